What follows belongs to an exercise in optimizing a design on an open flow for small area; a production flow would make more cautious choices. The RTL was checked by simulation tests, not by an equivalence proof against the original design. The runs stand in the order in which they began. Some may have run side by side, so a run need not build on the results above it, and the first need not be the original design. Not every run is shown, and edits may drop behaviour that the tests do not exercise.

### run.sh
#!/bin/bash
# synth_recipe.tcl (not shown) runs the flow's synth.tcl, then flattens the netlist and writes it again
# the make line also repeats each setting of config.mk as NAME=value (left out here)
make -C /OpenROAD-flow-scripts/flow DESIGN_CONFIG=/design/flow/config.mk WORK_HOME=/design/flow/orfs CLKGATE_MAP_FILE= SYNTH_SCRIPT=/design/flow/synth_recipe.tcl finish
### config.mk
export PLATFORM = sky130hd
export DESIGN_NAME = loop_engine
export DESIGN_NICKNAME = loop_engine
export VERILOG_FILES = /design/flow/design.v
export SDC_FILE = /design/flow/constraint.sdc
export NUM_CORES = 4
export LEC_CHECK = 0
export ABC_AREA = 1
export CAP_MARGIN = 20
export CORE_MARGIN = 2
export CORE_UTILIZATION = 60
export PLACE_DENSITY = 0.75
export SLEW_MARGIN = 20
### constraint.sdc
create_clock -name core_clock -period 180.0 [get_ports {clk}]
set_input_delay 36.0000 -clock core_clock [delete_from_list [all_inputs] [get_ports {clk}]]
set_output_delay 36.0000 -clock core_clock [all_outputs]
set_load 0.01 [all_outputs]
### design.v
module loop_engine (
    input  wire         clk,
    input  wire         rst,             
    input  wire         start,           
    input  wire         init,            
    output wire         ready,
    output reg          done,
    input  wire         dact,            
    input  wire         d_on_pv,         
    input  wire [1:0]   nreg,            
    input  wire [1:0]   sch_src,         
    input  wire         pv_scaled,       
    input  wire [31:0]  pv_ofs,
    input  wire [15:0]  pv_scl,
    input  wire [4:0]   pv_sh,
    input  wire [1:0]   mode,            
    input  wire [1:0]   fault_act,       
    input  wire [15:0]  hold_max,
    input  wire [15:0]  man_out,
    input  wire [15:0]  out_hi,
    input  wire [15:0]  out_lo,
    input  wire [15:0]  fallback,
    input  wire [15:0]  bias,
    input  wire [15:0]  hyst,
    input  wire [15:0]  kf,
    input  wire [63:0]  re_kp,
    input  wire [15:0]  re_kp_sh,
    input  wire [63:0]  re_ki,
    input  wire [15:0]  re_ki_sh,
    input  wire [63:0]  re_kd,
    input  wire [15:0]  re_kd_sh,
    input  wire [63:0]  re_kff,
    input  wire [15:0]  re_kff_sh,
    input  wire [63:0]  re_bound,        
    input  wire [31:0]  pv_raw,
    input  wire [1:0]   pv_q,            
    input  wire [15:0]  sp_in,
    input  wire         sp_valid,
    input  wire [15:0]  ff_in,
    input  wire         ff_valid,
    input  wire [15:0]  trk_in,
    input  wire         trk_valid,
    input  wire [15:0]  sch_in,
    input  wire         sch_valid,
    input  wire [15:0]  out_ref_in,      
    output reg  [39:0]  i_acc,
    output reg  [15:0]  out,
    output reg  [15:0]  pv_last,
    output reg  [15:0]  x_prev,
    output reg  [15:0]  df,
    output reg  [15:0]  sp_eff,
    output reg  [15:0]  ff_last,
    output reg  [1:0]   region,
    output reg          sat_hi,
    output reg          sat_lo,
    output reg          in_fault,
    output reg  [1:0]   q_last,
    output reg          auto_st,
    output reg  [15:0]  bad,
    output reg          executed,        
    output reg          ev_fault,        
    output reg          ev_forced_man,   
    output reg          ev_region,       
    output reg          ev_sat           
);
    localparam [1:0] M_OFF = 2'd0, M_MANUAL = 2'd1, M_AUTO = 2'd2, M_TRACK = 2'd3;
    localparam [5:0] S_IDLE = 6'd0,
                     S_PVH  = 6'd1,    
                     S_PV   = 6'd2,    
                     S_X1   = 6'd3,    
                     S_X2   = 6'd4,    
                     S_DF   = 6'd5,    
                     S_G1   = 6'd6,    
                     S_G2   = 6'd7,    
                     S_G3   = 6'd8,    
                     S_G4   = 6'd9,    
                     S_G5   = 6'd10,   
                     S_G6   = 6'd11,   
                     S_G7   = 6'd12,   
                     S_CL   = 6'd13,   
                     S_L1   = 6'd14,   
                     S_L2   = 6'd15,
                     S_L3   = 6'd16,
                     S_L4   = 6'd17,   
                     S_C1   = 6'd18,   
                     S_C2   = 6'd19,
                     S_C3   = 6'd20,
                     S_C4   = 6'd21,   
                     S_A1   = 6'd22,   
                     S_A2   = 6'd23,   
                     S_A3   = 6'd24,   
                     S_A4   = 6'd25,   
                     S_A5   = 6'd26,   
                     S_A6   = 6'd27,
                     S_A7   = 6'd28,
                     S_A8   = 6'd29,   
                     S_A9   = 6'd30,   
                     S_M1   = 6'd31,   
                     S_M2   = 6'd32,   
                     S_M3   = 6'd33;   
    reg  [5:0]  st;
    reg  [48:0] acc;
    reg         valid_seen;
    reg         mode_was_off;
    reg         c_last_ok;
    reg  [15:0] cl_kp, cl_kd, cl_kff;
    reg  [3:0]  cl_kp_sh, cl_kd_sh, cl_kff_sh;
    reg         f_below, f_above, f_b1, f_b2, f_stop;
    assign ready = 1'b1;
    wire valid = (pv_q == 2'd0);
    wire fault = in_fault;                           
    wire auto_n = (mode == M_AUTO) & ~fault;
    wire forced_man = fault & (mode == M_AUTO) & (fault_act == 2'd2);
    reg         zsp;
    wire [15:0] sp0 = zsp ? 16'd0 : sp_eff;
    wire [16:0] e_a = dact ? {pv_last[15], pv_last} : {sp0[15], sp0};
    wire [16:0] e_b = dact ? {sp0[15], sp0} : {pv_last[15], pv_last};
    wire [16:0] e_d = e_a - e_b;
    wire [15:0] e_s = (e_d[16] != e_d[15]) ? {e_d[16], {15{~e_d[16]}}} : e_d[15:0];
    wire        acc_big = ~((&acc[48:15]) | ~(|acc[48:15]));
    wire [15:0] acc16 = acc_big ? {acc[48], {15{~acc[48]}}} : acc[15:0];
    wire [15:0] c_kp     = re_kp    [16*region +: 16];
    wire [3:0]  c_kp_sh  = re_kp_sh [4*region  +: 4];
    wire [15:0] c_ki     = re_ki    [16*region +: 16];
    wire [3:0]  c_ki_sh  = re_ki_sh [4*region  +: 4];
    wire [15:0] c_kd     = re_kd    [16*region +: 16];
    wire [3:0]  c_kd_sh  = re_kd_sh [4*region  +: 4];
    wire [15:0] c_kff    = re_kff   [16*region +: 16];
    wire [3:0]  c_kff_sh = re_kff_sh[4*region  +: 4];
    reg  [16:0] ma;
    reg  [15:0] mb;
    reg  [3:0]  msh;
    wire signed [32:0] prod = $signed(ma) * $signed(mb);
    wire [46:0] tw = {{15{prod[31]}}, prod[31:0]} << msh;
    wire        t_ovf = ~((&tw[46:39]) | ~(|tw[46:39]));
    wire [39:0] term = t_ovf ? {tw[46], {39{~tw[46]}}} : tw[39:0];
    reg  [48:0] opa, opb;
    reg         sub, sat_en;
    wire [48:0] sum = opa + (sub ? ~opb : opb) + {48'd0, sub};
    wire        s_ovf = sat_en & ~((&sum[48:39]) | ~(|sum[48:39]));
    wire [48:0] res = s_ovf ? {{10{sum[48]}}, {39{~sum[48]}}} : sum;
    wire        res_neg = res[48];
    wire signed [24:0] res_hi = res[39:15];
    wire        gt_hi = ($signed(res_hi) > $signed(out_hi)) |
                        (($signed(res_hi) == $signed(out_hi)) & (|res[14:0]));
    wire        lt_lo = $signed(res_hi) < $signed(out_lo);
    wire [39:0] hi30 = {{9{out_hi[15]}}, out_hi, 15'd0};
    wire [39:0] lo30 = {{9{out_lo[15]}}, out_lo, 15'd0};
    wire [39:0] clamped = gt_hi ? hi30 : lt_lo ? lo30 : res[39:0];
    reg  [4:0]  rk;
    wire [49:0] rw = {res, 1'b0};
    wire [49:0] rv = $signed(rw) >>> rk;             
    reg         r_fit;
    integer i;
    always @* begin
        r_fit = 1'b1;
        for (i = 16; i < 48; i = i + 1)
            if (rk <= i - 16 && res[i] != res[48]) r_fit = 1'b0;
    end
    wire [18:0] rv1 = {rv[17], rv[17:0]} + 19'd1;
    wire [17:0] rz = rv1[18:1];
    wire        r_ovh = r_fit ? ($signed(rz) > 18'sd32767)  : ~res[48];
    wire        r_ovl = r_fit ? ($signed(rz) < -18'sd32768) :  res[48];
    wire [15:0] r16 = r_ovh ? 16'h7FFF : r_ovl ? 16'h8000 : rz[15:0];
    reg  [15:0] xs;
    reg         xs_ok;
    always @* begin
        case (sch_src)
            2'd0:    begin xs = pv_last; xs_ok = valid;     end
            2'd1:    begin xs = sp_eff;  xs_ok = sp_valid;  end
            2'd2:    begin xs = out;     xs_ok = 1'b1;      end
            default: begin xs = sch_in;  xs_ok = sch_valid; end
        endcase
    end
    wire [1:0] r_cur = (region > nreg) ? nreg : region;
    wire [1:0] r_nxt = r_cur + 2'd1;
    reg  [1:0] bsel;
    wire [15:0] bnd = re_bound[16*bsel +: 16];
    wire f_b3 = ~res_neg;
    wire below_ok = (r_cur == 2'd0) | f_below;
    wire above_ok = (r_cur == nreg) | f_above;
    wire [1:0] r_direct = (f_b3 && nreg == 2'd3) ? 2'd3 :
                          (f_b2 && nreg >= 2'd2) ? 2'd2 :
                          (f_b1 && nreg != 2'd0) ? 2'd1 : 2'd0;
    wire [1:0] r_sel = (!xs_ok || nreg == 2'd0 || (below_ok && above_ok)) ? r_cur : r_direct;
    reg  [15:0] want_o;
    reg         held;
    always @* begin
        held = 1'b0;
        if (forced_man) want_o = out;
        else case (mode)
            M_MANUAL: want_o = man_out;
            M_TRACK:  begin want_o = trk_valid ? trk_in : out; held = ~trk_valid; end
            default:  begin want_o = (fault_act == 2'd1) ? fallback : out;
                            held   = (fault_act != 2'd1); end
        endcase
    end
    wire        o_auto = (st == S_A9);
    wire [15:0] w_val = o_auto ? r16 : want_o;
    wire        w_hi = o_auto ? (r_ovh | ($signed(r16) > $signed(out_hi))) :
                                (~held & ($signed(want_o) > $signed(out_hi)));
    wire        w_lo = o_auto ? (r_ovl | ($signed(r16) < $signed(out_lo))) :
                                (~held & ($signed(want_o) < $signed(out_lo)));
    wire [15:0] out_n = w_hi ? out_hi : w_lo ? out_lo : w_val;
    wire [15:0] pv_n   = valid ? (pv_scaled ? r16 : pv_raw[15:0]) : pv_last;
    wire [15:0] bad_n  = valid ? 16'd0 :
                         (pv_q == 2'd3) ? bad :
                         (&bad) ? bad : bad + 16'd1;
    wire        seen_n = valid_seen | valid;
    wire        fault_n = (pv_q == 2'd3) | (bad_n > hold_max) | ~seen_n | (in_fault & ~valid);
    localparam [48:0] Z49 = 49'd0;
    always @* begin
        ma = {e_s[15], e_s};
        mb = cl_kp;
        msh = cl_kp_sh;
        opa = Z49;
        opb = {{9{term[39]}}, term};
        sub = 1'b0;
        sat_en = 1'b1;
        rk = 5'd15;
        zsp = 1'b0;
        bsel = 2'd1;
        case (st)
            S_IDLE: begin
                opa = {{17{pv_raw[31]}}, pv_raw};
                opb = {{17{pv_ofs[31]}}, pv_ofs};
                sub = 1'b1; sat_en = 1'b0;
            end
            S_PVH: begin
                ma = acc[32:16]; mb = pv_scl;
            end
            S_PV: begin
                ma = {1'b0, acc[15:0]}; mb = pv_scl;
                opa = {acc[48:16], 16'd0};
                opb = {{16{prod[32]}}, prod};
                sat_en = 1'b0; rk = pv_sh;
            end
            S_X1: begin
                zsp = d_on_pv;
                opa = {{33{e_s[15]}}, e_s};
                opb = {{33{x_prev[15]}}, x_prev};
                sub = 1'b1;
            end
            S_X2: begin
                opa = {{33{acc16[15]}}, acc16};
                opb = {{33{df[15]}}, df};
                sub = 1'b1;
            end
            S_DF: begin
                ma = {acc16[15], acc16}; mb = kf;
                opa = {{18{df[15]}}, df, 15'd0};
                opb = {{16{prod[32]}}, prod};
                sat_en = 1'b0;
            end
            S_G1, S_G3: begin
                opa = {{33{xs[15]}}, xs};
                opb = {33'd0, hyst};
                sub = (st == S_G3);
            end
            S_G2, S_G4: begin
                bsel = (st == S_G2) ? r_cur : r_nxt;
                opa = acc;
                opb = {{33{bnd[15]}}, bnd};
                sub = 1'b1;
            end
            S_G5, S_G6, S_G7: begin
                bsel = st[1:0] - 2'd1;       
                opa = {{33{xs[15]}}, xs};
                opb = {{33{bnd[15]}}, bnd};
                sub = 1'b1;
            end
            S_L1, S_C1, S_A5: begin
                ma = {e_s[15], e_s}; mb = cl_kp; msh = cl_kp_sh;
            end
            S_L2, S_C2, S_A6: begin
                ma = {df[15], df}; mb = cl_kd; msh = cl_kd_sh;
                opa = acc;
            end
            S_L3, S_C3, S_A7: begin
                ma = {ff_last[15], ff_last}; mb = cl_kff; msh = cl_kff_sh;
                opa = acc;
            end
            S_L4, S_C4: begin
                opa = {{9{i_acc[39]}}, i_acc};
                opb = acc;
                sub = (st == S_C4);
            end
            S_A1, S_A8: begin
                opa = acc;
                opb = {{18{bias[15]}}, bias, 15'd0};
            end
            S_A2, S_A9: begin
                opa = {{9{i_acc[39]}}, i_acc};
                opb = acc;
            end
            S_A3, S_A4: begin
                ma = {e_s[15], e_s}; mb = c_ki; msh = c_ki_sh;
                opa = (st == S_A3) ? acc : {{9{i_acc[39]}}, i_acc};
                opb = (!valid || (st == S_A4 && f_stop)) ? Z49 : {{9{term[39]}}, term};
            end
            S_M2: begin
                opa = {{18{out[15]}}, out, 15'd0};
                opb = acc;
                sub = 1'b1;
            end
            S_M3: begin
                opa = acc;
                opb = {{18{bias[15]}}, bias, 15'd0};
                sub = 1'b1;
            end
            default: ;
        endcase
    end
    wire go = start & (st == S_IDLE);
    always @(posedge clk) begin
        if (rst) begin
            st            <= S_IDLE;
            done          <= 1'b0;
            executed      <= 1'b0;
            ev_fault      <= 1'b0;
            ev_forced_man <= 1'b0;
            ev_region     <= 1'b0;
            ev_sat        <= 1'b0;
            valid_seen    <= 1'b0;
            mode_was_off  <= 1'b1;
            c_last_ok     <= 1'b0;
            i_acc         <= 40'd0;
            out           <= 16'd0;
            pv_last       <= 16'd0;
            x_prev        <= 16'd0;
            df            <= 16'd0;
            sp_eff        <= 16'd0;
            ff_last       <= 16'd0;
            region        <= 2'd0;
            sat_hi        <= 1'b0;
            sat_lo        <= 1'b0;
            in_fault      <= 1'b0;
            q_last        <= 2'd0;
            auto_st       <= 1'b0;
            bad           <= 16'd0;
        end else begin
            done <= 1'b0;
            case (st)
                S_IDLE: if (go) begin
                    acc <= res;
                    if (init) begin
                        valid_seen <= 1'b0;
                        c_last_ok  <= 1'b0;
                        i_acc      <= 40'd0;
                        out        <= 16'd0;
                        pv_last    <= 16'd0;
                        x_prev     <= 16'd0;
                        df         <= 16'd0;
                        sp_eff     <= 16'd0;
                        ff_last    <= 16'd0;
                        region     <= 2'd0;
                        sat_hi     <= 1'b0;
                        sat_lo     <= 1'b0;
                        in_fault   <= 1'b0;
                        q_last     <= 2'd0;
                        auto_st    <= 1'b0;
                        bad        <= 16'd0;
                    end
                    executed      <= 1'b0;
                    ev_fault      <= 1'b0;
                    ev_forced_man <= 1'b0;
                    ev_region     <= 1'b0;
                    ev_sat        <= 1'b0;
                    if (mode == M_OFF) begin
                        mode_was_off <= 1'b1;
                        done         <= 1'b1;
                    end else begin
                        mode_was_off <= 1'b0;
                        executed     <= 1'b1;
                        if (init || mode_was_off) out <= out_ref_in;
                        if (sp_valid) sp_eff <= sp_in;
                        if (ff_valid) ff_last <= ff_in;
                        st <= S_PVH;
                    end
                end
                S_PVH: begin
                    acc <= {prod, acc[15:0]};
                    st  <= S_PV;
                end
                S_PV: begin
                    pv_last    <= pv_n;
                    bad        <= bad_n;
                    valid_seen <= seen_n;
                    in_fault   <= fault_n;
                    ev_fault   <= fault_n & ~in_fault;
                    q_last     <= pv_q;
                    st         <= S_X1;
                end
                S_X1: begin
                    acc <= res;
                    if (valid) x_prev <= e_s;
                    st  <= S_X2;
                end
                S_X2: begin
                    acc <= res;
                    st  <= S_DF;
                end
                S_DF: begin
                    if (valid) df <= r16;
                    st <= S_G1;
                end
                S_G1, S_G3: begin
                    acc <= res;
                    st  <= st + 6'd1;
                end
                S_G2: begin
                    f_below <= ~res_neg;
                    st      <= S_G3;
                end
                S_G4: begin
                    f_above <= res_neg;
                    st      <= S_G5;
                end
                S_G5: begin
                    f_b1 <= ~res_neg;
                    st   <= S_G6;
                end
                S_G6: begin
                    f_b2 <= ~res_neg;
                    st   <= S_G7;
                end
                S_G7: begin
                    region    <= r_sel;
                    ev_region <= (r_sel != region);
                    st        <= S_CL;
                end
                S_CL: begin
                    if (!c_last_ok) begin
                        cl_kp <= c_kp;   cl_kp_sh  <= c_kp_sh;
                        cl_kd <= c_kd;   cl_kd_sh  <= c_kd_sh;
                        cl_kff <= c_kff; cl_kff_sh <= c_kff_sh;
                    end
                    st <= S_L1;
                end
                S_L4: begin
                    i_acc     <= res[39:0];
                    c_last_ok <= 1'b1;
                    cl_kp <= c_kp;   cl_kp_sh  <= c_kp_sh;
                    cl_kd <= c_kd;   cl_kd_sh  <= c_kd_sh;
                    cl_kff <= c_kff; cl_kff_sh <= c_kff_sh;
                    st <= S_C1;
                end
                S_C4: begin
                    i_acc         <= res[39:0];
                    ev_forced_man <= forced_man;
                    auto_st       <= auto_n;
                    st            <= auto_n ? S_A1 : S_M1;
                end
                S_A3: begin
                    f_stop <= valid & ((~term[39] & (|term) & gt_hi) | (term[39] & lt_lo));
                    st     <= S_A4;
                end
                S_A4: begin
                    i_acc <= clamped;
                    st    <= S_A5;
                end
                S_A9, S_M1: begin
                    out    <= out_n;
                    sat_hi <= w_hi;
                    sat_lo <= w_lo;
                    ev_sat <= (w_hi | w_lo) & ~(sat_hi | sat_lo);
                    if (st == S_A9) begin
                        done <= 1'b1;
                        st   <= S_IDLE;
                    end else begin
                        st   <= S_M2;
                    end
                end
                S_M2: begin
                    acc <= res;
                    st  <= S_M3;
                end
                S_M3: begin
                    i_acc <= clamped;
                    done  <= 1'b1;
                    st    <= S_IDLE;
                end
                default: begin       
                    acc <= res;
                    st  <= st + 6'd1;
                end
            endcase
        end
    end
endmodule
==> results.tsv, run 1 <==
stage	metric	value	unit
status	Stopped at	global routing	
yosys	ys async rst share	0	
floorplan	Die Wd	280	microns
yosys	Yosys top cell by area	nand2_1	
placed_design	GPL Wtd Cong	1.23	
global_route	Total GRT Usage	0.687	
yosys	ys flop type	dfxtp_1	
status	error msg	[ERROR GRT-0116] Global routing finished with congestion. Check the congestion regions in the DRC Viewer.	
yosys	compound-gate portion of the synthesized area	0.207	
yosys	number of synthesized register bits	289	
global_route	first-pass GRT wire length	393	mm
floorplan	# rows	101	
placed_design	final HPWL from detailed placement	201	mm
yosys	simple-gate portion of the synthesized area	0.296	
yosys	cells after synthesis	7165	
clock_tree	setup bufs post-CTS	0	
yosys	Synthesis Warnings	1	
placed_design	Port Buffer Count	863	
clock_tree	post_cts resized	0	
clock_tree	CTS sink cnt	289	
yosys	largest family of logic cells by synthesized area	simple AND/OR/NAND/NOR gates	
floorplan	Die H	280	microns
yosys	multiplexer share of the synthesized area	0.00154	
floorplan	I/O pin cnt	865	
yosys	Synth Cell Area	45600	sq um
clock_tree	Max clock buf depth	3	
global_route	grt total ovfl	8	
yosys	Post-synth EDFFs	114	
clock_tree	root buf cell	clkbuf_16	
yosys	top cell type's share of synthesized area	0.138	
yosys	top post-synthesis cells by area	nand2_1 (14%), fa_1 (12%), ha_1 (7.8%), dfxtp_1 (7.7%), inv_1 (7.7%)	
floorplan	Initial Utilization	0.603	
yosys	adder-cell share of the synthesized area	0.201	
status	status	aborted with a tool error	
clock_tree	total clock buffers created by CTS	38	
yosys	area share of xor/xnor cells in the synthesized design	0.0297	
yosys	Yosys cell types	75	
yosys	Mean Syn Cell Area	6.36	sq um
global_route	vias in the first global route	59100	
clock_tree	Post-CTS Hold Fix Bufs	0	
yosys	Seq/Total Area, Yosys	0.152	
global_route	largest net degree at the start of global routing	89	
clock_tree	# H-tree levels	2	
[through the flow]
step / hold WS, ns / worst slack (ns) / utilization / cells / instance area, sq um
4_1_cts: 0.460 / 120.26 / 0.743 / 8824 / 56100
3_5_place_dp: 0.442 / 119.80 / 0.725 / 8755 / 54800
3_3_place_gp: 0.439 / 120.44 / 0.725 / 8754 / 54800
2_1_floorplan: 0.423 / 126.04 / - / 7165 / 45600
[kinds of logic after synthesis]
| group | after synthesis |
|---|---|
| multiplexers | 7 |
| other | 1 |
| adder cells (fa/ha/maj) | 565 |
| AND/OR/NAND/NOR | 3228 |
| flip-flops | 289 |
| buffers and inverters | 1325 |
| XOR/XNOR | 154 |
| AO/OA/AOI/OAI | 1596 |
[routing by layer]
metal / overflow / global-route usage
met2: 2 / 0.891
met5: 1 / 0.171
met4: 4 / 0.681
met3: 1 / 0.489
met1: 0 / 0.690
[worst max-delay path by stage]
| stage | start | endpoint | slack, ns | cells past startpoint |
|---|---|---|---|---|
| 4_1_cts | dact | out[2] | 120.26 | 117 |
| 3_5_place_dp | dact | out[2] | 119.80 | 117 |
| 3_3_place_gp | dact | out[1] | 120.44 | 117 |
| 2_1_floorplan | d_on_pv | out[14] | 126.04 | 126 |
[cells in the mapped netlist (6+ instances only)]
cell type,count
a211oi_1,18
a21o_1,7
a21oi_1,419
a221oi_1,71
a22o_1,7
a22oi_1,40
a31o_2,6
a31oi_1,43
a32oi_1,15
buf_1,29
buf_2,36
buf_4,20
buf_6,6
clkbuf_1,250
clkinv_1,15
dfxtp_1,175
edfxtp_1,114
fa_1,279
ha_1,286
inv_1,931
inv_2,32
mux2i_1,7
nand2_1,1682
nand2_2,49
nand3_1,520
nand3_2,11
nand3b_1,6
nand4_1,66
nor2_1,761
nor2_2,19
nor3_1,57
nor4_1,23
o2111ai_1,48
o211ai_1,60
o21a_1,16
o21ai_0,648
o21ai_1,16
o21bai_1,7
o221ai_1,50
o22ai_1,81
o31ai_1,15
or2_2,10
xnor2_1,45
xor2_1,108
==> run 2: changes to the inputs <==
--- a/design.v
+++ b/design.v
@@ -130,10 +130,33 @@
     reg  [16:0] ma;
     reg  [15:0] mb;
     reg  [3:0]  msh;
-    wire signed [32:0] prod = $signed(ma) * $signed(mb);
-    wire [46:0] tw = {{15{prod[31]}}, prod[31:0]} << msh;
-    wire        t_ovf = ~((&tw[46:39]) | ~(|tw[46:39]));
-    wire [39:0] term = t_ovf ? {tw[46], {39{~tw[46]}}} : tw[39:0];
+    reg  [32:0] prod;
+    reg  [2:0]  bg;
+    reg  [17:0] bm;
+    reg         b_one, b_two, b_neg;
+    integer     bk;
+    always @* begin
+        prod = 33'd0;
+        for (bk = 0; bk < 8; bk = bk + 1) begin
+            bg    = {mb[2*bk+1], mb[2*bk], (bk == 0) ? 1'b0 : mb[2*bk-1]};
+            b_one = bg[0] ^ bg[1];
+            b_two = (bg == 3'b011) | (bg == 3'b100);
+            b_neg = bg[2] & ~(bg[1] & bg[0]);
+            bm    = b_one ? {ma[16], ma} : b_two ? {ma, 1'b0} : 18'd0;
+            bm    = b_neg ? ~bm : bm;
+            prod  = prod + ({15'd0, ~bm[17], bm[16:0]} << (2*bk)) + ({32'd0, b_neg} << (2*bk));
+        end
+        prod = prod - 33'h0_AAAA_0000;
+    end
+    wire [39:0] tw = {{8{prod[31]}}, prod[31:0]} << msh;
+    reg         t_ovf;
+    integer     ti;
+    always @* begin
+        t_ovf = 1'b0;
+        for (ti = 24; ti < 31; ti = ti + 1)
+            if (ti + msh >= 39 && prod[ti] != prod[31]) t_ovf = 1'b1;
+    end
+    wire [39:0] term = t_ovf ? {prod[31], {39{~prod[31]}}} : tw;
     reg  [48:0] opa, opb;
     reg         sub, sat_en;
     wire [48:0] sum = opa + (sub ? ~opb : opb) + {48'd0, sub};
--- a/config.mk
+++ b/config.mk
@@ -8,6 +8,6 @@
 export ABC_AREA = 1
 export CAP_MARGIN = 20
 export CORE_MARGIN = 2
-export CORE_UTILIZATION = 60
-export PLACE_DENSITY = 0.75
+export CORE_UTILIZATION = 45
+export PLACE_DENSITY = 0.65
 export SLEW_MARGIN = 20
==> run 2 against run 1 <==
  * Now clean on timing, DRC and antenna
  * Synthesized area shrank 8.3%
  * Synthesized cell count shrank 7.8%
==> results.tsv, run 2 <==
stage	metric	value	unit	change
global_route	initial antenna violation count	33		
job	max-cap violation count	0		
global_route	met3 Use GR	0.241		
setup_path	RR Startpoint	st[0]		
global_route	largest net degree at the start of global routing	136		
yosys	cell with the most instances after synthesis	nand2_1		
finish	final core occ	0.576		
timing	max_slew headroom	0.0904		
clock_tree	latest clock arrival within the worst-skew pair	0.66	ns	
setup_path	arrival time worst endpoint	61.44	ns	
finish	commonest non-fill, non-tap cells in the layout	nand2_1 (1,431), clkdlybuf4s50_1 (862), o21ai_0 (636), inv_1 (631), nor2_1 (611)		
finish	max FFs per register	49		
floorplan	Die Wd	309	microns	+10%
yosys	ys flop type	dfxtp_1		
clock_tree	setup bufs post-CTS	0		unchanged
placed_design	GPL Wtd Cong	1.14		-7.4%
placed_design	Cells after DPL	8456		-3.4%
setup_path	critical path class	input pin to register		
timing	RSZ-0062 raised after global routing	no		
setup_path	crit path max fanout	57		
finish	Reg area	6930	sq um	
yosys	Mean Syn Cell Area	6.33	sq um	-0.53%
setup_path	most frequent CP cell	nand2_1		
routing	DR iter-0 viols	10200		
yosys	Yosys cell types	75		unchanged
global_route	met1 Resource Use GR	0.647		
routing	drt total wl	271	mm	
clock_tree	post_cts resized	0		unchanged
floorplan	core footprint	91900	sq um	
placed_design	final HPWL from detailed placement	217	mm	+8.1%
setup_path	Startpoint Class	input pin		
setup_path	R2R depth	122		
routing	drt pass-1 iters	10		
global_route	global-route layer with the greatest usage	met2		
floorplan	Initial Utilization	0.455		-0.149
finish	final std cells w/o fill	8561		
finish	Multi-input gate area	31000	sq um	
yosys	Yosys top cell by area	nand2_1		
routing	via count	56900		
status	status	timing/DRC/antenna clean		
timing	final setup violation count	0		
setup_path	Worst Setup End Kind	register		
timing	Final Hold Viols	0		
yosys	cells after synthesis	6605		-7.8%
routing	Via density	6.64		
setup_path	CP peak stage delay	0.82	ns	
clock_tree	Post-CTS Hold Fix Bufs	0		unchanged
clock_tree	root buf cell	clkbuf_16		
floorplan	I/O pin cnt	865		unchanged
floorplan	Die H	309	microns	+10%
yosys	top cell type's share of synthesized area	0.129		-0.00991
yosys	ys async rst share	0		unchanged
finish	Reg with most FFs	acc		
clock_tree	Clock Pin Slew Worst Setup and Hold Paths	0.07	ns	
clock_tree	CTS tree	done		
timing	slew of the pin with the lowest slew margin	1.36	ns	
timing	fmax	16.4	MHz	
setup_path	Crit-path slowest cell	inv_2		
finish	commonest non-fill, non-tap cell in the layout	nand2_1		
timing	worst hold slack	0.487	ns	
setup_path	Worst Path Required	180.48	ns	
timing	final worst-path cycle share	0.339		
clock_tree	Max clock buf depth	3		unchanged
finish	top flop regs	acc x49, i_acc x40		
clock_tree	CTS sink cnt	289		unchanged
floorplan	# rows	111		+9.9%
yosys	top post-synthesis cells by area	nand2_1 (13%), ha_1 (9.3%), dfxtp_1 (8.4%), edfxtp_1 (8.2%), o21ai_0 (7.6%)		
yosys	number of synthesized register bits	289		unchanged
routing	mean routed wirelength per cell	31.7	microns	
yosys	most instantiated cells after synthesis	nand2_1 (1,432), o21ai_0 (638), inv_1 (634)		
timing	min cycle time layout	60.96	ns	
floorplan	die area	95400	sq um	
finish	number of fillers in the final layout	9028		
global_route	first-pass GRT wire length	374	mm	
timing	setup TNS	0	ns	
setup_path	Worst Setup EP	out[15]		
yosys	Seq/Total Area, Yosys	0.166		+0.0138
hold_path	Hold Path Class	register to register		
yosys	Post-synth EDFFs	114		unchanged
yosys	Synthesis Warnings	1		unchanged
global_route	vias in the first global route	51400		
routing	DRC Markers	0		
placed_design	Port Buffer Count	863		unchanged
finish	share of layout cells above drive strength 1	0.0451		
setup_path	R2R setup slack	153.43	ns	
setup_path	CP Launch Point	dact		
global_route	grt total ovfl	0		
clock_tree	total clock buffers created by CTS	40		+5.3%
timing	Worst Skew	0.0405	ns	
finish	Final #Nets	8357		
finish	P&R area growth vs syn	26.7	%	
global_route	Total GRT Usage	0.546		
clock_tree	# H-tree levels	2		unchanged
yosys	Synth Cell Area	41800	sq um	-8.3%
routing	DRT antenna net count	0		
timing	Slew Viols, Final	0		
setup_path	Worst R2R End	out[15]		
global_route	GR Layer Usage met2	0.757		
-- run 2: worst min-delay path by stage --
stage | start | to | slack, ns | depth (start not counted)
6_report | q_last[1] | q_last[1] | 0.49 | 2
5_1_grt | ev_fault | ev_fault | 0.49 | 2
4_1_cts | q_last[1] | q_last[1] | 0.48 | 2
3_5_place_dp | q_last[1] | q_last[1] | 0.46 | 2
3_3_place_gp | q_last[1] | q_last[1] | 0.45 | 2
2_1_floorplan | mode_was_off | mode_was_off | 0.44 | 2
-- run 2: cell families (layout without fill, tap and decap cells) --
kind of cell / after synthesis / in the layout / synth area share
and+or+nand+nor: 2777 / 2777 / 0.280
xor gates and xnor gates: 272 / 272 / 0.0570
DFF: 289 / 289 / 0.166
muxes: 33 / 33 / 0.00793
other: 1 / 29 / 0.0000897
buffers and inverters: 1050 / 1735 / 0.0971
AOI/OAI and AO/OA: 1782 / 1782 / 0.255
adders and majority gates: 401 / 401 / 0.136
-- run 2: final cells by class --
type / count / area share
Multi-Input combinational cell: 5266 / 0.584
Inverter: 689 / 0.0489
Clock inverter: 26 / 0.00569
Sequential cell: 289 / 0.131
Antenna cell: 28 / 0.00132
Tap cell: 1243 / 0.0293
Timing Repair Buffer: 972 / 0.179
Clock buffer: 48 / 0.0208
-- run 2: per-stage QoR --
| step | setup WS, ns | cell area [sq um] |
|---|---|---|
| global route | 117.35 | 52900 |
| CTS | 119.99 | 52900 |
| floorplan | 126.91 | 41800 |
| global placement | 120.10 | 51500 |
| detailed placement | 119.39 | 51500 |
| finish | 119.04 | 53000 |
-- run 2: worst max-delay path: cells and delay by family --
family / cells / cell delay (ns)
AOI/OAI and AO/OA: 33 / 6.94
xor gates and xnor gates: 5 / 1.07
adders and majority gates: 10 / 3.94
buffers and inverters: 19 / 4.18
and+or+nand+nor: 51 / 9.19
-- run 2: metal layers --
metal | wire (microns) | up-vias
met1 | 93600 | 26100
met3 | 45100 | 1336
met4 | 28900 | 30
met2 | 104000 | 5230
li1 | - | 24200
met5 | 220 | -
Power of run 2 is not shown: default switching activity piles up to over one toggle a cycle in this logic, so the estimate is an artifact.
==> run 3: changes to the inputs <==
==> flow/run.sh (new file) <==
#!/bin/bash
# Standard layout, with the port buffers made from the smallest buffer cell.
export BUFFER_PORTS_ARGS="-buffer_cell sky130_fd_sc_hd__buf_1"
bash standard.sh > standard.log 2>&1
==> standard.sh (new file) <==
#!/bin/bash
# synth_recipe.tcl (not shown) runs the flow's synth.tcl, then flattens the netlist and writes it again
# the make line also repeats each setting of config.mk as NAME=value (left out here)
make -C /OpenROAD-flow-scripts/flow DESIGN_CONFIG=/design/flow/config.mk WORK_HOME=/design/flow/orfs CLKGATE_MAP_FILE= SYNTH_SCRIPT=/design/flow/synth_recipe.tcl "${@:-finish}"
removed: run.sh
==> run 3 against run 2 <==
  * Still clean
  * Clock skew rose by 0.0043 ns
  * Register-to-register slack improved by 0.20 ns
  * Cell area fell by 10%
  * Critical path depth fell by 2
  * Highest routed layer unchanged
==> results.tsv, run 3 <==
stage	metric	value	unit	change
status	status	timing/DRC/antenna clean		
routing	Via density	6.60		-0.71%
floorplan	Die H	309	microns	unchanged
finish	P&R area growth vs syn	14.1	%	
global_route	met3 Use GR	0.235		-0.00617
clock_tree	Post-CTS Hold Fix Bufs	0		unchanged
finish	share of layout cells above drive strength 1	0.0464		+0.00131
clock_tree	latest clock arrival within the worst-skew pair	0.67	ns	about the same
yosys	Yosys top cell by area	nand2_1		
setup_path	crit path max fanout	59		+3.5%
finish	commonest non-fill, non-tap cells in the layout	nand2_1 (1,432), buf_1 (861), o21ai_0 (635), inv_1 (631), nor2_1 (612)		
clock_tree	Clock Pin Slew Worst Setup and Hold Paths	0.06	ns	about the same
yosys	Mean Syn Cell Area	6.33	sq um	unchanged
routing	drt total wl	274	mm	+0.93%
setup_path	Crit-path slowest cell	a21oi_1		
placed_design	Port Buffer Count	863		unchanged
setup_path	Startpoint Class	input pin		
yosys	ys flop type	dfxtp_1		
global_route	initial antenna violation count	30		-9.1%
hold_path	min-delay src	q_last[0]		
yosys	top post-synthesis cells by area	nand2_1 (13%), ha_1 (9.3%), dfxtp_1 (8.4%), edfxtp_1 (8.2%), o21ai_0 (7.6%)		
yosys	top cell type's share of synthesized area	0.129		unchanged
yosys	number of synthesized register bits	289		unchanged
hold_path	depth of the worst hold-timing path	2		unchanged
finish	top flop regs	acc x49, i_acc x40		
timing	Slew Viols, Final	0		unchanged
timing	min cycle time layout	60.71	ns	-0.255 ns
timing	final worst-path cycle share	0.337		-0.00142
floorplan	Die Wd	309	microns	unchanged
clock_tree	root buf cell	clkbuf_16		
routing	DRT antenna net count	0		unchanged
timing	Worst Skew	0.0448	ns	+0.00432 ns
setup_path	CP peak stage delay	0.63	ns	-0.19 ns
timing	setup TNS	0	ns	unchanged
finish	Final #Nets	8365		+0.096%
clock_tree	post_cts resized	0		unchanged
routing	via count	56500		-0.57%
placed_design	final HPWL from detailed placement	220	mm	+1.1%
finish	Reg with most FFs	acc		
yosys	Yosys cell types	75		unchanged
timing	Final Hold Viols	0		unchanged
yosys	cell with the most instances after synthesis	nand2_1		
global_route	met1 Resource Use GR	0.665		+0.0180
setup_path	R2R depth	121		-0.82%
routing	DR iter-0 viols	9391		-8.1%
global_route	largest net degree at the start of global routing	85		-38%
global_route	grt total ovfl	0		unchanged
setup_path	Worst Setup End Kind	register		
floorplan	Initial Utilization	0.455		unchanged
global_route	GR Layer Usage met2	0.748		-0.00904
global_route	vias in the first global route	50400		-2.0%
setup_path	arrival time worst endpoint	61.20	ns	-0.24 ns
timing	fmax	16.5	MHz	+0.42%
job	max-cap violation count	0		unchanged
hold_path	Worst Hold Path EP	q_last[0]		
yosys	Post-synth EDFFs	114		unchanged
global_route	first-pass GRT wire length	374	mm	-0.26%
timing	RSZ-0062 raised after global routing	no		
finish	commonest non-fill, non-tap cell in the layout	nand2_1		
yosys	Seq/Total Area, Yosys	0.166		unchanged
hold_path	Hold Path Class	register to register		
timing	max_slew headroom	0.109		+0.0182
yosys	most instantiated cells after synthesis	nand2_1 (1,432), o21ai_0 (638), inv_1 (634)		
finish	max FFs per register	49		unchanged
clock_tree	Max clock buf depth	3		unchanged
clock_tree	setup bufs post-CTS	0		unchanged
setup_path	most frequent CP cell	nand2_1		
clock_tree	# H-tree levels	2		unchanged
clock_tree	CTS tree	done		
timing	slew of the pin with the lowest slew margin	1.33	ns	-0.0272 ns
global_route	global-route layer with the greatest usage	met2		
floorplan	core footprint	91900	sq um	unchanged
yosys	Synthesis Warnings	1		unchanged
global_route	Total GRT Usage	0.550		+0.00474
routing	drt pass-1 iters	10		unchanged
setup_path	R2R setup slack	153.63	ns	+0.20 ns
routing	DRC Markers	0		unchanged
setup_path	critical path class	input pin to register		
yosys	cells after synthesis	6605		unchanged
setup_path	Worst R2R End	out[12]		
clock_tree	total clock buffers created by CTS	41		+2.5%
yosys	Synth Cell Area	41800	sq um	unchanged
floorplan	I/O pin cnt	865		unchanged
floorplan	die area	95400	sq um	unchanged
setup_path	Worst Path Required	180.49	ns	about the same
timing	final setup violation count	0		unchanged
clock_tree	CTS sink cnt	289		unchanged
routing	mean routed wirelength per cell	31.9	microns	+0.79%
yosys	ys async rst share	0		unchanged
setup_path	RR Startpoint	st[0]		
placed_design	GPL Wtd Cong	1.14		about the same
floorplan	# rows	111		unchanged
[run 3: area by class of cell]
cell class,count,area (sq um)
fill,9646,44200
multi-input combinational,5266,31000
sequential,289,6930
timing repair buffer,979,4120
inverter,689,2590
tap,1243,1560
clock buffer,55,1170
clock inverter,21,273
antenna,31,77.6
[run 3: worst max path at each step]
stage	endpoint	cells after the start	startpoint	slack (ns)
2_1_floorplan	out[5]	119	dact	126.91
3_3_place_gp	out[3]	117	dact	120.48
3_5_place_dp	out[1]	118	dact	119.76
4_1_cts	out[12]	117	dact	120.41
5_1_grt	out[13]	117	dact	117.85
6_report	out[12]	116	dact	119.29
[run 3: layer usage]
layer | up-vias | routed length (microns)
li1 | 24200 | -
met1 | 26100 | 97300
met2 | 4980 | 104000
met3 | 1219 | 44100
met4 | 18 | 28700
met5 | - | 156
[run 3: logic make-up (layout without fill, tap and decap cells)]
logic type	Yosys count	count (layout)	synth area share
AO/OA/AOI/OAI	1782	1782	0.255
XOR/XNOR	272	272	0.0570
adder cells (fa/ha/maj)	401	401	0.136
buffers and inverters	1050	1744	0.0971
flip-flops	289	289	0.166
multiplexers	33	33	0.00793
other	1	32	0.0000897
AND/OR/NAND/NOR	2777	2777	0.280
[run 3: worst max-delay path, delay by kind of cell]
kind | cells | cell delay [ns]
xor+xnor | 5 | 1.08
fa+ha+maj | 10 | 3.88
simple gates | 46 | 7.88
buf+inv | 21 | 4.70
compound gates | 34 | 7.54
[run 3: through the flow]
step	hold slack, ns	setup slack, ns	cell area (sq um)	instances	utilization
floorplan	0.437	126.91	41800	6605	-
global placement	0.452	120.48	46100	8464	0.502
detailed placement	0.459	119.76	46100	8464	0.502
CTS	0.472	120.41	47600	8540	0.518
global route	0.494	117.85	47600	8545	0.518
finish	0.474	119.29	47700	8573	0.519
Power of run 3 is left out for the same reason.
==> run 4: changes to the inputs <==
--- a/design.v
+++ b/design.v
@@ -97,7 +97,8 @@
                      S_A9   = 6'd30,   
                      S_M1   = 6'd31,   
                      S_M2   = 6'd32,   
-                     S_M3   = 6'd33;   
+                     S_M3   = 6'd33,   
+                     S_M4   = 6'd34;   
     reg  [5:0]  st;
     reg  [48:0] acc;
     reg         valid_seen;
@@ -117,8 +118,8 @@
     wire [16:0] e_b = dact ? {sp0[15], sp0} : {pv_last[15], pv_last};
     wire [16:0] e_d = e_a - e_b;
     wire [15:0] e_s = (e_d[16] != e_d[15]) ? {e_d[16], {15{~e_d[16]}}} : e_d[15:0];
-    wire        acc_big = ~((&acc[48:15]) | ~(|acc[48:15]));
-    wire [15:0] acc16 = acc_big ? {acc[48], {15{~acc[48]}}} : acc[15:0];
+    wire        acc_big = acc[16] ^ acc[15];
+    wire [15:0] acc16 = acc_big ? {acc[16], {15{~acc[16]}}} : acc[15:0];
     wire [15:0] c_kp     = re_kp    [16*region +: 16];
     wire [3:0]  c_kp_sh  = re_kp_sh [4*region  +: 4];
     wire [15:0] c_ki     = re_ki    [16*region +: 16];
@@ -158,8 +159,8 @@
     end
     wire [39:0] term = t_ovf ? {prod[31], {39{~prod[31]}}} : tw;
     reg  [48:0] opa, opb;
-    reg         sub, sat_en;
-    wire [48:0] sum = opa + (sub ? ~opb : opb) + {48'd0, sub};
+    reg         cin, sat_en;      
+    wire [48:0] sum = opa + opb + {48'd0, cin};
     wire        s_ovf = sat_en & ~((&sum[48:39]) | ~(|sum[48:39]));
     wire [48:0] res = s_ovf ? {{10{sum[48]}}, {39{~sum[48]}}} : sum;
     wire        res_neg = res[48];
@@ -220,10 +221,9 @@
     end
     wire        o_auto = (st == S_A9);
     wire [15:0] w_val = o_auto ? r16 : want_o;
-    wire        w_hi = o_auto ? (r_ovh | ($signed(r16) > $signed(out_hi))) :
-                                (~held & ($signed(want_o) > $signed(out_hi)));
-    wire        w_lo = o_auto ? (r_ovl | ($signed(r16) < $signed(out_lo))) :
-                                (~held & ($signed(want_o) < $signed(out_lo)));
+    wire        w_keep = ~o_auto & held;        
+    wire        w_hi = ~w_keep & ((o_auto & r_ovh) | ($signed(w_val) > $signed(out_hi)));
+    wire        w_lo = ~w_keep & ((o_auto & r_ovl) | ($signed(w_val) < $signed(out_lo)));
     wire [15:0] out_n = w_hi ? out_hi : w_lo ? out_lo : w_val;
     wire [15:0] pv_n   = valid ? (pv_scaled ? r16 : pv_raw[15:0]) : pv_last;
     wire [15:0] bad_n  = valid ? 16'd0 :
@@ -238,7 +238,7 @@
         msh = cl_kp_sh;
         opa = Z49;
         opb = {{9{term[39]}}, term};
-        sub = 1'b0;
+        cin = 1'b0;
         sat_en = 1'b1;
         rk = 5'd15;
         zsp = 1'b0;
@@ -246,51 +246,44 @@
         case (st)
             S_IDLE: begin
                 opa = {{17{pv_raw[31]}}, pv_raw};
-                opb = {{17{pv_ofs[31]}}, pv_ofs};
-                sub = 1'b1; sat_en = 1'b0;
+                opb = ~{{17{pv_ofs[31]}}, pv_ofs};
+                cin = 1'b1; sat_en = 1'b0;
             end
             S_PVH: begin
                 ma = acc[32:16]; mb = pv_scl;
             end
             S_PV: begin
-                ma = {1'b0, acc[15:0]}; mb = pv_scl;
+                ma = {1'b0, acc[15:0]}; mb = pv_scl; msh = 4'd0;
                 opa = {acc[48:16], 16'd0};
-                opb = {{16{prod[32]}}, prod};
                 sat_en = 1'b0; rk = pv_sh;
             end
             S_X1: begin
                 zsp = d_on_pv;
+                ma = {x_prev[15], x_prev}; mb = 16'hFFFF; msh = 4'd0;
                 opa = {{33{e_s[15]}}, e_s};
-                opb = {{33{x_prev[15]}}, x_prev};
-                sub = 1'b1;
             end
             S_X2: begin
+                ma = {df[15], df}; mb = 16'hFFFF; msh = 4'd0;
                 opa = {{33{acc16[15]}}, acc16};
-                opb = {{33{df[15]}}, df};
-                sub = 1'b1;
             end
             S_DF: begin
-                ma = {acc16[15], acc16}; mb = kf;
+                ma = {acc16[15], acc16}; mb = kf; msh = 4'd0;
                 opa = {{18{df[15]}}, df, 15'd0};
-                opb = {{16{prod[32]}}, prod};
                 sat_en = 1'b0;
             end
             S_G1, S_G3: begin
+                ma = {1'b0, hyst}; mb = (st == S_G3) ? 16'hFFFF : 16'd1; msh = 4'd0;
                 opa = {{33{xs[15]}}, xs};
-                opb = {33'd0, hyst};
-                sub = (st == S_G3);
             end
             S_G2, S_G4: begin
                 bsel = (st == S_G2) ? r_cur : r_nxt;
+                ma = {bnd[15], bnd}; mb = 16'hFFFF; msh = 4'd0;
                 opa = acc;
-                opb = {{33{bnd[15]}}, bnd};
-                sub = 1'b1;
             end
             S_G5, S_G6, S_G7: begin
                 bsel = st[1:0] - 2'd1;       
+                ma = {bnd[15], bnd}; mb = 16'hFFFF; msh = 4'd0;
                 opa = {{33{xs[15]}}, xs};
-                opb = {{33{bnd[15]}}, bnd};
-                sub = 1'b1;
             end
             S_L1, S_C1, S_A5: begin
                 ma = {e_s[15], e_s}; mb = cl_kp; msh = cl_kp_sh;
@@ -303,14 +296,14 @@
                 ma = {ff_last[15], ff_last}; mb = cl_kff; msh = cl_kff_sh;
                 opa = acc;
             end
-            S_L4, S_C4: begin
+            S_L4, S_C4, S_M3: begin
                 opa = {{9{i_acc[39]}}, i_acc};
-                opb = acc;
-                sub = (st == S_C4);
+                opb = (st == S_L4) ? acc : ~acc;
+                cin = (st != S_L4);
             end
-            S_A1, S_A8: begin
+            S_A1, S_A8, S_M4: begin
+                ma = {bias[15], bias}; mb = (st == S_M4) ? 16'hC000 : 16'd16384; msh = 4'd1;
                 opa = acc;
-                opb = {{18{bias[15]}}, bias, 15'd0};
             end
             S_A2, S_A9: begin
                 opa = {{9{i_acc[39]}}, i_acc};
@@ -322,19 +315,13 @@
                 opb = (!valid || (st == S_A4 && f_stop)) ? Z49 : {{9{term[39]}}, term};
             end
             S_M2: begin
-                opa = {{18{out[15]}}, out, 15'd0};
-                opb = acc;
-                sub = 1'b1;
-            end
-            S_M3: begin
-                opa = acc;
-                opb = {{18{bias[15]}}, bias, 15'd0};
-                sub = 1'b1;
+                ma = {out[15], out}; mb = 16'd16384; msh = 4'd1;
             end
             default: ;
         endcase
     end
-    wire go = start & (st == S_IDLE);
+    wire go  = start & (st == S_IDLE);
+    wire clr = rst | (go & init);        
     always @(posedge clk) begin
         if (rst) begin
             st            <= S_IDLE;
@@ -344,46 +331,15 @@
             ev_forced_man <= 1'b0;
             ev_region     <= 1'b0;
             ev_sat        <= 1'b0;
-            valid_seen    <= 1'b0;
             mode_was_off  <= 1'b1;
-            c_last_ok     <= 1'b0;
-            i_acc         <= 40'd0;
             out           <= 16'd0;
-            pv_last       <= 16'd0;
-            x_prev        <= 16'd0;
-            df            <= 16'd0;
             sp_eff        <= 16'd0;
             ff_last       <= 16'd0;
-            region        <= 2'd0;
-            sat_hi        <= 1'b0;
-            sat_lo        <= 1'b0;
-            in_fault      <= 1'b0;
-            q_last        <= 2'd0;
-            auto_st       <= 1'b0;
-            bad           <= 16'd0;
         end else begin
             done <= 1'b0;
             case (st)
                 S_IDLE: if (go) begin
-                    acc <= res;
-                    if (init) begin
-                        valid_seen <= 1'b0;
-                        c_last_ok  <= 1'b0;
-                        i_acc      <= 40'd0;
-                        out        <= 16'd0;
-                        pv_last    <= 16'd0;
-                        x_prev     <= 16'd0;
-                        df         <= 16'd0;
-                        sp_eff     <= 16'd0;
-                        ff_last    <= 16'd0;
-                        region     <= 2'd0;
-                        sat_hi     <= 1'b0;
-                        sat_lo     <= 1'b0;
-                        in_fault   <= 1'b0;
-                        q_last     <= 2'd0;
-                        auto_st    <= 1'b0;
-                        bad        <= 16'd0;
-                    end
+                    acc           <= res;
                     executed      <= 1'b0;
                     ev_fault      <= 1'b0;
                     ev_forced_man <= 1'b0;
@@ -392,12 +348,19 @@
                     if (mode == M_OFF) begin
                         mode_was_off <= 1'b1;
                         done         <= 1'b1;
+                        if (init) begin
+                            out     <= 16'd0;
+                            sp_eff  <= 16'd0;
+                            ff_last <= 16'd0;
+                        end
                     end else begin
                         mode_was_off <= 1'b0;
                         executed     <= 1'b1;
                         if (init || mode_was_off) out <= out_ref_in;
                         if (sp_valid) sp_eff <= sp_in;
+                        else if (init) sp_eff <= 16'd0;
                         if (ff_valid) ff_last <= ff_in;
+                        else if (init) ff_last <= 16'd0;
                         st <= S_PVH;
                     end
                 end
@@ -406,27 +369,14 @@
                     st  <= S_PV;
                 end
                 S_PV: begin
-                    pv_last    <= pv_n;
-                    bad        <= bad_n;
-                    valid_seen <= seen_n;
-                    in_fault   <= fault_n;
-                    ev_fault   <= fault_n & ~in_fault;
-                    q_last     <= pv_q;
-                    st         <= S_X1;
+                    ev_fault <= fault_n & ~in_fault;
+                    st       <= S_X1;
                 end
-                S_X1: begin
+                S_X1, S_X2: begin
                     acc <= res;
-                    if (valid) x_prev <= e_s;
-                    st  <= S_X2;
-                end
-                S_X2: begin
-                    acc <= res;
-                    st  <= S_DF;
-                end
-                S_DF: begin
-                    if (valid) df <= r16;
-                    st <= S_G1;
+                    st  <= st + 6'd1;
                 end
+                S_DF: st <= S_G1;
                 S_G1, S_G3: begin
                     acc <= res;
                     st  <= st + 6'd1;
@@ -448,7 +398,6 @@
                     st   <= S_G7;
                 end
                 S_G7: begin
-                    region    <= r_sel;
                     ev_region <= (r_sel != region);
                     st        <= S_CL;
                 end
@@ -461,31 +410,22 @@
                     st <= S_L1;
                 end
                 S_L4: begin
-                    i_acc     <= res[39:0];
-                    c_last_ok <= 1'b1;
                     cl_kp <= c_kp;   cl_kp_sh  <= c_kp_sh;
                     cl_kd <= c_kd;   cl_kd_sh  <= c_kd_sh;
                     cl_kff <= c_kff; cl_kff_sh <= c_kff_sh;
                     st <= S_C1;
                 end
                 S_C4: begin
-                    i_acc         <= res[39:0];
                     ev_forced_man <= forced_man;
-                    auto_st       <= auto_n;
                     st            <= auto_n ? S_A1 : S_M1;
                 end
                 S_A3: begin
                     f_stop <= valid & ((~term[39] & (|term) & gt_hi) | (term[39] & lt_lo));
                     st     <= S_A4;
                 end
-                S_A4: begin
-                    i_acc <= clamped;
-                    st    <= S_A5;
-                end
+                S_A4: st <= S_A5;
                 S_A9, S_M1: begin
                     out    <= out_n;
-                    sat_hi <= w_hi;
-                    sat_lo <= w_lo;
                     ev_sat <= (w_hi | w_lo) & ~(sat_hi | sat_lo);
                     if (st == S_A9) begin
                         done <= 1'b1;
@@ -494,12 +434,12 @@
                         st   <= S_M2;
                     end
                 end
-                S_M2: begin
+                S_M2: st <= S_M3;
+                S_M3: begin
                     acc <= res;
-                    st  <= S_M3;
+                    st  <= S_M4;
                 end
-                S_M3: begin
-                    i_acc <= clamped;
+                S_M4: begin
                     done  <= 1'b1;
                     st    <= S_IDLE;
                 end
@@ -510,4 +450,49 @@
             endcase
         end
     end
+    always @(posedge clk) begin
+        if (clr) begin
+            valid_seen <= 1'b0;
+            c_last_ok  <= 1'b0;
+            i_acc      <= 40'd0;
+            pv_last    <= 16'd0;
+            x_prev     <= 16'd0;
+            df         <= 16'd0;
+            region     <= 2'd0;
+            sat_hi     <= 1'b0;
+            sat_lo     <= 1'b0;
+            in_fault   <= 1'b0;
+            q_last     <= 2'd0;
+            auto_st    <= 1'b0;
+            bad        <= 16'd0;
+        end else begin
+            case (st)
+                S_PV: begin
+                    pv_last    <= pv_n;
+                    bad        <= bad_n;
+                    valid_seen <= seen_n;
+                    in_fault   <= fault_n;
+                    q_last     <= pv_q;
+                end
+                S_X1: if (valid) x_prev <= e_s;
+                S_DF: if (valid) df <= r16;
+                S_G7: region <= r_sel;
+                S_L4: begin
+                    i_acc     <= res[39:0];
+                    c_last_ok <= 1'b1;
+                end
+                S_C4: begin
+                    i_acc   <= res[39:0];
+                    auto_st <= auto_n;
+                end
+                S_A4, S_M4: i_acc <= clamped;
+                S_M2: i_acc <= res[39:0];
+                S_A9, S_M1: begin
+                    sat_hi <= w_hi;
+                    sat_lo <= w_lo;
+                end
+                default: ;
+            endcase
+        end
+    end
 endmodule
==> flow/run.sh (replaced) <==
#!/bin/bash
# Standard layout, with the port buffers made from the smallest buffer
# cell and no dummy loads added to balance the clock tree.
export BUFFER_PORTS_ARGS="-buffer_cell sky130_fd_sc_hd__buf_1"
export CTS_ARGS="-sink_clustering_enable -repair_clock_nets -dont_use_dummy_load"
bash standard.sh > standard.log 2>&1
--- a/config.mk
+++ b/config.mk
@@ -8,6 +8,6 @@
 export ABC_AREA = 1
 export CAP_MARGIN = 20
 export CORE_MARGIN = 2
-export CORE_UTILIZATION = 45
-export PLACE_DENSITY = 0.65
+export CORE_UTILIZATION = 40
+export PLACE_DENSITY = 0.55
 export SLEW_MARGIN = 20
==> run 4 against run 3 <==
  * Setup slack better by 2.0 ns
  * Largest cell class unchanged
  * First-iteration DRC count fell by 23%
  * Die area is 9.2% higher
  * Cell area fell by 3.2%
  * Critical path type unchanged
  * Wire length fell by 4.8%
  * Synthesized area down 2.9%
  * Register-to-register slack improved by 2.0 ns
  * Hold slack lost 0.014 ns
  * Critical path depth fell by 20
  * Via count is 5.4% lower
==> results.tsv, run 4 <==
stage	metric	value	unit	change
job	max-cap violation count	0		unchanged
finish	P&R area growth vs syn	13.7	%	
setup_path	Crit-path slowest cell	nor4_1		
setup_path	most frequent CP cell	nand2_1		
setup_path	CP peak stage delay	0.84	ns	+0.21 ns
yosys	Synthesis Warnings	1		unchanged
timing	Final Hold Viols	0		unchanged
timing	RSZ-0062 raised after global routing	no		
timing	final worst-path cycle share	0.326		-0.0111
timing	max_slew headroom	0.170		+0.0610
timing	Slew Viols, Final	0		unchanged
global_route	first-pass GRT wire length	359	mm	-4.0%
timing	setup TNS	0	ns	unchanged
clock_tree	root buf cell	clkbuf_16		
clock_tree	Clock Pin Slew Worst Setup and Hold Paths	0.05	ns	about the same
yosys	Yosys cell types	73		-2.7%
yosys	top cell type's share of synthesized area	0.129		about the same
timing	slew of the pin with the lowest slew margin	1.25	ns	-0.0866 ns
yosys	number of synthesized register bits	289		unchanged
yosys	cells after synthesis	6456		-2.3%
floorplan	die area	104000	sq um	+9.2%
yosys	Yosys top cell by area	nand2_1		
finish	final core occ	0.460		-0.0592
setup_path	arrival time worst endpoint	59.29	ns	-1.91 ns
timing	Worst Skew	0.0784	ns	+0.0335 ns
finish	Reg with most FFs	acc		
setup_path	Worst Path Required	180.58	ns	+0.09 ns
yosys	most instantiated cells after synthesis	nand2_1 (1,392), inv_1 (638), o21ai_0 (621)		
timing	min cycle time layout	58.71	ns	-2.00 ns
finish	top flop regs	acc x49, i_acc x40		
yosys	cell with the most instances after synthesis	nand2_1		
finish	commonest non-fill, non-tap cell in the layout	nand2_1		
placed_design	final HPWL from detailed placement	209	mm	-4.7%
clock_tree	total clock buffers created by CTS	41		unchanged
global_route	Total GRT Usage	0.484		-0.0661
clock_tree	post_cts resized	0		unchanged
routing	drt total wl	261	mm	-4.8%
global_route	grt total ovfl	0		unchanged
clock_tree	CTS sink cnt	289		unchanged
yosys	Post-synth EDFFs	114		unchanged
yosys	Seq/Total Area, Yosys	0.171		+0.00486
timing	fmax	17.0	MHz	+3.4%
setup_path	crit path max fanout	57		-3.4%
setup_path	Startpoint Class	input pin		
clock_tree	Post-CTS Hold Fix Bufs	0		unchanged
yosys	top post-synthesis cells by area	nand2_1 (13%), ha_1 (8.7%), dfxtp_1 (8.6%), edfxtp_1 (8.4%), o21ai_0 (7.7%)		
finish	Final #Nets	8178		-2.2%
global_route	vias in the first global route	48500		-3.8%
floorplan	Initial Utilization	0.404		-0.0503
floorplan	core footprint	100000	sq um	+9.2%
clock_tree	Max clock buf depth	3		unchanged
finish	share of layout cells above drive strength 1	0.0441		-0.00239
placed_design	GPL Wtd Cong	1.09		-4.5%
routing	Via density	6.30		-4.5%
setup_path	critical path class	input pin to register		
global_route	largest net degree at the start of global routing	72		-15%
yosys	Mean Syn Cell Area	6.29	sq um	-0.61%
finish	max FFs per register	49		unchanged
floorplan	Die H	323	microns	+4.5%
status	status	timing/DRC/antenna clean		
routing	via count	53500		-5.4%
routing	DR iter-0 viols	7268		-23%
timing	worst hold slack	0.459	ns	-0.0144 ns
global_route	initial antenna violation count	46		+53%
placed_design	Worst Setup Slack post-DPL	121.50	ns	+1.74 ns
timing	final setup violation count	0		unchanged
clock_tree	CTS tree	done		
yosys	ys flop type	dfxtp_1		
placed_design	Port Buffer Count	863		unchanged
clock_tree	setup bufs post-CTS	0		unchanged
clock_tree	# H-tree levels	2		unchanged
clock_tree	latest clock arrival within the worst-skew pair	0.65	ns	-0.02 ns
routing	drt pass-1 iters	9		-1
yosys	ys async rst share	0		unchanged
routing	DRT antenna net count	0		unchanged
floorplan	I/O pin cnt	865		unchanged
hold_path	Hold Path Class	register to register		
setup_path	Worst Setup End Kind	register		
finish	commonest non-fill, non-tap cells in the layout	nand2_1 (1,392), buf_1 (861), inv_1 (638), o21ai_0 (616), nor2_1 (594)		
floorplan	Die Wd	323	microns	+4.5%
timing	post-layout worst setup margin	121.29	ns	+2.00 ns
floorplan	# rows	116		+4.5%
routing	mean routed wirelength per cell	30.7	microns	-3.9%
routing	DRC Markers	0		unchanged
yosys	Synth Cell Area	40600	sq um	-2.9%
## run 4: changes by cell type after synthesis, moves of 21 or more
cell,delta
o22ai_1,+44
o211ai_1,-50
ha_1,-29
nand2_1,-40
a221oi_1,-22
nand3_1,+43
a21oi_1,+55
xor2_1,-40
a31oi_1,-26
o21ai_1,-21
## run 4: kinds of logic after synthesis
| kind of cell | share of synthesized area |
|---|---|
| mux | 0.00370 |
| fa+ha+maj | 0.132 |
| buf+inv | 0.101 |
| simple gates | 0.288 |
| flops | 0.171 |
| compound gates | 0.255 |
| other cells | 0.0000923 |
| xor+xnor | 0.0492 |
## run 4: worst max-delay path, delay by kind of cell
| family | cells | cell delay, ns |
|---|---|---|
| AO/OA/AOI/OAI | 33 | 7.53 |
| adder cells (fa/ha/maj) | 10 | 4.17 |
| buffers and inverters | 14 | 2.53 |
| AND/OR/NAND/NOR | 35 | 7.62 |
| XOR/XNOR | 4 | 1.38 |
## run 4: worst paths after layout
path / slack, ns / cells past startpoint / endpoint / startpoint
max: 121.29 / 96 / out[9] / dact
min: 0.46 / 2 / c_last_ok / c_last_ok
max reg2reg: 155.64 / 101 / out[9] / st[2]
min reg2reg: 0.46 / 2 / c_last_ok / c_last_ok
## run 4: cell type report
| cell class | instances | area, sq um |
|---|---|---|
| Tap cell | 1357 | 1700 |
| Sequential cell | 289 | 6930 |
| Inverter | 693 | 2610 |
| Multi-Input combinational cell | 5113 | 29800 |
| Antenna cell | 31 | 77.6 |
| Fill cell | 11000 | 54300 |
| Timing Repair Buffer | 969 | 4050 |
| Clock buffer | 41 | 1030 |
## run 4: per-layer routing
layer	share of wire	GRT usage	up-vias
met5	0.0012	0.0190	-
met4	0.090	0.356	26
met3	0.14	0.184	895
met2	0.40	0.691	3867
met1	0.37	0.589	25200
li1	-	-	23500
## run 4: through the flow
| step | instances | area (sq um) |
|---|---|---|
| finish | 8493 | 46200 |
| floorplan | 6456 | 40600 |
| global placement | 8417 | 45000 |
| CTS | 8458 | 46000 |
| global route | 8478 | 46100 |
| detailed placement | 8417 | 45000 |
Power of run 4 is left out for the same reason.
==> run 5: changes to the inputs <==
==> flow/run.sh (replaced) <==
#!/bin/bash
# Standard layout, with the port buffers made from the smallest buffer
# cell, the fanout buffers that ABC adds in synthesis removed at floorplan
# (timing has a wide margin), and no dummy loads added to the clock tree.
export BUFFER_PORTS_ARGS="-buffer_cell sky130_fd_sc_hd__buf_1"
export REMOVE_ABC_BUFFERS=1
export CTS_ARGS="-sink_clustering_enable -repair_clock_nets -dont_use_dummy_load -buf_list {sky130_fd_sc_hd__clkbuf_4 sky130_fd_sc_hd__clkbuf_8}"
bash standard.sh > standard.log 2>&1
==> run 5 against run 4 <==
  * Wire length is 3.9% lower
  * Synthesized cell count stayed put
  * Count of clock-buffer cells in the layout is 16 higher
  * Register-to-register slack worse by 0.61 ns
  * Sequential share of layout area is 0.13 points higher
  * Maximum frequency is 0.70% lower
  * Critical endpoint is now out[12]
==> results.tsv, run 5 <==
stage	metric	value	unit	change
global_route	largest net degree at the start of global routing	96		+33%
yosys	Mean Syn Cell Area	6.29	sq um	unchanged
timing	RSZ-0062 raised after global routing	no		
routing	DRT antenna net count	0		unchanged
setup_path	Worst Setup End Kind	register		
finish	max FFs per register	49		unchanged
setup_path	Startpoint Class	input pin		
routing	Via density	6.26		-0.52%
setup_path	R2R depth	110		+8.9%
floorplan	Die H	323	microns	unchanged
timing	worst hold slack	0.455	ns	-0.00436 ns
setup_path	Worst Path Required	180.70	ns	+0.12 ns
setup_path	RR Startpoint	st[0]		
global_route	grt total ovfl	0		unchanged
routing	met3 wire len	36.0	mm	+2.0%
finish	Final #Nets	8186		+0.098%
routing	mean routed wirelength per cell	29.5	microns	-3.8%
floorplan	I/O pin cnt	865		unchanged
timing	slew of the pin with the lowest slew margin	1.18	ns	-0.0687 ns
floorplan	Initial Utilization	0.404		unchanged
hold_path	Worst Hold Path EP	c_last_ok		
finish	number of fillers in the final layout	11100		+0.87%
routing	met2 wire length	98.6	mm	-5.5%
clock_tree	CTS sink cnt	289		unchanged
floorplan	# rows	116		unchanged
setup_path	crit path max fanout	57		unchanged
clock_tree	setup bufs post-CTS	0		unchanged
job	max-cap violation count	0		unchanged
clock_tree	root buf cell	clkbuf_8		
routing	met1 wire length	101	mm	+3.9%
clock_tree	latest clock arrival within the worst-skew pair	0.78	ns	+0.13 ns
placed_design	Port Buffer Count	863		unchanged
hold_path	min-delay src	c_last_ok		
finish	Reg area	6930	sq um	about the same
finish	Multi-input gate area	29700	sq um	-0.24%
finish	P&R area growth vs syn	12.6	%	
routing	DRC Markers	0		unchanged
setup_path	critical path class	input pin to register		
timing	Final Hold Viols	0		unchanged
yosys	Seq/Total Area, Yosys	0.171		unchanged
routing	drt pass-1 iters	8		-1
timing	max_slew headroom	0.195		+0.0255
global_route	first-pass GRT wire length	346	mm	-3.5%
timing	final setup violation count	0		unchanged
floorplan	core footprint	100000	sq um	unchanged
routing	drt total wl	251	mm	-3.9%
clock_tree	post_cts resized	0		unchanged
yosys	cells after synthesis	6456		unchanged
global_route	vias in the first global route	47500		-2.0%
clock_tree	Clock Pin Slew Worst Setup and Hold Paths	0.06	ns	about the same
yosys	ys async rst share	0		unchanged
finish	Reg with most FFs	acc		
hold_path	Hold Path Class	register to register		
clock_tree	# H-tree levels	2		unchanged
clock_tree	Max clock buf depth	3		unchanged
clock_tree	Post-CTS Hold Fix Bufs	0		unchanged
routing	DR iter-0 viols	8235		+13%
setup_path	Crit-path slowest cell	a21oi_2		
timing	setup TNS	0	ns	unchanged
yosys	Yosys cell types	73		unchanged
timing	fmax	16.9	MHz	-0.70%
timing	Worst Skew	0.103	ns	+0.0242 ns
global_route	Total GRT Usage	0.461		-0.0231
floorplan	die area	104000	sq um	unchanged
setup_path	Worst R2R End	out[12]		
setup_path	most frequent CP cell	nand2_1		
setup_path	CP peak stage delay	0.86	ns	+0.02 ns
clock_tree	total clock buffers created by CTS	57		+39%
timing	Slew Viols, Final	0		unchanged
status	status	timing/DRC/antenna clean		
timing	final worst-path cycle share	0.328		+0.00230
placed_design	GPL Wtd Cong	1.08		-0.83%
finish	commonest non-fill, non-tap cells in the layout	nand2_1 (1,392), buf_1 (861), inv_1 (638), o21ai_0 (620), nor2_1 (593)		
finish	share of layout cells above drive strength 1	0.0436		-0.000471
yosys	ys flop type	dfxtp_1		
clock_tree	CTS tree	done		
placed_design	final HPWL from detailed placement	204	mm	-2.5%
setup_path	R2R setup slack	155.03	ns	-0.61 ns
finish	top flop regs	acc x49, i_acc x40		
yosys	Synth Cell Area	40600	sq um	unchanged
yosys	Post-synth EDFFs	114		unchanged
yosys	Synthesis Warnings	1		unchanged
yosys	top post-synthesis cells by area	nand2_1 (13%), ha_1 (8.7%), dfxtp_1 (8.6%), edfxtp_1 (8.4%), o21ai_0 (7.7%)		
yosys	top cell type's share of synthesized area	0.129		unchanged
yosys	most instantiated cells after synthesis	nand2_1 (1,392), inv_1 (638), o21ai_0 (621)		
global_route	initial antenna violation count	17		-63%
finish	commonest non-fill, non-tap cell in the layout	nand2_1		
timing	min cycle time layout	59.13	ns	+0.414 ns
yosys	number of synthesized register bits	289		unchanged
setup_path	arrival time worst endpoint	59.83	ns	+0.54 ns
routing	topmost layer with routed signal wires	met5		
hold_path	depth of the worst hold-timing path	2		unchanged
routing	via count	53200		-0.59%
yosys	cell with the most instances after synthesis	nand2_1		
floorplan	Die Wd	323	microns	unchanged
yosys	Yosys top cell by area	nand2_1		
==> run 5: cell counts after synthesis <==
Identical to the previous run, type by type.
==> run 5: worst max path at each step <==
| stage | startpoint | end | slack, ns |
|---|---|---|---|
| final | dact | out[12] | 120.88 |
| after global routing | dact | out[12] | 119.35 |
| after CTS | dact | out[12] | 121.68 |
| after detailed placement | dact | out[12] | 120.90 |
| after global placement | dact | out[7] | 121.08 |
| after floorplan | d_on_pv | out[0] | 124.70 |
==> run 5: layout make-up <==
cell class / count / area share
multi-input cells: 5113 / 0.649
flip-flops and latches: 289 / 0.151
repair buffers: 961 / 0.0869
inverters: 693 / 0.0570
well taps: 1357 / 0.0371
clock buffers: 57 / 0.0171
diodes: 17 / 0.000930
==> run 5: routing by layer <==
metal  track usage  vias to the layer above
li1              -                    23500
met1         0.624                    25200
met2         0.645                     3760
met3         0.166                      628
met4         0.219                       10
met5             0                        -
==> run 5: cell families (layout without fill, tap and decap cells) <==
kind of cell | Yosys count | in the layout | synth area share
DFF | 289 | 289 | 0.171
buffers and inverters | 1054 | 1711 | 0.101
and+or+nand+nor | 2747 | 2747 | 0.288
xor gates and xnor gates | 228 | 228 | 0.0492
muxes | 15 | 15 | 0.00370
other | 1 | 18 | 0.0000923
adders and majority gates | 373 | 373 | 0.132
AOI/OAI and AO/OA | 1749 | 1749 | 0.255
==> run 5: per-stage QoR <==
step                      worst slack (ns)  std cells  cell area, sq um   util
after CTS                           121.68       8470             45700  0.455
after global placement              121.08       8413             44900  0.447
after detailed placement            120.90       8413             44900  0.447
after floorplan                     124.70       6095             39100      -
after global routing                119.35       8477             45700  0.455
final                               120.88       8487             45800  0.456
==> run 5: worst max-delay path, delay by kind of cell <==
kind / cells / cell delay [ns]
and+or+nand+nor: 43 / 8.23
adders and majority gates: 11 / 4.43
buffers and inverters: 14 / 2.53
xor gates and xnor gates: 4 / 0.87
AOI/OAI and AO/OA: 33 / 7.70
Power of run 5 is left out for the same reason.
==> run 6: changes to the inputs <==
--- a/design.v
+++ b/design.v
@@ -67,38 +67,39 @@
     localparam [5:0] S_IDLE = 6'd0,
                      S_PVH  = 6'd1,    
                      S_PV   = 6'd2,    
-                     S_X1   = 6'd3,    
-                     S_X2   = 6'd4,    
-                     S_DF   = 6'd5,    
-                     S_G1   = 6'd6,    
-                     S_G2   = 6'd7,    
-                     S_G3   = 6'd8,    
-                     S_G4   = 6'd9,    
-                     S_G5   = 6'd10,   
-                     S_G6   = 6'd11,   
-                     S_G7   = 6'd12,   
-                     S_CL   = 6'd13,   
-                     S_L1   = 6'd14,   
-                     S_L2   = 6'd15,
-                     S_L3   = 6'd16,
-                     S_L4   = 6'd17,   
-                     S_C1   = 6'd18,   
-                     S_C2   = 6'd19,
-                     S_C3   = 6'd20,
-                     S_C4   = 6'd21,   
-                     S_A1   = 6'd22,   
-                     S_A2   = 6'd23,   
-                     S_A3   = 6'd24,   
-                     S_A4   = 6'd25,   
-                     S_A5   = 6'd26,   
-                     S_A6   = 6'd27,
-                     S_A7   = 6'd28,
-                     S_A8   = 6'd29,   
-                     S_A9   = 6'd30,   
-                     S_M1   = 6'd31,   
-                     S_M2   = 6'd32,   
-                     S_M3   = 6'd33,   
-                     S_M4   = 6'd34;   
+                     S_PVR  = 6'd3,    
+                     S_X1   = 6'd4,    
+                     S_X2   = 6'd5,    
+                     S_DF   = 6'd6,    
+                     S_G1   = 6'd7,    
+                     S_G2   = 6'd8,    
+                     S_G3   = 6'd9,    
+                     S_G4   = 6'd10,    
+                     S_G5   = 6'd11,   
+                     S_G6   = 6'd12,   
+                     S_G7   = 6'd13,   
+                     S_CL   = 6'd14,   
+                     S_L1   = 6'd15,   
+                     S_L2   = 6'd16,
+                     S_L3   = 6'd17,
+                     S_L4   = 6'd18,   
+                     S_C1   = 6'd19,   
+                     S_C2   = 6'd20,
+                     S_C3   = 6'd21,
+                     S_C4   = 6'd22,   
+                     S_A1   = 6'd23,   
+                     S_A2   = 6'd24,   
+                     S_A3   = 6'd25,   
+                     S_A4   = 6'd26,   
+                     S_A5   = 6'd27,   
+                     S_A6   = 6'd28,
+                     S_A7   = 6'd29,
+                     S_A8   = 6'd30,   
+                     S_A9   = 6'd31,   
+                     S_M1   = 6'd32,   
+                     S_M2   = 6'd33,   
+                     S_M3   = 6'd34,   
+                     S_M4   = 6'd35;   
     reg  [5:0]  st;
     reg  [48:0] acc;
     reg         valid_seen;
@@ -149,7 +150,10 @@
         end
         prod = prod - 33'h0_AAAA_0000;
     end
-    wire [39:0] tw = {{8{prod[31]}}, prod[31:0]} << msh;
+    wire        pvr = (st == S_PVR);
+    wire [32:0] pv_y = pv_sh[4] ? acc[47:15] : {acc[31:0], 1'b0};
+    wire [32:0] sx = pvr ? pv_y : {prod[31], prod[31:0]};
+    wire [39:0] tw = {{7{sx[32]}}, sx} << msh;
     reg         t_ovf;
     integer     ti;
     always @* begin
@@ -171,20 +175,21 @@
     wire [39:0] hi30 = {{9{out_hi[15]}}, out_hi, 15'd0};
     wire [39:0] lo30 = {{9{out_lo[15]}}, out_lo, 15'd0};
     wire [39:0] clamped = gt_hi ? hi30 : lt_lo ? lo30 : res[39:0];
-    reg  [4:0]  rk;
-    wire [49:0] rw = {res, 1'b0};
-    wire [49:0] rv = $signed(rw) >>> rk;             
-    reg         r_fit;
+    reg         fit_pv;
     integer i;
     always @* begin
-        r_fit = 1'b1;
+        fit_pv = 1'b1;
         for (i = 16; i < 48; i = i + 1)
-            if (rk <= i - 16 && res[i] != res[48]) r_fit = 1'b0;
+            if (pv_sh <= i - 16 && acc[i] != acc[48]) fit_pv = 1'b0;
     end
+    wire        fit_15 = (&res[48:31]) | ~(|res[48:31]);
+    wire [17:0] rv    = pvr ? tw[32:15] : res[31:14];
+    wire        r_fit = pvr ? fit_pv : fit_15;
+    wire        r_sgn = pvr ? acc[48] : res[48];
     wire [18:0] rv1 = {rv[17], rv[17:0]} + 19'd1;
     wire [17:0] rz = rv1[18:1];
-    wire        r_ovh = r_fit ? ($signed(rz) > 18'sd32767)  : ~res[48];
-    wire        r_ovl = r_fit ? ($signed(rz) < -18'sd32768) :  res[48];
+    wire        r_ovh = r_fit ? ($signed(rz) > 18'sd32767)  : ~r_sgn;
+    wire        r_ovl = r_fit ? ($signed(rz) < -18'sd32768) :  r_sgn;
     wire [15:0] r16 = r_ovh ? 16'h7FFF : r_ovl ? 16'h8000 : rz[15:0];
     reg  [15:0] xs;
     reg         xs_ok;
@@ -240,7 +245,6 @@
         opb = {{9{term[39]}}, term};
         cin = 1'b0;
         sat_en = 1'b1;
-        rk = 5'd15;
         zsp = 1'b0;
         bsel = 2'd1;
         case (st)
@@ -252,10 +256,13 @@
             S_PVH: begin
                 ma = acc[32:16]; mb = pv_scl;
             end
+            S_PVR: begin
+                msh = ~pv_sh[3:0];
+            end
             S_PV: begin
                 ma = {1'b0, acc[15:0]}; mb = pv_scl; msh = 4'd0;
                 opa = {acc[48:16], 16'd0};
-                sat_en = 1'b0; rk = pv_sh;
+                sat_en = 1'b0;
             end
             S_X1: begin
                 zsp = d_on_pv;
@@ -281,7 +288,7 @@
                 opa = acc;
             end
             S_G5, S_G6, S_G7: begin
-                bsel = st[1:0] - 2'd1;       
+                bsel = (st == S_G5) ? 2'd1 : (st == S_G6) ? 2'd2 : 2'd3;
                 ma = {bnd[15], bnd}; mb = 16'hFFFF; msh = 4'd0;
                 opa = {{33{xs[15]}}, xs};
             end
@@ -369,6 +376,10 @@
                     st  <= S_PV;
                 end
                 S_PV: begin
+                    acc <= res;
+                    st  <= S_PVR;
+                end
+                S_PVR: begin
                     ev_fault <= fault_n & ~in_fault;
                     st       <= S_X1;
                 end
@@ -467,7 +478,7 @@
             bad        <= 16'd0;
         end else begin
             case (st)
-                S_PV: begin
+                S_PVR: begin
                     pv_last    <= pv_n;
                     bad        <= bad_n;
                     valid_seen <= seen_n;
--- a/config.mk
+++ b/config.mk
@@ -5,7 +5,7 @@
 export SDC_FILE = /design/flow/constraint.sdc
 export NUM_CORES = 4
 export LEC_CHECK = 0
-export ABC_AREA = 1
+export ABC_AREA = 0
 export CAP_MARGIN = 20
 export CORE_MARGIN = 2
 export CORE_UTILIZATION = 40
==> run 6 against run 5 <==
  * Still clean
  * Maximum frequency fell by 1.3%
  * Synthesized cell count is 22% lower
  * Global-route usage is 0.53 points lower
  * Non-clock buffer count grew 64
  * Register-to-register slack worse by 1.8 ns
  * Hold slack better by 0.0024 ns
  * Synthesized area fell by 3.7%
  * Critical path depth shrank 15
  * Clock skew decreased by 0.015 ns
  * Sequential share of layout area is 0.34 points higher
  * Via count fell by 11%
  * Cell area decreased by 2.2%
==> results.tsv, run 6 <==
stage	metric	value	unit	change
yosys	Synth Cell Area	39100	sq um	-3.7%
clock_tree	Post-CTS Hold Fix Bufs	0		unchanged
yosys	number of synthesized register bits	289		unchanged
timing	slew of the pin with the lowest slew margin	1.31	ns	+0.133 ns
clock_tree	setup bufs post-CTS	0		unchanged
floorplan	Initial Utilization	0.404		-0.000631
finish	Reg with most FFs	acc		
yosys	Synthesis Warnings	1		unchanged
routing	via count	47300		-11%
floorplan	Die H	317	microns	-1.9%
clock_tree	# H-tree levels	2		unchanged
finish	max FFs per register	49		unchanged
hold_path	Hold Path Class	register to register		
setup_path	Worst Setup End Kind	register		
routing	drt total wl	239	mm	-4.7%
job	max-cap violation count	0		unchanged
global_route	grt total ovfl	0		unchanged
setup_path	R2R depth	91		-17%
yosys	cells after synthesis	5036		-22%
clock_tree	post_cts resized	0		unchanged
hold_path	depth of the worst hold-timing path	2		unchanged
finish	top flop regs	acc x49, i_acc x40		
floorplan	Die Wd	317	microns	-1.9%
timing	RSZ-0062 raised after global routing	no		
timing	setup TNS	0	ns	unchanged
routing	Via density	6.73		+7.4%
yosys	Yosys cell types	100		+37%
timing	Worst Skew	0.0878	ns	-0.0147 ns
placed_design	final HPWL from detailed placement	195	mm	-4.7%
yosys	Seq/Total Area, Yosys	0.177		+0.00659
finish	P&R area growth vs syn	14.5	%	
global_route	first-pass GRT wire length	327	mm	-5.6%
floorplan	# rows	114		-1.7%
clock_tree	Max clock buf depth	3		unchanged
routing	drt pass-1 iters	9		+1
yosys	cell with the most instances after synthesis	nor2_1		
setup_path	crit path max fanout	33		-42%
placed_design	GPL Wtd Cong	1.06		-1.9%
routing	DRC Markers	0		unchanged
timing	max_slew headroom	0.121		-0.0740
setup_path	CP Launch Point	d_on_pv		
clock_tree	CTS tree	done		
setup_path	Crit-path slowest cell	a21oi_2		
timing	worst hold slack	0.457	ns	+0.00243 ns
yosys	Mean Syn Cell Area	7.77	sq um	+23%
setup_path	most frequent CP cell	o21ai_0		
floorplan	die area	100000	sq um	-3.7%
floorplan	I/O pin cnt	865		unchanged
finish	commonest non-fill, non-tap cells in the layout	buf_1 (859), nor2_1 (533), nand2_1 (485), a21oi_1 (437), ha_1 (281)		
clock_tree	total clock buffers created by CTS	59		+3.5%
setup_path	critical path class	input pin to register		
yosys	Yosys top cell by area	ha_1		
finish	Final #Nets	6812		-17%
yosys	Post-synth EDFFs	114		unchanged
clock_tree	latest clock arrival within the worst-skew pair	0.79	ns	about the same
setup_path	Worst Path Buf+Inv	11		-3
timing	final setup violation count	0		unchanged
setup_path	CP peak stage delay	0.76	ns	-0.10 ns
setup_path	Startpoint Class	input pin		
placed_design	Port Buffer Count	863		unchanged
timing	final worst-path cycle share	0.333		+0.00423
setup_path	RR Startpoint	st[4]		
status	status	timing/DRC/antenna clean		
yosys	top post-synthesis cells by area	ha_1 (9.0%), dfxtp_1 (9.0%), edfxtp_1 (8.8%), mux4_2 (6.6%), a21oi_1 (5.7%)		
timing	fmax	16.7	MHz	-1.3%
setup_path	CP delay by family, top	compound AO/OA/AOI/OAI gates		
routing	DRT antenna net count	0		unchanged
timing	Final Hold Viols	0		unchanged
timing	Slew Viols, Final	0		unchanged
clock_tree	CTS sink cnt	289		unchanged
setup_path	Worst Path Required	180.68	ns	-0.02 ns
finish	commonest non-fill, non-tap cell in the layout	buf_1		
setup_path	critical path depth	90		-14%
clock_tree	root buf cell	clkbuf_8		
global_route	vias in the first global route	43000		-9.5%
global_route	initial antenna violation count	34		+17
global_route	Total GRT Usage	0.456		-0.00525
global_route	largest net degree at the start of global routing	78		-19%
hold_path	min-delay src	q_last[0]		
yosys	most instantiated cells after synthesis	nor2_1 (549), nand2_1 (485), a21oi_1 (443)		
finish	share of layout cells above drive strength 1	0.0800		+0.0364
floorplan	core footprint	96900	sq um	-3.6%
timing	min cycle time layout	59.89	ns	+0.761 ns
routing	mean routed wirelength per cell	34.0	microns	+15%
setup_path	arrival time worst endpoint	60.57	ns	+0.74 ns
clock_tree	Clock Pin Slew Worst Setup and Hold Paths	0.05	ns	about the same
routing	DR iter-0 viols	7315		-11%
yosys	ys async rst share	0		unchanged
yosys	ys flop type	dfxtp_1		
yosys	top cell type's share of synthesized area	0.0899		-0.0387
-- run 6: cell count changes in the layout (fill, tap and decap cells not counted), sizes merged, moves of 82 or more --
cell	before	now
a22oi	49	197
inv	670	253
nor2	631	549
nand3	501	118
a211oi	18	106
nand2	1421	485
o21ai	637	298
mux4	0	115
o22ai	228	31
-- run 6: through the flow --
stage / cells / setup WS, ns / util / area (sq um)
after floorplan: 4655 / 122.05 / - / 37600
after global placement: 6951 / 120.43 / 0.453 / 43800
after detailed placement: 6953 / 119.94 / 0.453 / 43900
after CTS: 7012 / 120.65 / 0.461 / 44700
after global routing: 7024 / 118.19 / 0.462 / 44700
final: 7032 / 120.11 / 0.462 / 44800
-- run 6: worst paths after layout --
kind,slack [ns],to
worst max register to register,153.26,out[5]
worst min register to register,0.46,q_last[0]
worst max-delay path,120.11,out[5]
worst min-delay path,0.46,q_last[0]
-- run 6: cells by family after synthesis --
family | synth area share
other | 0.0000959
multiplexers | 0.0962
flip-flops | 0.177
AO/OA/AOI/OAI | 0.294
XOR/XNOR | 0.0505
adder cells (fa/ha/maj) | 0.137
buffers and inverters | 0.0628
AND/OR/NAND/NOR | 0.183
-- run 6: metal layers --
metal / global-route usage / part of all wire / vias up
met1: 0.613 / 0.40 / 23200
met4: 0.177 / 0.044 / 26
met3: 0.192 / 0.15 / 547
met5: 0.0104 / 0.0013 / -
met2: 0.641 / 0.41 / 3313
li1: - / - / 20200
-- run 6: worst reg2reg max path, delay by kind of cell (launching register included) --
| family | cells | cell delay, ns |
|---|---|---|
| AO/OA/AOI/OAI | 45 | 11.52 |
| AND/OR/NAND/NOR | 21 | 6.81 |
| adder cells (fa/ha/maj) | 10 | 4.10 |
| buffers and inverters | 11 | 2.32 |
| XOR/XNOR | 4 | 1.30 |
| flip-flops | 1 | 0.58 |
-- run 6: area by class of cell --
class,count,area [sq um]
fill,10100,52100
tap,1276,1600
sequential,289,6930
inverter,255,962
antenna,17,42.5
multi-input combinational,4111,29900
timing repair buffer,1025,4470
clock buffer,59,812
Power of run 6 is left out for the same reason.
==> run 7: changes to the inputs <==
--- a/config.mk
+++ b/config.mk
@@ -6,8 +6,8 @@
 export NUM_CORES = 4
 export LEC_CHECK = 0
 export ABC_AREA = 0
-export CAP_MARGIN = 20
+export CAP_MARGIN = 10
 export CORE_MARGIN = 2
 export CORE_UTILIZATION = 40
 export PLACE_DENSITY = 0.55
-export SLEW_MARGIN = 20
+export SLEW_MARGIN = 10
==> run 7 against run 6 <==
  * Critical endpoint is now out[1]
  * Cell count about the same
  * Via count increased by 0.22%
  * Still clean
  * Die area unchanged
  * Synthesized cell count unchanged
==> results.tsv, run 7 <==
stage	metric	value	unit	change
status	status	timing/DRC/antenna clean		
setup_path	Worst Setup End Kind	register		
yosys	top cell type's share of synthesized area	0.0899		unchanged
floorplan	core footprint	96900	sq um	unchanged
yosys	Post-synth EDFFs	114		unchanged
yosys	Synthesis Warnings	1		unchanged
floorplan	I/O pin cnt	865		unchanged
clock_tree	CTS sink cnt	289		unchanged
finish	P&R area growth vs syn	14.3	%	
placed_design	Cells after DPL	6952		-0.014%
timing	Slew Viols, Final	0		unchanged
timing	setup TNS	0	ns	unchanged
finish	final std cells w/o fill	7027		-0.071%
yosys	Yosys cell types	100		unchanged
floorplan	# rows	114		unchanged
setup_path	RR Startpoint	st[5]		
yosys	cells after synthesis	5036		unchanged
setup_path	crit path max fanout	33		unchanged
placed_design	final HPWL from detailed placement	195	mm	about the same
timing	final setup violation count	0		unchanged
hold_path	Hold Path Class	register to register		
global_route	grt total ovfl	0		unchanged
routing	Via density	6.74		+0.29%
setup_path	Startpoint Class	input pin		
clock_tree	post_cts resized	0		unchanged
finish	max FFs per register	49		unchanged
global_route	Total GRT Usage	0.456		about the same
global_route	first-pass GRT wire length	327	mm	about the same
job	max-cap violation count	0		unchanged
timing	fmax	16.7	MHz	-0.10%
routing	via count	47400		+0.22%
setup_path	CP Launch Point	d_on_pv		
routing	DR iter-0 viols	7096		-3.0%
global_route	vias in the first global route	42700		-0.65%
timing	worst hold slack	0.450	ns	-0.00744 ns
finish	commonest non-fill, non-tap cells in the layout	buf_1 (859), nor2_1 (534), nand2_1 (485), a21oi_1 (437), ha_1 (281)		
floorplan	Die H	317	microns	unchanged
placed_design	Port Buffer Count	863		unchanged
yosys	top post-synthesis cells by area	ha_1 (9.0%), dfxtp_1 (9.0%), edfxtp_1 (8.8%), mux4_2 (6.6%), a21oi_1 (5.7%)		
routing	met3 wire len	35.4	mm	-0.83%
setup_path	Worst Path Required	180.70	ns	+0.02 ns
placed_design	GPL Wtd Cong	1.06		unchanged
timing	min cycle time layout	59.95	ns	+0.0620 ns
yosys	Mean Syn Cell Area	7.77	sq um	unchanged
clock_tree	Max clock buf depth	3		unchanged
yosys	ys async rst share	0		unchanged
timing	Final Hold Viols	0		unchanged
routing	mean routed wirelength per cell	34.1	microns	+0.21%
floorplan	die area	100000	sq um	unchanged
finish	top flop regs	acc x49, i_acc x40		
timing	max_slew headroom	0.0849		-0.0364
setup_path	Worst Setup EP	out[1]		
routing	DRC Markers	0		unchanged
timing	slew of the pin with the lowest slew margin	1.37	ns	+0.0625 ns
timing	RSZ-0062 raised after global routing	no		
setup_path	CP peak stage delay	0.78	ns	+0.02 ns
clock_tree	total clock buffers created by CTS	58		-1.7%
routing	drt pass-1 iters	9		unchanged
setup_path	R2R depth	91		unchanged
clock_tree	# H-tree levels	2		unchanged
routing	met1 wire length	95.6	mm	+0.54%
clock_tree	Post-CTS Hold Fix Bufs	0		unchanged
global_route	largest net degree at the start of global routing	78		unchanged
timing	final worst-path cycle share	0.333		+0.000344
yosys	number of synthesized register bits	289		unchanged
yosys	cell with the most instances after synthesis	nor2_1		
global_route	initial antenna violation count	32		-5.9%
routing	met2 wire length	97.3	mm	about the same
timing	Worst Skew	0.154	ns	+0.0664 ns
yosys	Seq/Total Area, Yosys	0.177		unchanged
setup_path	most frequent CP cell	o21ai_0		
yosys	most instantiated cells after synthesis	nor2_1 (549), nand2_1 (485), a21oi_1 (443)		
routing	DRT antenna net count	0		unchanged
setup_path	critical path class	input pin to register		
clock_tree	setup bufs post-CTS	0		unchanged
setup_path	R2R setup slack	153.19	ns	-0.07 ns
clock_tree	root buf cell	clkbuf_8		
clock_tree	latest clock arrival within the worst-skew pair	0.81	ns	+0.02 ns
clock_tree	Clock Pin Slew Worst Setup and Hold Paths	0.07	ns	+0.02 ns
clock_tree	CTS tree	done		
yosys	ys flop type	dfxtp_1		
yosys	Yosys top cell by area	ha_1		
finish	Final #Nets	6808		-0.059%
routing	topmost layer with routed signal wires	met5		
finish	share of layout cells above drive strength 1	0.0786		-0.00134
setup_path	Crit-path slowest cell	a21oi_2		
floorplan	Die Wd	317	microns	unchanged
setup_path	Worst R2R End	out[1]		
finish	Reg with most FFs	acc		
routing	drt total wl	239	mm	+0.14%
finish	commonest non-fill, non-tap cell in the layout	buf_1		
yosys	Synth Cell Area	39100	sq um	unchanged
floorplan	Initial Utilization	0.404		unchanged
setup_path	arrival time worst endpoint	60.65	ns	+0.08 ns
[run 7: how the worst min path moves through the flow]
stage | from | endpoint | cells after the start
6_report | mode_was_off | mode_was_off | 2
5_1_grt | mode_was_off | mode_was_off | 2
4_1_cts | mode_was_off | mode_was_off | 2
3_5_place_dp | mode_was_off | mode_was_off | 2
3_3_place_gp | mode_was_off | mode_was_off | 2
2_1_floorplan | mode_was_off | mode_was_off | 2
[run 7: metal layers]
metal	global-route usage	vias up
li1	-	20200
met1	0.619	23100
met2	0.644	3464
met3	0.183	556
met4	0.173	14
met5	0.0104	-
[run 7: area by class of cell]
type                    count  area, sq um
fillers                 10100        52200
multi-input cells        4111        29900
flip-flops and latches    289         6930
repair buffers           1022         4440
well taps                1276         1600
inverters                 255          962
clock buffers              58          798
diodes                     16         40.0
[run 7: cells by family (layout without fill, tap and decap cells)]
family                     count (synthesis)  in the layout  synth area share
AOI/OAI and AO/OA                       1706           1706             0.294
xor gates and xnor gates                 224            224            0.0505
adders and majority gates                374            374             0.137
buffers and inverters                    636           1335            0.0628
DFF                                      289            289             0.177
muxes                                    229            229            0.0962
other                                      1             17         0.0000959
and+or+nand+nor                         1577           1577             0.183
[run 7: worst max-delay path: cells and delay by family]
kind	cells	cell delay, ns
buffers and inverters	11	1.98
AOI/OAI and AO/OA	46	11.49
xor gates and xnor gates	4	1.29
and+or+nand+nor	19	5.69
adders and majority gates	10	4.09
[run 7: metrics by stage]
stage	util	setup slack (ns)	instance area, sq um
finish	0.461	120.05	44700
global route	0.461	118.21	44700
CTS	0.461	120.63	44600
detailed placement	0.453	119.93	43800
global placement	0.453	120.43	43800
floorplan	-	122.05	37600
Power of run 7 is left out for the same reason.
==> run 8: changes to the inputs <==
==> flow/run.sh (replaced) <==
#!/bin/bash
# Standard layout, with the port buffers made from the smallest buffer
# cell, the fanout buffers that ABC adds in synthesis removed at floorplan
# (timing has a wide margin), and no dummy loads added to the clock tree.
export BUFFER_PORTS_ARGS="-buffer_cell sky130_fd_sc_hd__buf_1"
export REMOVE_ABC_BUFFERS=1
export CTS_ARGS="-sink_clustering_enable -repair_clock_nets -dont_use_dummy_load -buf_list {sky130_fd_sc_hd__clkbuf_2 sky130_fd_sc_hd__clkbuf_4 sky130_fd_sc_hd__clkbuf_8}"
bash standard.sh > standard.log 2>&1
--- a/config.mk
+++ b/config.mk
@@ -8,6 +8,6 @@
 export ABC_AREA = 0
 export CAP_MARGIN = 10
 export CORE_MARGIN = 2
-export CORE_UTILIZATION = 40
-export PLACE_DENSITY = 0.55
+export CORE_UTILIZATION = 50
+export PLACE_DENSITY = 0.65
 export SLEW_MARGIN = 10
==> run 8 against run 7 <==
  * First-iteration DRC count grew 2.9%
  * Highest routed layer unchanged
  * Synthesized area is the same
  * Setup slack lost 0.75 ns
  * Cell area fell by 1.2%
  * Wire length decreased by 11%
  * Global-route usage increased by 5.0 points
  * Utilization rose by 11 points
  * Clock skew is 0.036 ns lower
  * Flip-flop and latch count unchanged
  * Register-to-register slack worse by 0.41 ns
  * Sequential share of layout area increased by 0.18 points
==> results.tsv, run 8 <==
stage	metric	value	unit	change
placed_design	Port Buffer Count	863		unchanged
setup_path	Startpoint Class	input pin		
finish	final instance area	44200	sq um	-1.2%
floorplan	Initial Utilization	0.505		+0.101
routing	Via density	7.00		+3.8%
routing	DRT antenna net count	0		unchanged
placed_design	dpl cell area	43300	sq um	-1.2%
timing	final setup violation count	0		unchanged
timing	min cycle time layout	60.70	ns	+0.752 ns
finish	commonest non-fill, non-tap cells in the layout	buf_1 (859), nor2_1 (534), nand2_1 (485), a21oi_1 (435), ha_1 (281)		
routing	via count	47400		-0.019%
placed_design	final HPWL from detailed placement	171	mm	-12%
yosys	Post-synth EDFFs	114		unchanged
clock_tree	post_cts resized	0		unchanged
yosys	ys flop type	dfxtp_1		
setup_path	crit path max fanout	64		+94%
yosys	Synth Cell Area	39100	sq um	unchanged
clock_tree	# H-tree levels	2		unchanged
clock_tree	Max clock buf depth	3		unchanged
yosys	number of synthesized register bits	289		unchanged
setup_path	R2R setup slack	152.78	ns	-0.41 ns
clock_tree	total clock buffers created by CTS	56		-3.4%
floorplan	# rows	102		-11%
timing	final worst-path cycle share	0.337		+0.00418
timing	Worst Skew	0.118	ns	-0.0362 ns
timing	RSZ-0062 raised after global routing	no		
clock_tree	root buf cell	clkbuf_8		
yosys	Mean Syn Cell Area	7.77	sq um	unchanged
setup_path	R2R depth	90		-1.1%
yosys	Yosys cell types	100		unchanged
setup_path	Worst R2R End	out[4]		
placed_design	Worst Setup Slack post-DPL	119.64	ns	-0.291 ns
global_route	largest net degree at the start of global routing	76		-2.6%
routing	DR iter-0 viols	7304		+2.9%
hold_path	Hold Path Class	register to register		
floorplan	I/O pin cnt	865		unchanged
clock_tree	latest clock arrival within the worst-skew pair	0.75	ns	-0.06 ns
setup_path	RR Startpoint	st[3]		
yosys	top post-synthesis cells by area	ha_1 (9.0%), dfxtp_1 (9.0%), edfxtp_1 (8.8%), mux4_2 (6.6%), a21oi_1 (5.7%)		
yosys	cell with the most instances after synthesis	nor2_1		
yosys	most instantiated cells after synthesis	nor2_1 (549), nand2_1 (485), a21oi_1 (443)		
timing	Final Hold Viols	0		unchanged
yosys	Yosys top cell by area	ha_1		
timing	post-layout worst setup margin	119.30	ns	-0.752 ns
clock_tree	setup bufs post-CTS	0		unchanged
yosys	cells after synthesis	5036		unchanged
yosys	Seq/Total Area, Yosys	0.177		unchanged
finish	number of fillers in the final layout	7538		-25%
setup_path	Worst Setup EP	out[4]		
routing	drt total wl	213	mm	-11%
timing	fmax	16.5	MHz	-1.2%
clock_tree	CTS sink cnt	289		unchanged
setup_path	Worst Path Required	180.64	ns	-0.06 ns
setup_path	CP Launch Point	dact		
floorplan	Die Wd	284	microns	-10%
floorplan	die area	80500	sq um	-20%
global_route	vias in the first global route	43100		+0.95%
setup_path	most frequent CP cell	o21ai_0		
yosys	top cell type's share of synthesized area	0.0899		unchanged
setup_path	critical path class	input pin to register		
routing	DRC Markers	0		unchanged
timing	Slew Viols, Final	0		unchanged
routing	drt pass-1 iters	13		+4
setup_path	Crit-path slowest cell	o21ai_0		
setup_path	Worst Setup End Kind	register		
finish	top flop regs	acc x49, i_acc x40		
timing	slew of the pin with the lowest slew margin	1.33	ns	-0.0469 ns
status	status	timing/DRC/antenna clean		
finish	share of layout cells above drive strength 1	0.0735		-0.00517
global_route	grt total ovfl	0		unchanged
floorplan	core footprint	77500	sq um	-20%
yosys	Synthesis Warnings	1		unchanged
timing	max_slew headroom	0.109		+0.0239
finish	max FFs per register	49		unchanged
finish	Reg with most FFs	acc		
finish	P&R area growth vs syn	12.9	%	
global_route	initial antenna violation count	25		-22%
yosys	ys async rst share	0		unchanged
setup_path	CP peak stage delay	0.99	ns	+0.21 ns
global_route	Total GRT Usage	0.507		+0.0503
finish	Final #Nets	6776		-0.47%
setup_path	arrival time worst endpoint	61.34	ns	+0.69 ns
timing	setup TNS	0	ns	unchanged
floorplan	Die H	284	microns	-10%
global_route	first-pass GRT wire length	302	mm	-7.5%
routing	mean routed wirelength per cell	31.4	microns	-7.7%
finish	commonest non-fill, non-tap cell in the layout	buf_1		
placed_design	GPL Wtd Cong	1.08		+1.7%
clock_tree	Clock Pin Slew Worst Setup and Hold Paths	0.05	ns	-0.02 ns
clock_tree	CTS tree	done		
job	max-cap violation count	0		unchanged
clock_tree	Post-CTS Hold Fix Bufs	0		unchanged
==> run 8: changes by cell type in the layout (fill, tap and decap cells not counted), moves of 2 or more <==
cell,delta
buf_4,-29
diode_2,+11
a2111oi_0,+2
a2111oi_1,-2
a21oi_1,-2
a21oi_2,+2
clkbuf_8,-2
==> run 8: worst min path at each step <==
stage | from | to | slack (ns) | cells past startpoint
floorplan | mode_was_off | mode_was_off | 0.42 | 2
global route | mode_was_off | mode_was_off | 0.46 | 2
detailed placement | mode_was_off | mode_was_off | 0.44 | 2
CTS | mode_was_off | mode_was_off | 0.45 | 2
finish | q_last[0] | q_last[0] | 0.45 | 2
global placement | mode_was_off | mode_was_off | 0.44 | 2
==> run 8: per-layer routing <==
metal,track usage,vias up,part of all wire
met5,0.0387,-,0.0028
li1,-,20200,-
met3,0.248,734,0.17
met2,0.691,3814,0.39
met1,0.653,22600,0.37
met4,0.256,30,0.064
==> run 8: stage by stage <==
stage | hold WS, ns | util | instances
final | 0.451 | 0.570 | 6770
after global routing | 0.461 | 0.570 | 6759
after CTS | 0.447 | 0.569 | 6743
after detailed placement | 0.438 | 0.559 | 6687
after global placement | 0.436 | 0.559 | 6687
after floorplan | 0.423 | - | 4655
==> run 8: layout make-up <==
class,count,area (sq um),area share
multi-input combinational,4111,29900,0.677
sequential,289,6930,0.157
timing repair buffer,992,4210,0.0954
tap,1040,1300,0.0295
inverter,255,962,0.0218
clock buffer,56,771,0.0174
antenna,27,67.6,0.00153
==> run 8: cell families after synthesis <==
kind of cell               count (synthesis)  synth area share
AOI/OAI and AO/OA                       1706             0.294
xor gates and xnor gates                 224            0.0505
muxes                                    229            0.0962
adders and majority gates                374             0.137
other                                      1         0.0000959
and+or+nand+nor                         1577             0.183
buffers and inverters                    636            0.0628
DFF                                      289             0.177
==> run 8: worst max-delay path, delay by kind of cell <==
kind / cells / cell delay [ns]
simple gates: 19 / 5.39
fa+ha+maj: 10 / 4.10
compound gates: 45 / 12.78
buf+inv: 9 / 1.67
xor+xnor: 4 / 1.26
Power of run 8 is left out for the same reason.
==> run 9: changes to the inputs <==
--- a/config.mk
+++ b/config.mk
@@ -6,8 +6,8 @@
 export NUM_CORES = 4
 export LEC_CHECK = 0
 export ABC_AREA = 0
-export CAP_MARGIN = 10
+export CAP_MARGIN = 0
 export CORE_MARGIN = 2
 export CORE_UTILIZATION = 50
 export PLACE_DENSITY = 0.65
-export SLEW_MARGIN = 10
+export SLEW_MARGIN = 0
==> run 9 against run 8 <==
  * Via count unchanged
  * Sequential share of layout area stayed put
  * Maximum frequency unchanged
  * Synthesized area unchanged
  * Global-route usage is the same
  * Clock skew did not move
  * First-iteration DRC count did not move
  * Critical path depth did not move
  * Critical endpoint unchanged
  * Non-clock buffer count did not move
  * Flip-flop and latch count did not move
==> results.tsv, run 9 <==
stage	metric	value	unit	change
yosys	Mean Syn Cell Area	7.77	sq um	unchanged
routing	mean routed wirelength per cell	31.4	microns	unchanged
yosys	Yosys cell types	100		unchanged
hold_path	Hold Path Class	register to register		
placed_design	Port Buffer Count	863		unchanged
floorplan	core footprint	77500	sq um	unchanged
yosys	Yosys top cell by area	ha_1		
finish	commonest non-fill, non-tap cells in the layout	buf_1 (859), nor2_1 (534), nand2_1 (485), a21oi_1 (435), ha_1 (281)		
yosys	top post-synthesis cells by area	ha_1 (9.0%), dfxtp_1 (9.0%), edfxtp_1 (8.8%), mux4_2 (6.6%), a21oi_1 (5.7%)		
timing	fmax	16.5	MHz	unchanged
finish	share of layout cells above drive strength 1	0.0735		unchanged
finish	P&R area growth vs syn	12.9	%	unchanged
floorplan	I/O pin cnt	865		unchanged
yosys	top cell type's share of synthesized area	0.0899		unchanged
timing	final setup violation count	0		unchanged
finish	number of fillers in the final layout	7538		unchanged
setup_path	Worst Setup End Kind	register		
routing	via count	47400		unchanged
status	status	timing/DRC/antenna clean		
yosys	cell with the most instances after synthesis	nor2_1		
timing	Final Hold Viols	0		unchanged
global_route	Total GRT Usage	0.507		unchanged
yosys	Synth Cell Area	39100	sq um	unchanged
clock_tree	# H-tree levels	2		unchanged
global_route	first-pass GRT wire length	302	mm	unchanged
yosys	cells after synthesis	5036		unchanged
yosys	ys flop type	dfxtp_1		
routing	DRT antenna net count	0		unchanged
timing	final worst-path cycle share	0.337		unchanged
global_route	grt total ovfl	0		unchanged
finish	max FFs per register	49		unchanged
yosys	Post-synth EDFFs	114		unchanged
finish	commonest non-fill, non-tap cell in the layout	buf_1		
yosys	Seq/Total Area, Yosys	0.177		unchanged
floorplan	Die H	284	microns	unchanged
placed_design	GPL Wtd Cong	1.08		unchanged
finish	Reg area	6930	sq um	unchanged
timing	min cycle time layout	60.70	ns	unchanged
setup_path	Crit-path slowest cell	o21ai_0		
clock_tree	total clock buffers created by CTS	56		unchanged
yosys	number of synthesized register bits	289		unchanged
clock_tree	root buf cell	clkbuf_8		
setup_path	CP peak stage delay	0.99	ns	about the same
timing	Slew Viols, Final	0		unchanged
global_route	largest net degree at the start of global routing	76		unchanged
timing	setup TNS	0	ns	unchanged
yosys	ys async rst share	0		unchanged
timing	max_slew headroom	0.109		unchanged
yosys	Synthesis Warnings	1		unchanged
floorplan	# rows	102		unchanged
clock_tree	Post-CTS Hold Fix Bufs	0		unchanged
finish	final core occ	0.570		unchanged
setup_path	Startpoint Class	input pin		
setup_path	most frequent CP cell	o21ai_0		
global_route	vias in the first global route	43100		unchanged
setup_path	crit path max fanout	64		unchanged
setup_path	arrival time worst endpoint	61.34	ns	about the same
routing	drt pass-1 iters	13		unchanged
finish	Multi-input gate area	29900	sq um	unchanged
job	max-cap violation count	0		unchanged
timing	slew of the pin with the lowest slew margin	1.33	ns	unchanged
routing	drt total wl	213	mm	unchanged
global_route	initial antenna violation count	25		unchanged
finish	Final #Nets	6776		unchanged
floorplan	Initial Utilization	0.505		unchanged
timing	Worst Skew	0.118	ns	unchanged
clock_tree	Max clock buf depth	3		unchanged
clock_tree	CTS sink cnt	289		unchanged
yosys	most instantiated cells after synthesis	nor2_1 (549), nand2_1 (485), a21oi_1 (443)		
clock_tree	post_cts resized	0		unchanged
finish	Reg with most FFs	acc		
floorplan	die area	80500	sq um	unchanged
clock_tree	Clock Pin Slew Worst Setup and Hold Paths	0.05	ns	about the same
setup_path	critical path class	input pin to register		
finish	top flop regs	acc x49, i_acc x40		
timing	RSZ-0062 raised after global routing	no		
placed_design	final HPWL from detailed placement	171	mm	unchanged
clock_tree	CTS tree	done		
routing	Via density	7.00		unchanged
routing	DR iter-0 viols	7304		unchanged
clock_tree	setup bufs post-CTS	0		unchanged
clock_tree	latest clock arrival within the worst-skew pair	0.75	ns	about the same
setup_path	Worst Path Required	180.64	ns	about the same
floorplan	Die Wd	284	microns	unchanged
routing	DRC Markers	0		unchanged
## run 9: cell counts in the layout (fill, tap and decap cells not counted)
No cell type changed its count.
## run 9: through the flow
stage / area [sq um] / hold WS, ns / setup slack (ns) / cells
after floorplan: 37600 / 0.423 / 122.05 / 4655
after global placement: 43300 / 0.436 / 120.26 / 6687
after detailed placement: 43300 / 0.438 / 119.64 / 6687
after CTS: 44100 / 0.447 / 120.27 / 6743
after global routing: 44100 / 0.461 / 117.72 / 6759
final: 44200 / 0.451 / 119.30 / 6770
## run 9: worst paths after layout
| kind | to | slack (ns) | from | cells past startpoint |
|---|---|---|---|---|
| setup / recovery | out[4] | 119.30 | dact | 87 |
| setup reg to reg | out[4] | 152.78 | st[3] | 90 |
| hold / removal | q_last[0] | 0.45 | q_last[0] | 2 |
| hold reg to reg | q_last[0] | 0.45 | q_last[0] | 2 |
## run 9: critical path, delay by kind of cell
| family | cells | cell delay (ns) |
|---|---|---|
| AOI/OAI and AO/OA | 45 | 12.78 |
| and+or+nand+nor | 19 | 5.39 |
| buffers and inverters | 9 | 1.67 |
| xor gates and xnor gates | 4 | 1.26 |
| adders and majority gates | 10 | 4.10 |
## run 9: kinds of logic (layout without fill, tap and decap cells)
kind of cell / count (synthesis) / in the layout / synth area share
buffers and inverters: 636 / 1303 / 0.0628
flip-flops: 289 / 289 / 0.177
XOR/XNOR: 224 / 224 / 0.0505
AO/OA/AOI/OAI: 1706 / 1706 / 0.294
multiplexers: 229 / 229 / 0.0962
other: 1 / 28 / 0.0000959
AND/OR/NAND/NOR: 1577 / 1577 / 0.183
adder cells (fa/ha/maj): 374 / 374 / 0.137
## run 9: routing by layer
layer,vias to the layer above,routed length [microns],track usage
met1,22600,78800,0.653
met5,-,598,0.0387
met2,3814,82900,0.691
met4,30,13700,0.256
met3,734,36700,0.248
li1,20200,-,-
## run 9: cell type report
class,count,area share
repair buffers,992,0.0954
well taps,1040,0.0295
multi-input cells,4111,0.677
inverters,255,0.0218
flip-flops and latches,289,0.157
diodes,27,0.00153
clock buffers,56,0.0174
Power of run 9 is left out for the same reason.

[re-timing with driven ports]
In the flow no input, the clock included, has a driving cell. The finished layouts below were timed again as built, in two steps.
Step 1 assumes that a clkbuf_16 drives the clock port and a buf_2 every other input.
Step 2 times the ports against the registers' clock, not the clock port: input delays grow and output delays shrink by t, the midpoint of the rising clock arrivals with the driver on.
Slacks: ideal ports / drivers / drivers and shift; pairs: ideal ports / drivers.
| run | t (ns) | setup WS [ns] | slew at the worst register clock pin (ns) | worst data-port slew with drivers (ns) | pins driven straight from the clock port |
|---|---|---|---|---|---|
| run 2 | 0.728 | 119.036 / 119.081 / 118.352 | 0.07 / 0.07 | 0.17 | 1 |
| run 3 | 0.736 | 119.291 / 119.334 / 118.598 | 0.07 / 0.07 | 0.23 | 1 |
| run 4 | 0.697 | 121.289 / 121.321 / 120.625 | 0.07 / 0.07 | 0.32 | 1 |
| run 5 | 0.801 | 120.875 / 120.906 / 120.105 | 0.08 / 0.08 | 0.20 | 1 |
| run 6 | 0.817 | 120.114 / 120.014 / 119.197 | 0.08 / 0.08 | 0.31 | 1 |
| run 7 | 0.815 | 120.052 / 119.959 / 119.144 | 0.08 / 0.08 | 0.27 | 1 |
| run 8 | 0.766 | 119.300 / 119.347 / 118.581 | 0.08 / 0.08 | 0.29 | 1 |
| run 9 | 0.766 | 119.300 / 119.347 / 118.581 | 0.08 / 0.08 | 0.29 | 1 |
After both steps every run listed still meets setup and hold. The setup slack of run 6, which loses most, moves by -0.100 ns with the drivers and by -0.917 ns with both steps.
